Context: an optimization exercise on an open-source flow, tuned for small area, a short achievable clock period and few clock cycles. The choices shown serve that exercise and are no tape-out recipe. Only simulation tests tie the RTL to the original design; equivalence was not proved. The runs stand in the order in which they began. Some may have run side by side, so a run need not build on the results above it, and the first need not be the original design. Some runs may be left out. An edit can pass the tests and still lose a function that they never use.

**flow/design.v**
```verilog
module pol_trtcm (
    input             clk,
    input             rst,
    input             in_valid,
    output            in_ready,
    input      [2:0]  in_op,
    input      [1:0]  in_flow,
    input      [15:0] in_len,
    input      [31:0] in_now,
    input      [3:0]  in_addr,
    input      [31:0] in_data,
    output reg        out_valid,
    input             out_ready,
    output reg [31:0] out_data
);
    localparam OP_FRAME  = 3'd0;
    localparam OP_SWEEP  = 3'd1;
    localparam OP_PWRITE = 3'd3;
    localparam OP_READ   = 3'd4;
    localparam [24:0] RATE_MAX  = 25'd25000000;
    localparam [23:0] BURST_MIN = 24'd1522;
    localparam [24:0] BPS       = 25'd8000000;
    localparam S_IDLE = 3'd0;
    localparam S_MX   = 3'd1;
    localparam S_MY   = 3'd2;
    localparam S_MA   = 3'd3;
    localparam S_MB   = 3'd4;
    localparam S_AP   = 3'd5;
    reg [3:0]  p_valid;
    reg [24:0] p_cir   [0:3];
    reg [24:0] p_pir   [0:3];
    reg [23:0] p_cbs   [0:3];
    reg [23:0] p_pbs   [0:3];
    reg [1:0]  p_ya    [0:3];
    reg [23:0] s_c     [0:3];
    reg [23:0] s_p     [0:3];
    reg [31:0] s_time  [0:3];
    reg [31:0] c_yel   [0:3];
    reg [31:0] c_red   [0:3];
    reg [24:0] stg_w0, stg_w1;
    reg [23:0] stg_w2;
    reg [2:0]  state;
    reg [1:0]  cur_flow;
    reg        cur_frame;
    reg [15:0] cur_len;
    reg [31:0] cur_now;
    reg [31:0] el;
    reg [56:0] xy;         
    reg [34:0] pb;
    reg [34:0] cq;
    reg [34:0] cb;
    reg [25:0] pa;         
    reg [24:0] dv_rem;
    reg [22:0] dv_num;
    reg [22:0] dv_q;
    reg [4:0]  dv_cnt;
    reg        dv_nz;      
    wire idle = (state == S_IDLE);
    assign in_ready = idle && (!out_valid || out_ready);
    wire accept = in_valid && in_ready;
    wire [24:0] cur_cir = p_cir[cur_flow];
    wire [24:0] cur_pir = p_pir[cur_flow];
    wire [23:0] cur_cbs = p_cbs[cur_flow];
    wire [23:0] cur_pbs = p_pbs[cur_flow];
    wire [1:0]  cur_ya  = p_ya[cur_flow];
    wire [23:0] cur_c   = s_c[cur_flow];
    wire [23:0] cur_p   = s_p[cur_flow];
    wire pir_zero = (cur_pir == 25'd0);
    wire cb_easy  = (cur_cir == cur_pir) || (cur_cir == 25'd0);
    reg [31:0] mul_a;
    reg [24:0] mul_b;
    always @* begin
        case (state)
            S_MX:    begin mul_a = el;                mul_b = cur_pir; end
            S_MY:    begin mul_a = el;                mul_b = cur_cir; end
            S_MA:    begin mul_a = {6'd0, pb[25:0]};  mul_b = cur_cir; end
            default: begin mul_a = {6'd0, cq[25:0]};  mul_b = cur_pir; end
        endcase
    end
    wire [56:0] mul_y = mul_a * mul_b;
    wire [71:0] dq_prod = xy[56:22] * 37'd72057594037;
    wire [34:0] dq_est  = dq_prod[71:37];
    wire [15:0] dq_m    = dq_est[15:0] * 16'd15625;
    wire [24:0] dq_rem  = xy[24:0] - {dq_m, 9'd0};
    wire        dq_ge   = dq_rem >= BPS;
    wire [34:0] dq_q    = dq_est + {34'd0, dq_ge};
    wire [22:0] dq_r    = dq_ge ? (dq_rem - BPS) : dq_rem;    
    reg [4:0] pir_len;
    integer k;
    always @* begin
        pir_len = 5'd0;
        for (k = 0; k < 25; k = k + 1)
            if (cur_pir[k]) pir_len = k[4:0] + 5'd1;
    end
    wire [4:0]  dv_it   = (pir_len >= 5'd24) ? 5'd0 : (5'd24 - pir_len);
    wire [22:0] dv_n    = dq_r - 23'd1;
    wire [22:0] dv_n_hi = dv_n >> dv_it;
    wire [22:0] dv_n_lo = dv_n << (5'd23 - dv_it);
    wire [25:0] dv_try  = {dv_rem, dv_num[22]};
    wire        dv_ge   = dv_try >= {1'b0, cur_pir};
    wire [25:0] dv_sub  = dv_try - {1'b0, cur_pir};
    wire        dv_done = (dv_cnt == 5'd0);
    wire [31:0] d_val   = dv_nz ? ({9'd0, dv_q} + 32'd1) : 32'd0;
    wire [35:0] p_sum   = {12'd0, cur_p} + {1'b0, pb};
    wire [35:0] c_sum   = {12'd0, cur_c} + {1'b0, cb};
    wire [23:0] p_new   = (p_sum > {12'd0, cur_pbs}) ? cur_pbs : p_sum[23:0];
    wire [23:0] c_new   = (c_sum > {12'd0, cur_cbs}) ? cur_cbs : c_sum[23:0];
    wire        is_red  = p_new < {8'd0, cur_len};
    wire        is_yel  = !is_red && (c_new < {8'd0, cur_len});
    wire        yel_drop = is_yel && (cur_ya == 2'd2);
    wire        yel_mark = is_yel && (cur_ya == 2'd1);
    wire [1:0]  colour  = is_red ? 2'd2 : is_yel ? 2'd1 : 2'd0;
    wire        passes  = !is_red && !yel_drop;
    wire        commit_ok = (stg_w0 <= stg_w1) && (stg_w1 <= RATE_MAX) &&
                            (stg_w2 >= BURST_MIN) && (in_data[23:0] >= BURST_MIN) &&
                            (in_data[25:24] != 2'd3);
    wire        do_commit = accept && in_op == OP_PWRITE && in_addr[1:0] == 2'd3 && commit_ok;
    reg [31:0] rd_data;
    always @* begin
        case (in_addr)
            4'd0: rd_data = {8'd0, s_c[in_flow]};
            4'd1: rd_data = {8'd0, s_p[in_flow]};
            4'd2: rd_data = s_time[in_flow];
            4'd3: rd_data = c_yel[in_flow];
            4'd4: rd_data = c_red[in_flow];
            4'd5: rd_data = {30'd0, p_ya[in_flow]};
            default: rd_data = 32'd0;
        endcase
        if (!p_valid[in_flow])
            rd_data = 32'd0;
        if (in_addr == 4'd5)
            rd_data[31] = p_valid[in_flow];
    end
    reg [31:0] quick_data;
    always @* begin
        case (in_op)
            OP_FRAME:  quick_data = 32'h0000_0010;    
            OP_PWRITE: quick_data = {31'd0, in_addr[1:0] == 2'd3 && commit_ok};
            OP_READ:   quick_data = rd_data;
            default:   quick_data = 32'd0;
        endcase
    end
    wire long_op = (in_op == OP_FRAME || in_op == OP_SWEEP) && p_valid[in_flow];
    always @(posedge clk) begin
        if (rst) begin
            state     <= S_IDLE;
            out_valid <= 1'b0;
            out_data  <= 32'd0;
            dv_cnt    <= 5'd0;
        end else begin
            if (out_valid && out_ready)
                out_valid <= 1'b0;
            if (!dv_done) begin
                dv_rem <= dv_ge ? dv_sub[24:0] : dv_try[24:0];
                dv_num <= {dv_num[21:0], 1'b0};
                dv_q   <= {dv_q[21:0], dv_ge};
                dv_cnt <= dv_cnt - 5'd1;
            end
            case (state)
                S_IDLE: begin
                    if (accept) begin
                        if (long_op) begin
                            state <= S_MX;
                        end else begin
                            out_valid <= 1'b1;
                            out_data  <= quick_data;
                        end
                    end
                end
                S_MX: begin
                    xy <= mul_y;
                    if (pir_zero) begin
                        pb    <= 35'd0;
                        cb    <= 35'd0;
                        dv_nz <= 1'b0;
                        state <= S_AP;
                    end else begin
                        state <= S_MY;
                    end
                end
                S_MY: begin
                    xy     <= mul_y;
                    pb     <= dq_q;
                    cb     <= (cur_cir == 25'd0) ? 35'd0 : dq_q;
                    dv_nz  <= (dq_r != 23'd0);
                    dv_rem <= {2'd0, dv_n_hi};
                    dv_num <= dv_n_lo;
                    dv_q   <= 23'd0;
                    dv_cnt <= (dq_r != 23'd0) ? dv_it : 5'd0;
                    state  <= cb_easy ? S_AP : S_MA;
                end
                S_MA: begin
                    pa    <= mul_y[25:0];
                    cq    <= dq_q;
                    state <= S_MB;
                end
                S_MB: begin
                    cb    <= (pa - mul_y[25:0]) >= 26'h200_0000 ? (cq - 35'd1) : cq;
                    state <= S_AP;
                end
                default: begin  
                    if (dv_done) begin
                        out_valid <= 1'b1;
                        if (cur_frame)
                            out_data <= {28'd0, yel_mark, passes, colour};
                        else
                            out_data <= 32'd0;
                        state <= S_IDLE;
                    end
                end
            endcase
        end
    end
    always @(posedge clk) begin
        if (accept) begin
            cur_flow  <= in_flow;
            cur_frame <= (in_op == OP_FRAME);
            cur_len   <= in_len;
            cur_now   <= in_now;
            el        <= in_now - s_time[in_flow];
        end
    end
    always @(posedge clk) begin
        if (rst) begin
            stg_w0 <= 25'd0;
            stg_w1 <= 25'd0;
            stg_w2 <= 24'd0;
        end else if (accept && in_op == OP_PWRITE) begin
            case (in_addr[1:0])
                2'd0: stg_w0 <= in_data[24:0];
                2'd1: stg_w1 <= in_data[24:0];
                2'd2: stg_w2 <= in_data[23:0];
                default: ;
            endcase
        end
    end
    wire apply = (state == S_AP) && dv_done;
    integer i;
    always @(posedge clk) begin
        for (i = 0; i < 4; i = i + 1) begin
            if (rst)
                p_valid[i] <= 1'b0;
            else if (do_commit && in_flow == i[1:0])
                p_valid[i] <= 1'b1;
            if (do_commit && in_flow == i[1:0]) begin
                p_cir[i]   <= stg_w0;
                p_pir[i]   <= stg_w1;
                p_cbs[i]   <= stg_w2;
                p_pbs[i]   <= in_data[23:0];
                p_ya[i]    <= in_data[25:24];
                s_c[i]     <= stg_w2;
                s_p[i]     <= in_data[23:0];
                s_time[i]  <= in_now;
                c_yel[i]   <= 32'd0;
                c_red[i]   <= 32'd0;
            end else if (apply && cur_flow == i[1:0]) begin
                s_time[i] <= cur_now - d_val;
                if (cur_frame) begin
                    s_p[i] <= is_red ? p_new : (p_new - {8'd0, cur_len});
                    s_c[i] <= (is_red || is_yel) ? c_new : (c_new - {8'd0, cur_len});
                    if (is_yel && !yel_drop)
                        c_yel[i] <= c_yel[i] + 32'd1;
                    if (is_red || yel_drop)
                        c_red[i] <= c_red[i] + 32'd1;
                end else begin
                    s_p[i] <= p_new;
                    s_c[i] <= c_new;
                end
            end
        end
    end
endmodule
```
**flow/config.mk**
```make
export PLATFORM = sky130hd
export DESIGN_NAME = pol_trtcm
export DESIGN_NICKNAME = pol_trtcm
export VERILOG_FILES = /design/flow/design.v
export SDC_FILE = /design/flow/constraint.sdc
export NUM_CORES = 4
export LEC_CHECK = 0
export CAP_MARGIN = 20
export CORE_MARGIN = 2
export CORE_UTILIZATION = 40
export SLEW_MARGIN = 20
```
**flow/constraint.sdc**
```tcl
create_clock -name core_clock -period 15.0 [get_ports {clk}]
set_input_delay 3.0000 -clock core_clock [delete_from_list [all_inputs] [get_ports {clk}]]
set_output_delay 3.0000 -clock core_clock [all_outputs]
set_load 0.01 [all_outputs]
```
**flow/run.sh**
```bash
#!/bin/bash
# synth_recipe.tcl (not shown) runs the flow's synth.tcl, then flattens the netlist and writes it again
# the make line also repeats each setting of config.mk as NAME=value (left out here)
make -C /OpenROAD-flow-scripts/flow DESIGN_CONFIG=/design/flow/config.mk WORK_HOME=/design/flow/orfs CLKGATE_MAP_FILE= SYNTH_SCRIPT=/design/flow/synth_recipe.tcl finish
```
==> flow_metrics.tcl, run 1 <==
set metrics [dict create \
    finalSetupViolations 0 \
    root_buffer "clkbuf_16" \
    drive_gt1_share_pct 9.47 \
    initial_core_util_pct 40.2 \
    synth_compound_area_share_pct 8.97 \
    grt_overflow_total 0 \
    drcViolationCount 0 \
    synthSimpleGateAreaFrac_pct 12.7 \
    min_period_over_period_pct 96.5 \
    hpwl_um 297000 \
    critPathMaxFanout 4 \
    syn_area_per_cell_um2 10.1 \
    fin_crit_ns 14.48 \
    gp_congestion 0.988 \
    grt_pass1_vias 92500 \
    grt_max_degree 133 \
    via_per_inst 5.53 \
    worstPathArrival_ns 15.02 \
    ys_seq_area_share_pct 31.8 \
    fmax_mhz 69.1 \
    clk_pin_slew_ns 0.06 \
    slew_headroom_pct 19.7 \
    crit_type "reg2reg" \
    tightestPinTransition_ns 1.20 \
    fin_hold_ws_ns 0.469 \
    clock_latency_ns 0.87 \
    grt_pass1_wl_um 591000 \
    nNetsFinal 14600 \
    die_w_um 561 \
    ios 127 \
    critPathLaunchType "flop" \
    grt_usage_pct 25.0 \
    netlist_area_mm2 0.124 \
    area_delta_synth_final_pct 11.0 \
    status "timing/DRC/antenna clean" \
    hold_class "reg2reg" \
    final_cells 16700 \
    drt-pass1-iter-count 6 \
    port_buffers 120 \
    synth_comb_area_leader "adder cells" \
    drt-total-wl_um 393000 \
    ctsHoldBuffers 0 \
    synth_nets 14500 \
    cpMaxStageDelayCell "fa_1" \
    cap_violations 0 \
    mostFrequentLayoutCells "inv_1 (1,819), nand2_1 (1,262), fa_1 (1,164), nor2_1 (1,107), edfxtp_1 (1,063)" \
    final_common_cell "inv_1" \
    synth_ff_type "edfxtp_1" \
    hold_violations 0 \
    async_flop_share_pct 0 \
    clockBufferDepth 4 \
    slew_viol_final 0 \
    synth-edff-count 1063 \
    hold_depth 2 \
    yosys.area_share.adder_pct 28.5 \
    synth_mux_area_share_pct 6.90 \
    routedWlPerCell_um 23.5 \
    skew_ns 0.0908 \
    required_ns 15.54 \
    ys_ff_latch 1438 \
    num_vias 92200 \
    placed_cells 16400 \
    core_area_mm2 0.309 \
    worst_path_most_repeated_cell "fa_1" \
    numCtsBuffers 163 \
    rows 204 \
    dieArea_mm2 0.315 \
    cts_tree "built" \
    die-height_um 561 \
    cts_max_level 4 \
    yosysWarnings 11 \
    drtIter0Drc 8690 \
    syn_inst 12200 \
    cts_num_sinks 1438 \
    r2r_cells 51 \
    critical_path.max_stage_delay_ns 0.74 \
    drt.antenna.violating_nets 0 \
    antenna_found_initial 27 \
    critPathCaptureType "flop" \
    synthXorXnorAreaFrac_pct 4.10 \
    synth.distinct_cells 118 \
]
routing by layer:
| metal | up-vias | GRT usage (%) | part of all wire [%] |
|---|---|---|---|
| li1 | 41700 | - | - |
| met1 | 46100 | 33.1 | 41 |
| met2 | 3632 | 40.7 | 47 |
| met3 | 708 | 3.87 | 8.0 |
| met4 | 6 | 10.4 | 4.8 |
| met5 | - | 0 | 0.0084 |
flip-flops by register name, summed over array words and instances, names as in the netlist, 35 cells and up:
name    count
p_cbs      96
cb         35
cq         35
c_yel     128
p_cir     100
p_pbs      96
s_p        96
s_c        96
p_pir     100
xy         57
c_red     128
s_time    128
pb         35
area by class of cell:
| class | count | area [um2] |
|---|---|---|
| fill | 29400 | 171000 |
| sequential | 1438 | 39400 |
| multi-input combinational | 8478 | 76400 |
| clock buffer | 209 | 4410 |
| tap | 4120 | 5150 |
| inverter | 1825 | 6880 |
| clock inverter | 78 | 1070 |
| timing repair buffer | 524 | 4340 |
| antenna | 16 | 40.0 |
stage by stage:
stage | instance area, um2 | setup slack, ns | util (%) | setup TNS, ns
floorplan | 124000 | 0.529 | - | 0
global placement | 132000 | -0.101 | 42.7 | -0.183
detailed placement | 132000 | -0.103 | 42.7 | -0.161
CTS | 137000 | 0.0773 | 44.5 | 0
global route | 138000 | -0.0213 | 44.6 | -0.0364
finish | 138000 | 0.520 | 44.6 | 0
Yosys cell counts (11+ instances only):
library cell | count | area (um2)
a211o_1 | 11 | 96.3
a211oi_1 | 27 | 203
a21boi_0 | 43 | 323
a21o_1 | 121 | 908
a21oi_1 | 605 | 3030
a221oi_1 | 11 | 96.3
a22oi_1 | 83 | 623
a31oi_1 | 44 | 275
and2_1 | 88 | 551
and3_1 | 116 | 726
and4_1 | 21 | 184
buf_1 | 67 | 251
buf_2 | 19 | 95.1
clkbuf_1 | 403 | 1510
dfxtp_1 | 375 | 7510
edfxtp_1 | 1063 | 31900
fa_1 | 1171 | 23400
ha_1 | 954 | 11900
inv_1 | 1823 | 6840
mux2_2 | 70 | 788
mux2i_1 | 122 | 1220
mux4_2 | 291 | 6550
nand2_1 | 1268 | 4760
nand2b_1 | 99 | 619
nand3_1 | 187 | 936
nand3b_1 | 16 | 120
nand4_1 | 127 | 795
nand4b_1 | 11 | 96.3
nor2_1 | 1112 | 4170
nor2b_1 | 72 | 450
nor3_1 | 135 | 676
nor3b_1 | 13 | 97.6
nor4_1 | 64 | 400
o211ai_1 | 41 | 308
o21a_1 | 43 | 323
o21ai_0 | 499 | 2500
o21ai_1 | 22 | 110
o21bai_1 | 23 | 173
o22ai_1 | 46 | 288
o31ai_1 | 24 | 180
or2_2 | 35 | 219
or3_1 | 82 | 513
or4_1 | 15 | 113
xnor2_1 | 341 | 2990
xor2_1 | 222 | 1940
cell families (layout without fill, tap and decap cells):
group,Yosys count,count (layout)
XOR/XNOR,571,571
AO/OA/AOI/OAI,1806,1806
AND/OR/NAND/NOR,3493,3493
flip-flops,1438,1438
buffers and inverters,2323,2636
other,0,16
multiplexers,483,483
adder cells (fa/ha/maj),2125,2125
worst max-delay path, delay by kind of cell, from the launching register on:
family / cells / cell delay (ns)
compound gates: 4 / 0.62
xor+xnor: 10 / 2.42
fa+ha+maj: 17 / 7.52
buf+inv: 9 / 0.86
flops: 1 / 0.43
simple gates: 11 / 2.33
worst paths after layout:
kind	from	end	slack (ns)
min reg2reg	c_red[3][31]	c_red[3][31]	0.47
min	c_red[3][31]	c_red[3][31]	0.47
max reg2reg	xy[36]	cb[34]	0.52
max	xy[36]	cb[34]	0.52
timing repair:
action | 4_1_cts | 5_1_grt
setup buffers | 0 | 6
pin swaps | 0 | 16
setup endpoints to repair | 3 | 50
resized for setup | 3 | 41
Testbench counts, summed over its fixed seeds: cycles 21,573.
Power of run 1 is not shown: default switching activity piles up to over one toggle a cycle in this logic, so the estimate is an artifact.
==> run 2, diff against run 1 <==
==> flow/design.v (replaced) <==
module pol_trtcm_div8m (
    input  [56:0] x,
    output [34:0] q,
    output [22:0] r
);
    localparam [24:0] BPS = 25'd8000000;
    wire [71:0] prod = x[56:22] * 37'd72057594037;
    wire [34:0] est  = prod[71:37];
    wire [15:0] m    = est[15:0] * 16'd15625;
    wire [24:0] rem  = x[24:0] - {m, 9'd0};
    wire        ge   = rem >= BPS;
    assign q = est + {34'd0, ge};
    assign r = ge ? (rem - BPS) : rem;
endmodule
module pol_trtcm (
    input             clk,
    input             rst,
    input             in_valid,
    output            in_ready,
    input      [2:0]  in_op,
    input      [1:0]  in_flow,
    input      [15:0] in_len,
    input      [31:0] in_now,
    input      [3:0]  in_addr,
    input      [31:0] in_data,
    output reg        out_valid,
    input             out_ready,
    output reg [31:0] out_data
);
    localparam OP_FRAME  = 3'd0;
    localparam OP_SWEEP  = 3'd1;
    localparam OP_PWRITE = 3'd3;
    localparam OP_READ   = 3'd4;
    localparam [24:0] RATE_MAX  = 25'd25000000;
    localparam [23:0] BURST_MIN = 24'd1522;
    localparam K_ZERO  = 3'd0;
    localparam K_ONE   = 3'd1;
    localparam K_NOFL  = 3'd2;    
    localparam K_READ  = 3'd3;
    localparam K_FRAME = 3'd4;
    localparam K_SWEEP = 3'd5;
    reg [3:0]  p_valid;
    reg [24:0] p_cir   [0:3];
    reg [24:0] p_pir   [0:3];
    reg [23:0] p_cbs   [0:3];
    reg [23:0] p_pbs   [0:3];
    reg [1:0]  p_ya    [0:3];
    reg [22:0] p_rm    [0:3];    
    reg [4:0]  p_rl    [0:3];    
    reg [23:0] s_c     [0:3];
    reg [23:0] s_p     [0:3];
    reg [31:0] s_time  [0:3];
    reg [31:0] c_yel   [0:3];
    reg [31:0] c_red   [0:3];
    reg [24:0] stg_w0, stg_w1;
    reg [23:0] stg_w2;
    reg        v0;
    reg [2:0]  op0;
    reg [1:0]  fl0;
    reg [15:0] len0;
    reg [31:0] now0;
    reg [3:0]  ad0;
    reg [31:0] dat0;
    reg        v1, v2, v3, v4;
    reg [2:0]  k1, k2, k3, k4;
    reg [1:0]  fl1, fl2, fl3, fl4;
    reg [15:0] len1, len2, len3, len4;
    reg [31:0] now1, now2, now3;
    reg [56:0] x2, y2;
    reg [34:0] pb3, cq3;
    reg [22:0] r3;
    reg [24:0] pb4, cb4;          
    wire lg1 = k1[2];
    wire lg2 = k2[2];
    wire lg3 = k3[2];
    wire lg4 = k4[2];
    wire adv = !out_valid || out_ready;
    reg [23:0] rd_p;
    reg [23:0] rd_rem;
    reg [23:0] rd_bits;
    reg [23:0] rd_q;
    reg [3:0]  rd_cnt;
    reg [4:0]  rd_l;
    wire       rd_busy = (rd_cnt != 4'd0);
    wire [24:0] rd_t1 = {rd_rem, rd_bits[23]};
    wire        rd_g1 = rd_t1 >= {1'b0, rd_p};
    wire [23:0] rd_r1 = rd_g1 ? (rd_t1[23:0] - rd_p) : rd_t1[23:0];
    wire [24:0] rd_t2 = {rd_r1, rd_bits[22]};
    wire        rd_g2 = rd_t2 >= {1'b0, rd_p};
    wire [23:0] rd_r2 = rd_g2 ? (rd_t2[23:0] - rd_p) : rd_t2[23:0];
    wire [24:0] rd_t3 = {rd_r2, rd_bits[21]};
    wire        rd_g3 = rd_t3 >= {1'b0, rd_p};
    wire [23:0] rd_r3 = rd_g3 ? (rd_t3[23:0] - rd_p) : rd_t3[23:0];
    wire [23:0] rd_m  = rd_q + 24'd1;      
    wire [24:0] w1_pm1 = dat0[24:0] - 25'd1;
    reg  [4:0]  w1_l;
    integer k;
    always @* begin
        w1_l = 5'd0;
        for (k = 0; k < 25; k = k + 1)
            if (w1_pm1[k]) w1_l = k[4:0] + 5'd1;
    end
    wire fs0     = (op0 == OP_FRAME) || (op0 == OP_SWEEP);
    wire long0   = fs0 && p_valid[fl0];
    wire commit0 = (op0 == OP_PWRITE) && (ad0[1:0] == 2'd3);
    wire hz_long = long0 && ((v1 && lg1 && fl1 == fl0) || (v2 && lg2 && fl2 == fl0));
    wire hz_comm = commit0 && (rd_busy ||
                               (v1 && fl1 == fl0) || (v2 && fl2 == fl0) ||
                               (v3 && fl3 == fl0) || (v4 && fl4 == fl0));
    wire go0     = v0 && adv && !hz_long && !hz_comm;
    assign in_ready = !v0 || go0;
    wire accept  = in_valid && in_ready;
    wire commit_ok = (stg_w0 <= stg_w1) && (stg_w1 <= RATE_MAX) &&
                     (stg_w2 >= BURST_MIN) && (dat0[23:0] >= BURST_MIN) &&
                     (dat0[25:24] != 2'd3);
    wire do_commit = go0 && commit0 && commit_ok;
    wire w1_write  = go0 && (op0 == OP_PWRITE) && (ad0[1:0] == 2'd1);
    reg [2:0] kind0;
    always @* begin
        case (op0)
            OP_FRAME:  kind0 = p_valid[fl0] ? K_FRAME : K_NOFL;
            OP_SWEEP:  kind0 = p_valid[fl0] ? K_SWEEP : K_ZERO;
            OP_PWRITE: kind0 = (commit0 && commit_ok) ? K_ONE : K_ZERO;
            OP_READ:   kind0 = K_READ;
            default:   kind0 = K_ZERO;
        endcase
    end
    wire [31:0] el1  = now1 - s_time[fl1];
    wire [56:0] x1   = el1 * p_pir[fl1];
    wire [56:0] y1   = el1 * p_cir[fl1];
    wire [34:0] pb2, cq2;
    wire [22:0] r2, cr2_unused;
    pol_trtcm_div8m u_dx (.x(x2), .q(pb2), .r(r2));
    pol_trtcm_div8m u_dy (.x(y2), .q(cq2), .r(cr2_unused));
    wire [22:0] n3    = r3 - 23'd1;
    wire [46:0] qp3   = n3 * {1'b1, p_rm[fl3]};
    wire [4:0]  l3    = p_rl[fl3];
    wire [23:0] qs3   = qp3[46:23] >> l3[4:0];
    wire [22:0] q3    = (l3 >= 5'd24) ? 23'd0 : qs3[22:0];
    wire [31:0] t3    = (r3 == 23'd0) ? now3 : (now3 + {9'h1ff, ~q3});
    wire [25:0] pa3   = pb3[25:0] * p_cir[fl3];
    wire [25:0] pc3   = cq3[25:0] * p_pir[fl3];
    wire [25:0] dd3   = pa3 - pc3;
    wire [34:0] cb3   = dd3[25] ? (cq3 - 35'd1) : cq3;
    wire [24:0] pbs3  = (pb3[34:24] != 11'd0) ? 25'h1000000 : pb3[24:0];
    wire [24:0] cbs3  = (cb3[34:24] != 11'd0) ? 25'h1000000 : cb3[24:0];
    wire [23:0] cur_cbs = p_cbs[fl4];
    wire [23:0] cur_pbs = p_pbs[fl4];
    wire [1:0]  cur_ya  = p_ya[fl4];
    wire [25:0] p_sum   = {2'd0, s_p[fl4]} + {1'b0, pb4};
    wire [25:0] c_sum   = {2'd0, s_c[fl4]} + {1'b0, cb4};
    wire [23:0] p_new   = (p_sum > {2'd0, cur_pbs}) ? cur_pbs : p_sum[23:0];
    wire [23:0] c_new   = (c_sum > {2'd0, cur_cbs}) ? cur_cbs : c_sum[23:0];
    wire        is_red  = p_new < {8'd0, len4};
    wire        is_yel  = !is_red && (c_new < {8'd0, len4});
    wire        yel_drop = is_yel && (cur_ya == 2'd2);
    wire        yel_mark = is_yel && (cur_ya == 2'd1);
    wire [1:0]  colour  = is_red ? 2'd2 : is_yel ? 2'd1 : 2'd0;
    wire        passes  = !is_red && !yel_drop;
    wire        frame4  = (k4 == K_FRAME);
    wire [3:0]  ad4 = len4[3:0];    
    reg  [31:0] rd_data;
    always @* begin
        case (ad4)
            4'd0: rd_data = {8'd0, s_c[fl4]};
            4'd1: rd_data = {8'd0, s_p[fl4]};
            4'd2: rd_data = s_time[fl4];
            4'd3: rd_data = c_yel[fl4];
            4'd4: rd_data = c_red[fl4];
            4'd5: rd_data = {30'd0, p_ya[fl4]};
            default: rd_data = 32'd0;
        endcase
        if (!p_valid[fl4])
            rd_data = 32'd0;
        if (ad4 == 4'd5)
            rd_data[31] = p_valid[fl4];
    end
    reg [31:0] res4;
    always @* begin
        case (k4)
            K_ONE:   res4 = 32'd1;
            K_NOFL:  res4 = 32'h0000_0010;
            K_READ:  res4 = rd_data;
            K_FRAME: res4 = {28'd0, yel_mark, passes, colour};
            default: res4 = 32'd0;
        endcase
    end
    always @(posedge clk) begin
        if (rst) begin
            v0 <= 1'b0;
            v1 <= 1'b0;
            v2 <= 1'b0;
            v3 <= 1'b0;
            v4 <= 1'b0;
            out_valid <= 1'b0;
            out_data  <= 32'd0;
            rd_cnt    <= 4'd0;
        end else begin
            if (accept)
                v0 <= 1'b1;
            else if (go0)
                v0 <= 1'b0;
            if (adv) begin
                v1 <= go0;
                v2 <= v1;
                v3 <= v2;
                v4 <= v3;
                out_valid <= v4;
                out_data  <= res4;
            end
            if (w1_write)
                rd_cnt <= 4'd8;
            else if (rd_busy)
                rd_cnt <= rd_cnt - 4'd1;
        end
    end
    always @(posedge clk) begin
        if (accept) begin
            op0  <= in_op;
            fl0  <= in_flow;
            len0 <= in_len;
            now0 <= in_now;
            ad0  <= in_addr;
            dat0 <= in_data;
        end
        if (adv) begin
            k1   <= kind0;
            fl1  <= fl0;
            len1 <= (op0 == OP_READ) ? {12'd0, ad0} : len0;
            now1 <= now0;
            k2   <= k1;
            fl2  <= fl1;
            len2 <= len1;
            now2 <= now1;
            x2   <= x1;
            y2   <= y1;
            k3   <= k2;
            fl3  <= fl2;
            len3 <= len2;
            now3 <= now2;
            pb3  <= pb2;
            cq3  <= cq2;
            r3   <= r2;
            k4   <= k3;
            fl4  <= fl3;
            len4 <= len3;
            pb4  <= pbs3;
            cb4  <= cbs3;
        end
        if (w1_write) begin
            rd_p    <= dat0[23:0];
            rd_l    <= w1_l;
            rd_rem  <= (w1_l == 5'd0) ? 24'd0 : ((24'd1 << (w1_l - 5'd1)) - 24'd1);
            rd_bits <= (w1_l == 5'd0) ? 24'h7fffff : 24'hffffff;
            rd_q    <= 24'd0;
        end else if (rd_busy) begin
            rd_rem  <= rd_r3;
            rd_bits <= {rd_bits[20:0], 3'd0};
            rd_q    <= {rd_q[20:0], rd_g1, rd_g2, rd_g3};
        end
    end
    always @(posedge clk) begin
        if (rst) begin
            stg_w0 <= 25'd0;
            stg_w1 <= 25'd0;
            stg_w2 <= 24'd0;
        end else if (go0 && op0 == OP_PWRITE) begin
            case (ad0[1:0])
                2'd0: stg_w0 <= dat0[24:0];
                2'd1: stg_w1 <= dat0[24:0];
                2'd2: stg_w2 <= dat0[23:0];
                default: ;
            endcase
        end
    end
    wire wr_t = adv && v3 && lg3;
    wire wr_b = adv && v4 && lg4;
    integer i;
    always @(posedge clk) begin
        for (i = 0; i < 4; i = i + 1) begin
            if (rst)
                p_valid[i] <= 1'b0;
            else if (do_commit && fl0 == i[1:0])
                p_valid[i] <= 1'b1;
            if (do_commit && fl0 == i[1:0]) begin
                p_cir[i]   <= stg_w0;
                p_pir[i]   <= stg_w1;
                p_cbs[i]   <= stg_w2;
                p_pbs[i]   <= dat0[23:0];
                p_ya[i]    <= dat0[25:24];
                p_rm[i]    <= rd_m[22:0];
                p_rl[i]    <= rd_l;
                s_c[i]     <= stg_w2;
                s_p[i]     <= dat0[23:0];
                s_time[i]  <= now0;
                c_yel[i]   <= 32'd0;
                c_red[i]   <= 32'd0;
            end else begin
                if (wr_t && fl3 == i[1:0])
                    s_time[i] <= t3;
                if (wr_b && fl4 == i[1:0]) begin
                    if (frame4) begin
                        s_p[i] <= is_red ? p_new : (p_new - {8'd0, len4});
                        s_c[i] <= (is_red || is_yel) ? c_new : (c_new - {8'd0, len4});
                        if (is_yel && !yel_drop)
                            c_yel[i] <= c_yel[i] + 32'd1;
                        if (is_red || yel_drop)
                            c_red[i] <= c_red[i] + 32'd1;
                    end else begin
                        s_p[i] <= p_new;
                        s_c[i] <= c_new;
                    end
                end
            end
        end
    end
endmodule
==> run 2 against run 1 <==
Effect of this change:
- maximum frequency grew 0.13%
- worst hold slack got worse by 0.076 ns
- cell area increased by 76%
- via count up 77%
- first-iteration DRC count rose by 68%
- non-clock buffer count up 281
- sequential share of layout area shrank 7.9 points
- cell count rose by 80%
- utilization shrank 0.79 points
- synthesized cell count is 83% higher
- die area rose by 79%
==> flow_metrics.tcl, run 2 <==
set metrics [dict create \
    status "timing/DRC/antenna clean" \
    clk_pin_slew_ns 0.07 \
    min_period_over_period_pct 96.4 \
    gp_congestion 0.952 \
    async_flop_share_pct 0 \
    area_delta_synth_final_pct 9.02 \
    drt.antenna.violating_nets 0 \
    ios 127 \
    cts_max_level 4 \
    drcViolationCount 0 \
    cts_num_sinks 1804 \
    utilization_pct 43.8 \
    critPathMaxFanout 4 \
    tightestPinTransition_ns 1.16 \
    critPathCaptureType "flop" \
    die-height_um 750 \
    hold_class "reg2reg" \
    dieArea_mm2 0.562 \
    hold_depth 0 \
    fin_crit_ns 14.46 \
    drtIter0Drc 14600 \
    r2r_slack_ns 0.54 \
    cap_violations 0 \
    synth-edff-count 1405 \
    r2r_start "x2[27]" \
    routedWlPerCell_um 23.5 \
    grt_pass1_wl_um 1060000 \
    netlist_area_mm2 0.222 \
    crit_type "reg2reg" \
    hold_violations 0 \
    synth_area_leaders "fa_1 (30%), edfxtp_1 (19%), ha_1 (11%)" \
    grt_usage_pct 25.0 \
    skew_ns 0.162 \
    via_per_inst 5.43 \
    cts_tree "built" \
    worstPathArrival_ns 15.07 \
    crit_path_end "pb3[34]" \
    nNetsFinal 28000 \
    slew_headroom_pct 22.9 \
    synth_ff_type "edfxtp_1" \
    top_regs "c_red (128), c_yel (128), s_time (128)" \
    placed_cells 29500 \
    final_common_cell "inv_1" \
    final_cells 30000 \
    r2r-end "pb3[34]" \
    worstSetupStartpoint "x2[27]" \
    drive_gt1_share_pct 7.69 \
    fmax_mhz 69.1 \
    critPathLaunchType "flop" \
    num_vias 163000 \
    syn_area_per_cell_um2 9.92 \
    worst_path_most_repeated_cell "fa_1" \
    ys_ff_latch 1804 \
    cpMaxStageDelayCell "fa_1" \
    r2r_cells 52 \
    synth_nets 27900 \
    grt_overflow_total 0 \
    drt-pass1-iter-count 6 \
    synthTopCellsByCount "inv_1 (4,232), fa_1 (3,354), nand2_1 (2,743), ha_1 (2,015), nor2_1 (1,448)" \
    yosysMostFrequentCell "inv_1" \
    root_buffer "clkbuf_16" \
    grt_max_degree 147 \
    initial_core_util_pct 40.2 \
    slew_viol_final 0 \
    yosys.area.top_type_share_pct 30.2 \
    clock_latency_ns 1.01 \
    clockBufferDepth 4 \
    antenna_found_initial 45 \
    hpwl_um 552000 \
    port_buffers 120 \
    ys_seq_area_share_pct 22.6 \
    rows 273 \
    core_area_mm2 0.553 \
    required_ns 15.61 \
    numCtsBuffers 199 \
    drt-total-wl_um 704000 \
    finalSetupViolations 0 \
    yosysWarnings 13 \
    grt_pass1_vias 167000 \
    synth_top_area_cell "fa_1" \
    die_w_um 750 \
    syn_inst 22400 \
    critical_path.max_stage_delay_ns 0.60 \
    mostFrequentLayoutCells "inv_1 (4,226), fa_1 (3,341), nand2_1 (2,730), ha_1 (2,007), nor2_1 (1,438)" \
    synth.distinct_cells 136 \
]
[run 2: cell type report]
class	count	area, um2
Tap cell	7287	9120
Fill cell	53000	311000
Inverter	4236	15900
Multi-Input combinational cell	15400	154000
Clock inverter	112	1280
Sequential cell	1804	50200
Timing Repair Buffer	805	6580
Antenna cell	15	37.5
Clock buffer	258	5370
[run 2: through the flow]
stage,setup TNS [ns],instance area (um2),setup slack [ns],hold slack [ns]
2_1_floorplan,0,222000,0.921,0.400
3_3_place_gp,0,235000,0.310,0.401
3_5_place_dp,0,235000,0.205,0.405
4_1_cts,0,242000,0.165,0.380
5_1_grt,-0.392,242000,-0.0405,0.398
6_report,0,242000,0.538,0.393
[run 2: worst min-delay path by stage]
stage	slack (ns)	endpoint	startpoint
2_1_floorplan	0.40	k2[0]	k1[0]
3_3_place_gp	0.40	now3[13]	now2[13]
3_5_place_dp	0.40	k2[0]	k1[0]
4_1_cts	0.38	k2[0]	k1[0]
5_1_grt	0.40	k2[0]	k1[0]
6_report	0.39	k2[0]	k1[0]
[run 2: repair_timing]
action	CTS	global route
resized for setup	0	83
setup buffers	0	27
setup endpoints to repair	0	69
hold buffers	0	0
[run 2: routing by layer]
metal / share of wire, % / GRT usage [%]
met1: 42 / 34.3
met3: 9.1 / 5.17
met4: 3.8 / 7.94
met5: 0.020 / 0
met2: 45 / 39.7
[run 2: cells by family after synthesis]
| kind of cell | synth area share (%) |
|---|---|
| AO/OA/AOI/OAI | 7.00 |
| XOR/XNOR | 3.40 |
| adder cells (fa/ha/maj) | 41.5 |
| buffers and inverters | 8.78 |
| flip-flops | 22.6 |
| multiplexers | 3.99 |
| AND/OR/NAND/NOR | 12.7 |
[run 2: worst max-delay path: cells and delay by family, from the launching register on]
family / cells / cell delay, ns
buffers and inverters: 11 / 1.25
DFF: 1 / 0.44
xor gates and xnor gates: 9 / 1.73
AOI/OAI and AO/OA: 7 / 1.56
muxes: 1 / 0.32
and+or+nand+nor: 7 / 1.72
adders and majority gates: 17 / 7.17
Testbench counts for the RTL of run 2, summed over its fixed seeds: cycles 6,011.
Power of run 2 is left out for the same reason.
==> run 3, diff against run 2 <==
==> flow/design.v (replaced) <==
module pol_trtcm_mul (
    input  [31:0] a,
    input  [24:0] b,
    output [56:0] y
);
    wire [26:0] bx = {2'b00, b};
    reg  [56:0] acc;
    reg  [2:0]  dg;
    reg  [32:0] sel;
    reg         neg;
    integer i;
    always @* begin
        acc = 57'd0;
        for (i = 0; i < 13; i = i + 1)
            acc = acc - (57'd1 << (33 + 2 * i));
        for (i = 0; i < 13; i = i + 1) begin
            dg = {bx[2*i+1], bx[2*i], (i == 0) ? 1'b0 : bx[2*i-1]};
            case (dg)
                3'b001, 3'b010: begin sel = {1'b0, a}; neg = 1'b0; end
                3'b011:         begin sel = {a, 1'b0}; neg = 1'b0; end
                3'b100:         begin sel = {a, 1'b0}; neg = 1'b1; end
                3'b101, 3'b110: begin sel = {1'b0, a}; neg = 1'b1; end
                default:        begin sel = 33'd0;     neg = 1'b0; end
            endcase
            acc = acc + ({23'd0, ~neg, neg ? ~sel : sel} << (2 * i))
                      + ({56'd0, neg} << (2 * i));
        end
    end
    assign y = acc;
endmodule
module pol_trtcm_div8m (
    input  [56:0] xp,
    input  [24:0] c,
    output [34:0] q,
    output [22:0] r,
    output [22:0] n,
    output        rz
);
    wire [34:0] nh = xp[56:22] + {32'd0, c[24:22]};
    wire [43:0] s =
          {9'd0, nh >> 31} + {9'd0, nh >> 29} - {9'd0, nh >> 27}
        - {9'd0, nh >> 25} + {9'd0, nh >> 23} + {9'd0, nh >> 18}
        - {9'd0, nh >> 16} - {9'd0, nh >> 12} - {9'd0, nh >> 7}
        + {9'd0, nh >> 4}  - {9'd0, nh >> 1}  + {8'd0, nh, 1'b0}
        + {4'd0, nh, 5'd0} - 44'd6;
    wire [34:0] est = s[43] ? 35'd0 : s[40:6];
    wire [24:0] e9  = {est[15:0], 9'd0};
    wire [24:0] rem = xp[24:0] + c - e9 - (e9 << 3) - (e9 << 8) + (e9 << 10) - (e9 << 14);
    wire        ge1 = rem >= 25'd8000000;
    wire        ge2 = rem >= 25'd16000000;
    assign q  = est + {33'd0, ge2, ge1 && !ge2};
    assign r  = ge2 ? (rem - 25'd16000000) : ge1 ? (rem - 25'd8000000) : rem;
    assign n  = ge2 ? (rem - 25'd16000001) : ge1 ? (rem - 25'd8000001) : (rem - 25'd1);
    assign rz = ge2 ? (rem == 25'd16000000) : ge1 ? (rem == 25'd8000000) : (rem == 25'd0);
endmodule
module pol_trtcm (
    input             clk,
    input             rst,
    input             in_valid,
    output            in_ready,
    input      [2:0]  in_op,
    input      [1:0]  in_flow,
    input      [15:0] in_len,
    input      [31:0] in_now,
    input      [3:0]  in_addr,
    input      [31:0] in_data,
    output reg        out_valid,
    input             out_ready,
    output reg [31:0] out_data
);
    localparam OP_FRAME  = 3'd0;
    localparam OP_SWEEP  = 3'd1;
    localparam OP_PWRITE = 3'd3;
    localparam OP_READ   = 3'd4;
    localparam [24:0] RATE_MAX  = 25'd25000000;
    localparam [23:0] BURST_MIN = 24'd1522;
    localparam K_ZERO  = 3'd0;
    localparam K_ONE   = 3'd1;
    localparam K_NOFL  = 3'd2;    
    localparam K_READ  = 3'd3;
    localparam K_FRAME = 3'd4;
    localparam K_SWEEP = 3'd5;
    reg [3:0]  p_valid;
    reg [24:0] p_cir   [0:3];
    reg [24:0] p_pir   [0:3];
    reg [23:0] p_cbs   [0:3];
    reg [23:0] p_pbs   [0:3];
    reg [1:0]  p_ya    [0:3];
    reg [23:0] s_c     [0:3];
    reg [23:0] s_p     [0:3];
    reg [31:0] s_time  [0:3];
    reg [31:0] c_yel   [0:3];
    reg [31:0] c_red   [0:3];
    reg [24:0] stg_w0, stg_w1;
    reg [23:0] stg_w2;
    reg        v0;
    reg [2:0]  op0;
    reg [1:0]  fl0;
    reg [15:0] len0;
    reg [31:0] now0;
    reg [3:0]  ad0;
    reg [31:0] dat0;
    reg        v1, v2, v3, v4, v5, v6;
    reg [2:0]  k1, k2, k3, k4, k5, k6;
    reg [1:0]  fl1, fl2, fl3, fl4, fl5, fl6;
    reg [15:0] len1, len2, len3, len4, len5, len6;
    reg [31:0] now1, now2, now3;
    reg [56:0] xp2;
    reg [31:0] elp2;
    reg [24:0] c2;
    reg [22:0] dq2;               
    reg        dv2;               
    reg [24:0] pir2, pir3;
    reg [34:0] pb3;
    reg [22:0] n3;                
    reg        r3z;               
    reg [31:0] el3;
    reg [2:0]  np3;               
    reg [26:0] p3x3;              
    reg [56:0] y4;                
    reg [25:0] pa4, pa5;
    reg [24:0] pbs4, pbs5, pbs6;  
    reg [34:0] cq5;               
    reg [24:0] cbs6;              
    wire lg1 = k1[2];
    wire lg2 = k2[2];
    wire lg3 = k3[2];
    wire lg6 = k6[2];
    wire out_ok = !out_valid || out_ready;
    wire d_hold;
    wire adv = out_ok && !d_hold;     
    wire fs0     = (op0 == OP_FRAME) || (op0 == OP_SWEEP);
    wire long0   = fs0 && p_valid[fl0];
    wire commit0 = (op0 == OP_PWRITE) && (ad0[1:0] == 2'd3);
    wire [31:0] gap0 = now0 - now2;
    wire hz_long = long0 && ((v1 && lg1 && fl1 == fl0) ||
                             (v2 && lg2 && fl2 == fl0 && gap0[31:23] == 9'h1ff));
    wire hz_comm = commit0 && ((v1 && fl1 == fl0) || (v2 && fl2 == fl0) ||
                               (v3 && fl3 == fl0) || (v4 && fl4 == fl0) ||
                               (v5 && fl5 == fl0) || (v6 && fl6 == fl0));
    wire go0     = v0 && adv && !hz_long && !hz_comm;
    assign in_ready = !v0 || go0;
    wire accept  = in_valid && in_ready;
    wire commit_ok = (stg_w0 <= stg_w1) && (stg_w1 <= RATE_MAX) &&
                     (stg_w2 >= BURST_MIN) && (dat0[23:0] >= BURST_MIN) &&
                     (dat0[25:24] != 2'd3);
    wire do_commit = go0 && commit0 && commit_ok;
    reg [2:0] kind0;
    always @* begin
        case (op0)
            OP_FRAME:  kind0 = p_valid[fl0] ? K_FRAME : K_NOFL;
            OP_SWEEP:  kind0 = p_valid[fl0] ? K_SWEEP : K_ZERO;
            OP_PWRITE: kind0 = (commit0 && commit_ok) ? K_ONE : K_ZERO;
            OP_READ:   kind0 = K_READ;
            default:   kind0 = K_ZERO;
        endcase
    end
    wire        fwd1  = v3 && lg3 && (fl3 == fl1);
    wire [31:0] base1 = fwd1 ? now3 : s_time[fl1];
    wire [31:0] elp1  = now1 - base1;
    wire [24:0] pir1  = p_pir[fl1];
    wire [56:0] xp1;
    pol_trtcm_mul u_mx (.a(elp1), .b(pir1), .y(xp1));
    wire [34:0] pb2;
    wire [22:0] r2_unused, n2;
    wire        rz2;
    pol_trtcm_div8m u_dx (.xp(xp2), .c(c2), .q(pb2), .r(r2_unused), .n(n2), .rz(rz2));
    wire [31:0] el2 = elp2 + (dv2 ? {9'd0, dq2} : 32'd0) + {31'd0, dv2};
    reg  [2:0]  np2;
    always @* begin
        if (pir2[24:23] != 2'd0)      np2 = 3'd0;    
        else if (pir2[22:17] != 6'd0) np2 = 3'd1;    
        else if (pir2[16:11] != 6'd0) np2 = 3'd2;    
        else if (pir2[10:5]  != 6'd0) np2 = 3'd3;    
        else                          np2 = 3'd4;    
    end
    wire [26:0] p3x2 = {2'd0, pir2} + {1'b0, pir2, 1'b0};
    wire [24:0] cir3  = p_cir[fl3];
    wire [25:0] p2x3  = {pir3, 1'b0};
    reg  [24:0] dv_rem;
    reg  [23:0] dv_num;
    reg  [22:0] dv_q;
    reg  [2:0]  dv_left;
    reg         dv_act;
    reg  [24:0] rem0;
    reg  [23:0] num0;
    always @* begin
        case (np3)
            3'd1:    begin rem0 = {2'd0, n3} >> 6;  num0 = {n3[5:0],  18'd0}; end
            3'd2:    begin rem0 = {2'd0, n3} >> 12; num0 = {n3[11:0], 12'd0}; end
            3'd3:    begin rem0 = {2'd0, n3} >> 18; num0 = {n3[17:0], 6'd0};  end
            default: begin rem0 = 25'd0;            num0 = {1'b0, n3};        end
        endcase
    end
    wire [24:0] dr_in = dv_act ? dv_rem : rem0;
    wire [23:0] dn_in = dv_act ? dv_num : num0;
    wire [22:0] dq_in = dv_act ? dv_q   : 23'd0;
    wire [2:0]  dl_in = dv_act ? dv_left : np3;
    reg  [24:0] dr_o;
    reg  [23:0] dn_o;
    reg  [22:0] dq_o;
    reg  [26:0] dtry;
    reg         g1, g2, g3;
    integer j;
    always @* begin
        dr_o = dr_in;
        dn_o = dn_in;
        dq_o = dq_in;
        for (j = 0; j < 3; j = j + 1) begin
            dtry = {dr_o, dn_o[23:22]};
            dn_o = {dn_o[21:0], 2'b00};
            g1 = dtry >= {2'd0, pir3};
            g2 = dtry >= {1'd0, p2x3};
            g3 = dtry >= p3x3;
            if (g3)
                dr_o = dtry - p3x3;
            else if (g2)
                dr_o = dtry - {1'd0, p2x3};
            else if (g1)
                dr_o = dtry - {2'd0, pir3};
            else
                dr_o = dtry[24:0];
            dq_o = {dq_o[20:0], g2, g1 && (g3 || !g2)};
        end
    end
    assign d_hold     = v3 && lg3 && !r3z && (dl_in > 3'd1);
    wire        dz    = (dl_in == 3'd0);
    wire [22:0] q3    = dz ? 23'd0 : dq_o;
    wire [24:0] rm3   = dz ? {2'd0, n3} : dr_o;           
    wire [25:0] np3s  = {3'd0, n3} + {1'b0, pir3};
    wire [25:0] c3w   = np3s - {1'b0, rm3};
    wire [24:0] c3    = r3z ? 25'd0 : c3w[24:0];
    wire [31:0] t3    = r3z ? now3 : (now3 + {9'h1ff, ~q3});
    wire [56:0] y3;
    pol_trtcm_mul u_my (.a(el3), .b(cir3), .y(y3));
    wire [25:0] pa3   = pb3[25:0] * cir3;
    wire [24:0] pbs3  = (pb3[34:24] != 11'd0) ? 25'h1000000 : pb3[24:0];
    wire        rd3   = (k3 == K_READ);
    wire [34:0] cq4;
    wire [22:0] cr4_unused;
    wire [22:0] cn4_unused;
    wire        cz4_unused;
    pol_trtcm_div8m u_dy (.xp(y4), .c(25'd0), .q(cq4), .r(cr4_unused), .n(cn4_unused), .rz(cz4_unused));
    wire        rd4   = (k4 == K_READ);
    wire [25:0] pc5   = cq5[25:0] * p_pir[fl5];
    wire [25:0] dd5   = pa5 - pc5;
    wire [34:0] cb5   = dd5[25] ? (cq5 - 35'd1) : cq5;
    wire [24:0] cbs5  = (cb5[34:24] != 11'd0) ? 25'h1000000 : cb5[24:0];
    wire        rd5   = (k5 == K_READ);
    wire [23:0] cur_cbs = p_cbs[fl6];
    wire [23:0] cur_pbs = p_pbs[fl6];
    wire [1:0]  cur_ya  = p_ya[fl6];
    wire [25:0] p_sum   = {2'd0, s_p[fl6]} + {1'b0, pbs6};
    wire [25:0] c_sum   = {2'd0, s_c[fl6]} + {1'b0, cbs6};
    wire [23:0] p_new   = (p_sum > {2'd0, cur_pbs}) ? cur_pbs : p_sum[23:0];
    wire [23:0] c_new   = (c_sum > {2'd0, cur_cbs}) ? cur_cbs : c_sum[23:0];
    wire        is_red  = p_new < {8'd0, len6};
    wire        is_yel  = !is_red && (c_new < {8'd0, len6});
    wire        yel_drop = is_yel && (cur_ya == 2'd2);
    wire        yel_mark = is_yel && (cur_ya == 2'd1);
    wire [1:0]  colour  = is_red ? 2'd2 : is_yel ? 2'd1 : 2'd0;
    wire        passes  = !is_red && !yel_drop;
    wire        frame6  = (k6 == K_FRAME);
    wire [3:0]  ad6 = len6[3:0];    
    reg  [31:0] rd_data;
    always @* begin
        case (ad6)
            4'd0: rd_data = {8'd0, s_c[fl6]};
            4'd1: rd_data = {8'd0, s_p[fl6]};
            4'd2: rd_data = {cbs6[6:0], pbs6};      
            4'd3: rd_data = c_yel[fl6];
            4'd4: rd_data = c_red[fl6];
            4'd5: rd_data = {30'd0, p_ya[fl6]};
            default: rd_data = 32'd0;
        endcase
        if (!p_valid[fl6])
            rd_data = 32'd0;
        if (ad6 == 4'd5)
            rd_data[31] = p_valid[fl6];
    end
    reg [31:0] res6;
    always @* begin
        case (k6)
            K_ONE:   res6 = 32'd1;
            K_NOFL:  res6 = 32'h0000_0010;
            K_READ:  res6 = rd_data;
            K_FRAME: res6 = {28'd0, yel_mark, passes, colour};
            default: res6 = 32'd0;
        endcase
    end
    always @(posedge clk) begin
        if (rst) begin
            v0 <= 1'b0;
            v1 <= 1'b0;
            v2 <= 1'b0;
            v3 <= 1'b0;
            v4 <= 1'b0;
            v5 <= 1'b0;
            v6 <= 1'b0;
            out_valid <= 1'b0;
            out_data  <= 32'd0;
            dv_act    <= 1'b0;
        end else begin
            if (accept)
                v0 <= 1'b1;
            else if (go0)
                v0 <= 1'b0;
            if (adv) begin
                v1 <= go0;
                v2 <= v1;
                v3 <= v2;
            end
            if (out_ok) begin
                v4 <= v3 && !d_hold;
                v5 <= v4;
                v6 <= v5;
                out_valid <= v6;
                out_data  <= res6;
            end
            if (d_hold)
                dv_act <= 1'b1;
            else if (adv)
                dv_act <= 1'b0;
        end
    end
    always @(posedge clk) begin
        if (accept) begin
            op0  <= in_op;
            fl0  <= in_flow;
            len0 <= in_len;
            now0 <= in_now;
            ad0  <= in_addr;
            dat0 <= in_data;
        end
        if (adv) begin
            k1   <= kind0;
            fl1  <= fl0;
            len1 <= (op0 == OP_READ) ? {12'd0, ad0} : len0;
            now1 <= now0;
            k2   <= k1;
            fl2  <= fl1;
            len2 <= len1;
            now2 <= now1;
            xp2  <= xp1;
            elp2 <= elp1;
            c2   <= fwd1 ? c3 : 25'd0;
            dq2  <= q3;
            dv2  <= fwd1 && !r3z;
            pir2 <= pir1;
            pir3 <= pir2;
            p3x3 <= p3x2;
            k3   <= k2;
            fl3  <= fl2;
            len3 <= len2;
            now3 <= now2;
            pb3  <= pb2;
            n3   <= n2;
            r3z  <= rz2;
            el3  <= el2;
            np3  <= np2;
        end
        if (out_ok) begin
            k4   <= k3;
            fl4  <= fl3;
            len4 <= len3;
            y4   <= rd3 ? {25'd0, s_time[fl3]} : y3;
            pa4  <= pa3;
            pbs4 <= pbs3;
            k5   <= k4;
            fl5  <= fl4;
            len5 <= len4;
            cq5  <= rd4 ? {3'd0, y4[31:0]} : cq4;
            pa5  <= pa4;
            pbs5 <= pbs4;
            k6   <= k5;
            fl6  <= fl5;
            len6 <= len5;
            cbs6 <= rd5 ? {18'd0, cq5[31:25]} : cbs5;
            pbs6 <= rd5 ? cq5[24:0] : pbs5;
        end
        if (d_hold) begin
            dv_rem  <= dr_o;
            dv_num  <= dn_o;
            dv_q    <= dq_o;
            dv_left <= dl_in - 3'd1;
        end
    end
    always @(posedge clk) begin
        if (rst) begin
            stg_w0 <= 25'd0;
            stg_w1 <= 25'd0;
            stg_w2 <= 24'd0;
        end else if (go0 && op0 == OP_PWRITE) begin
            case (ad0[1:0])
                2'd0: stg_w0 <= dat0[24:0];
                2'd1: stg_w1 <= dat0[24:0];
                2'd2: stg_w2 <= dat0[23:0];
                default: ;
            endcase
        end
    end
    wire wr_t = adv && v3 && lg3;
    wire wr_b = out_ok && v6 && lg6;
    integer i;
    always @(posedge clk) begin
        for (i = 0; i < 4; i = i + 1) begin
            if (rst)
                p_valid[i] <= 1'b0;
            else if (do_commit && fl0 == i[1:0])
                p_valid[i] <= 1'b1;
            if (do_commit && fl0 == i[1:0]) begin
                p_cir[i]   <= stg_w0;
                p_pir[i]   <= stg_w1;
                p_cbs[i]   <= stg_w2;
                p_pbs[i]   <= dat0[23:0];
                p_ya[i]    <= dat0[25:24];
                s_c[i]     <= stg_w2;
                s_p[i]     <= dat0[23:0];
                s_time[i]  <= now0;
                c_yel[i]   <= 32'd0;
                c_red[i]   <= 32'd0;
            end else begin
                if (wr_t && fl3 == i[1:0])
                    s_time[i] <= t3;
                if (wr_b && fl6 == i[1:0]) begin
                    if (frame6) begin
                        s_p[i] <= is_red ? p_new : (p_new - {8'd0, len6});
                        s_c[i] <= (is_red || is_yel) ? c_new : (c_new - {8'd0, len6});
                        if (is_yel && !yel_drop)
                            c_yel[i] <= c_yel[i] + 32'd1;
                        if (is_red || yel_drop)
                            c_red[i] <= c_red[i] + 32'd1;
                    end else begin
                        s_p[i] <= p_new;
                        s_c[i] <= c_new;
                    end
                end
            end
        end
    end
endmodule
==> run 3 against run 2 <==
Effect of this change:
- synthesized area fell by 12%
- via count fell by 3.1%
- cell count fell by 9.6%
- still clean
- die area fell by 11%
- non-clock buffer count rose by 650
- critical endpoint is now c2[24]
- clock-buffer cell count fell by 2
- global-route usage rose by 2.4 points
==> flow_metrics.tcl, run 3 <==
set metrics [dict create \
    fin_crit_ns 14.52 \
    clk_pin_slew_ns 0.06 \
    utilization_pct 45.3 \
    synthTopCellsByCount "inv_1 (2,347), nand2_1 (1,739), fa_1 (1,697), edfxtp_1 (1,640), ha_1 (1,593)" \
    hold_class "reg2reg" \
    initial_core_util_pct 40.2 \
    use_met1_pct 38.3 \
    grt_pass1_wl_um 1020000 \
    required_ns 15.78 \
    status "timing/DRC/antenna clean" \
    worst_path_most_repeated_cell "buf_4" \
    via_per_inst 5.83 \
    critPathTopFamily "compound AO/OA/AOI/OAI gates" \
    drcViolationCount 0 \
    cts_num_sinks 2015 \
    routedWlPerCell_um 25.9 \
    cpMaxStageDelayCell "fa_1" \
    port_buffers 120 \
    final_common_cell "inv_1" \
    critical_path.max_stage_delay_ns 0.48 \
    drt.antenna.violating_nets 0 \
    drive_gt1_share_pct 12.6 \
    synth-edff-count 1640 \
    dieArea_mm2 0.497 \
    synth_top_area_cell "edfxtp_1" \
    worstPathArrival_ns 15.30 \
    drtIter0Drc 18400 \
    die_w_um 705 \
    async_flop_share_pct 0 \
    nNetsFinal 23800 \
    fmax_mhz 68.9 \
    fin_hold_ws_ns 0.369 \
    grt_overflow_total 0 \
    ys_ff_latch 2015 \
    top_regs "c_red (128), c_yel (128), s_time (128)" \
    drt-total-wl_um 700000 \
    mostFrequentLayoutCells "inv_1 (2,340), nand2_1 (1,723), fa_1 (1,693), edfxtp_1 (1,640), ha_1 (1,567)" \
    grt_usage_pct 27.4 \
    synth_ff_type "edfxtp_1" \
    crit_type "reg2reg" \
    root_buffer "clkbuf_16" \
    critPathMaxFanout 9 \
    yosysMostFrequentCell "inv_1" \
    grt_pass1_vias 154000 \
    critPathCaptureType "flop" \
    rows 257 \
    tightestPinTransition_ns 1.20 \
    gp_congestion 0.987 \
    clockBufferDepth 4 \
    antenna_found_initial 35 \
    grt_max_degree 138 \
    clock_latency_ns 1.02 \
    slew_viol_final 0 \
    syn_inst 19700 \
    num_vias 158000 \
    drt-pass1-iter-count 8 \
    synth_nets 23100 \
    syn_area_per_cell_um2 9.96 \
    skew_ns 0.157 \
    synth.distinct_cells 111 \
    cts_max_level 4 \
    core_area_mm2 0.490 \
    yosysWarnings 12 \
    fillerInstances 46100 \
    gr-max-usage-layer "met2" \
    fin_area_mm2 0.222 \
    numCtsBuffers 226 \
    ios 127 \
    min_period_over_period_pct 96.8 \
    die-height_um 705 \
    yosys.area.top_type_share_pct 25.0 \
    area_delta_synth_final_pct 12.8 \
    critPathLaunchType "flop" \
    cap_violations 0 \
    met3_usage_pct 5.53 \
    synth_area_leaders "edfxtp_1 (25%), fa_1 (17%), ha_1 (10%)" \
    slew_headroom_pct 20.2 \
    ys_seq_area_share_pct 28.8 \
    hpwl_um 527000 \
    netlist_area_mm2 0.197 \
    hold_violations 0 \
    placed_cell_area_mm2 0.213 \
    grt_util_met2_pct 40.8 \
    finalSetupViolations 0 \
    cts_tree "built" \
    cp_num_buf_inv 20 \
]
## run 3: cell types whose count changed in the layout (fill, tap and decap cells not counted), moves of 158 or more
cell | previous run | this run
buf_4 | 665 | 1307
fa_1 | 3341 | 1693
a221oi_1 | 14 | 204
and2_1 | 487 | 321
inv_1 | 4226 | 2340
edfxtp_1 | 1405 | 1640
a22oi_1 | 88 | 460
xor2_1 | 218 | 407
nor2_1 | 1438 | 1280
xnor2_1 | 566 | 1244
nand2_1 | 2730 | 1723
a21oi_1 | 749 | 935
ha_1 | 2007 | 1567
## run 3: logic make-up after synthesis
group                    count (synthesis)  synth area share (%)
XOR/XNOR                              1692                  7.54
AND/OR/NAND/NOR                       4963                  11.8
adder cells (fa/ha/maj)               3290                  27.4
flip-flops                            2015                  28.8
multiplexers                           739                  5.80
AO/OA/AOI/OAI                         3615                  12.1
buffers and inverters                 3433                  6.57
## run 3: area by class of cell
cell class	instances	area, um2	area share (%)
Clock inverter	167	1810	0.817
Clock buffer	256	5870	2.64
Timing Repair Buffer	1455	11500	5.18
Sequential cell	2015	56800	25.6
Multi-Input combinational cell	14300	129000	58.1
Tap cell	6475	8100	3.65
Antenna cell	40	100	0.0451
Inverter	2371	8920	4.02
## run 3: worst paths after layout
check	to	cells past startpoint	slack (ns)	from
min	k2[1]	0	0.37	k1[1]
max	c2[24]	74	0.48	np3[0]
max reg2reg	c2[24]	74	0.48	np3[0]
min reg2reg	k2[1]	0	0.37	k1[1]
## run 3: timing repair
action / 4_1_cts / 5_1_grt
resized for setup: 29 / 178
hold buffers: 0 / 0
gates cloned: 0 / 1
pin swaps: 5 / 94
setup endpoints to repair: 68 / 126
setup buffers: 8 / 28
## run 3: layer usage
| layer | share of wire [%] | routed length (um) |
|---|---|---|
| met1 | 42 | 291000 |
| met2 | 42 | 297000 |
| met3 | 11 | 73700 |
| met4 | 5.5 | 38400 |
| met5 | 0.017 | 120 |
## run 3: stage by stage
step / instances / TNS, ns / worst slack (ns)
finish: 27100 / 0 / 0.480
global placement: 26600 / -25.82 / -0.957
floorplan: 19700 / - / -16.07
CTS: 27000 / 0 / 0.0136
detailed placement: 26600 / -17.86 / -0.809
global route: 27100 / -0.0834 / -0.0396
Testbench counts for the RTL of run 3, summed over its fixed seeds: cycles 5,098.
Power of run 3 is left out for the same reason.
==> run 4, diff against run 3 <==
--- a/flow/design.v
+++ b/flow/design.v
@@ -28,30 +28,43 @@
     end
     assign y = acc;
 endmodule
-module pol_trtcm_div8m (
+module pol_trtcm_div8m #(parameter KMAX = 6) (
     input  [56:0] xp,
-    input  [24:0] c,
-    output [34:0] q,
-    output [22:0] r,
+    input  [25:0] ca,
+    input  [24:0] cb,
+    output [34:0] e,
+    output [2:0]  k,
     output [22:0] n,
     output        rz
 );
-    wire [34:0] nh = xp[56:22] + {32'd0, c[24:22]};
+    wire [34:0] nh = xp[56:22];
     wire [43:0] s =
           {9'd0, nh >> 31} + {9'd0, nh >> 29} - {9'd0, nh >> 27}
         - {9'd0, nh >> 25} + {9'd0, nh >> 23} + {9'd0, nh >> 18}
         - {9'd0, nh >> 16} - {9'd0, nh >> 12} - {9'd0, nh >> 7}
         + {9'd0, nh >> 4}  - {9'd0, nh >> 1}  + {8'd0, nh, 1'b0}
         + {4'd0, nh, 5'd0} - 44'd6;
-    wire [34:0] est = s[43] ? 35'd0 : s[40:6];
-    wire [24:0] e9  = {est[15:0], 9'd0};
-    wire [24:0] rem = xp[24:0] + c - e9 - (e9 << 3) - (e9 << 8) + (e9 << 10) - (e9 << 14);
-    wire        ge1 = rem >= 25'd8000000;
-    wire        ge2 = rem >= 25'd16000000;
-    assign q  = est + {33'd0, ge2, ge1 && !ge2};
-    assign r  = ge2 ? (rem - 25'd16000000) : ge1 ? (rem - 25'd8000000) : rem;
-    assign n  = ge2 ? (rem - 25'd16000001) : ge1 ? (rem - 25'd8000001) : (rem - 25'd1);
-    assign rz = ge2 ? (rem == 25'd16000000) : ge1 ? (rem == 25'd8000000) : (rem == 25'd0);
+    assign e = s[43] ? 35'd0 : s[40:6];
+    wire [25:0] e9  = {e[16:0], 9'd0};
+    wire [25:0] rem = xp[25:0] + ca - {1'b0, cb} - e9 - (e9 << 3) - (e9 << 8) + (e9 << 10) - (e9 << 14);
+    reg  [2:0]  kk;
+    reg  [22:0] nn;
+    reg         zz;
+    integer j;
+    always @* begin
+        kk = 3'd0;
+        nn = rem[22:0] - 23'd1;
+        zz = (rem == 26'd0);
+        for (j = 1; j <= KMAX; j = j + 1)
+            if (rem >= j * 26'd8000000) begin
+                kk = j[2:0];
+                nn = rem - (j * 26'd8000000 + 26'd1);
+                zz = (rem == j * 26'd8000000);
+            end
+    end
+    assign k  = kk;
+    assign n  = nn;
+    assign rz = zz;
 endmodule
 module pol_trtcm (
     input             clk,
@@ -104,27 +117,35 @@
     reg [2:0]  k1, k2, k3, k4, k5, k6;
     reg [1:0]  fl1, fl2, fl3, fl4, fl5, fl6;
     reg [15:0] len1, len2, len3, len4, len5, len6;
-    reg [31:0] now1, now2, now3;
+    reg [31:0] now1, now2, now3, now4;
     reg [56:0] xp2;
     reg [31:0] elp2;
-    reg [24:0] c2;
+    reg [25:0] ca2;               
+    reg [24:0] cb2;
     reg [22:0] dq2;               
     reg        dv2;               
     reg [24:0] pir2, pir3;
-    reg [34:0] pb3;
+    reg [34:0] pe3;               
+    reg [2:0]  pk3;
     reg [22:0] n3;                
     reg        r3z;               
     reg [31:0] el3;
     reg [2:0]  np3;               
     reg [26:0] p3x3;              
-    reg [56:0] y4;                
+    reg [22:0] q4;                
+    reg        r4z;
+    reg [25:0] ca4;               
+    reg [24:0] cb4;
+    reg [56:0] y4;
     reg [25:0] pa4, pa5;
     reg [24:0] pbs4, pbs5, pbs6;  
-    reg [34:0] cq5;               
+    reg [34:0] ce5;               
+    reg        ck5;
     reg [24:0] cbs6;              
     wire lg1 = k1[2];
     wire lg2 = k2[2];
     wire lg3 = k3[2];
+    wire lg4 = k4[2];
     wire lg6 = k6[2];
     wire out_ok = !out_valid || out_ready;
     wire d_hold;
@@ -132,9 +153,11 @@
     wire fs0     = (op0 == OP_FRAME) || (op0 == OP_SWEEP);
     wire long0   = fs0 && p_valid[fl0];
     wire commit0 = (op0 == OP_PWRITE) && (ad0[1:0] == 2'd3);
-    wire [31:0] gap0 = now0 - now2;
+    wire [31:0] gap02 = now0 - now2;
+    wire [31:0] gap03 = now0 - now3;
     wire hz_long = long0 && ((v1 && lg1 && fl1 == fl0) ||
-                             (v2 && lg2 && fl2 == fl0 && gap0[31:23] == 9'h1ff));
+                             (v2 && lg2 && fl2 == fl0 && gap02[31:23] == 9'h1ff) ||
+                             (v3 && lg3 && fl3 == fl0 && gap03[31:23] == 9'h1ff));
     wire hz_comm = commit0 && ((v1 && fl1 == fl0) || (v2 && fl2 == fl0) ||
                                (v3 && fl3 == fl0) || (v4 && fl4 == fl0) ||
                                (v5 && fl5 == fl0) || (v6 && fl6 == fl0));
@@ -155,16 +178,18 @@
             default:   kind0 = K_ZERO;
         endcase
     end
-    wire        fwd1  = v3 && lg3 && (fl3 == fl1);
-    wire [31:0] base1 = fwd1 ? now3 : s_time[fl1];
+    reg         fw3, fw4;
+    wire [31:0] base1 = fw3 ? now3 : fw4 ? now4 : s_time[fl1];
     wire [31:0] elp1  = now1 - base1;
     wire [24:0] pir1  = p_pir[fl1];
     wire [56:0] xp1;
     pol_trtcm_mul u_mx (.a(elp1), .b(pir1), .y(xp1));
-    wire [34:0] pb2;
-    wire [22:0] r2_unused, n2;
+    wire [34:0] pe2;
+    wire [2:0]  pk2;
+    wire [22:0] n2;
     wire        rz2;
-    pol_trtcm_div8m u_dx (.xp(xp2), .c(c2), .q(pb2), .r(r2_unused), .n(n2), .rz(rz2));
+    pol_trtcm_div8m #(.KMAX(6)) u_dx (.xp(xp2), .ca(ca2), .cb(cb2),
+                                      .e(pe2), .k(pk2), .n(n2), .rz(rz2));
     wire [31:0] el2 = elp2 + (dv2 ? {9'd0, dq2} : 32'd0) + {31'd0, dv2};
     reg  [2:0]  np2;
     always @* begin
@@ -227,21 +252,21 @@
     wire        dz    = (dl_in == 3'd0);
     wire [22:0] q3    = dz ? 23'd0 : dq_o;
     wire [24:0] rm3   = dz ? {2'd0, n3} : dr_o;           
-    wire [25:0] np3s  = {3'd0, n3} + {1'b0, pir3};
-    wire [25:0] c3w   = np3s - {1'b0, rm3};
-    wire [24:0] c3    = r3z ? 25'd0 : c3w[24:0];
-    wire [31:0] t3    = r3z ? now3 : (now3 + {9'h1ff, ~q3});
+    wire [25:0] ca3   = {3'd0, n3} + {1'b0, pir3};
+    wire [34:0] pb3   = pe3 + {32'd0, pk3};
     wire [56:0] y3;
     pol_trtcm_mul u_my (.a(el3), .b(cir3), .y(y3));
     wire [25:0] pa3   = pb3[25:0] * cir3;
     wire [24:0] pbs3  = (pb3[34:24] != 11'd0) ? 25'h1000000 : pb3[24:0];
-    wire        rd3   = (k3 == K_READ);
-    wire [34:0] cq4;
-    wire [22:0] cr4_unused;
+    wire [31:0] t4    = r4z ? now4 : (now4 + {9'h1ff, ~q4});
+    wire [34:0] ce4;
+    wire [2:0]  ck4;
     wire [22:0] cn4_unused;
     wire        cz4_unused;
-    pol_trtcm_div8m u_dy (.xp(y4), .c(25'd0), .q(cq4), .r(cr4_unused), .n(cn4_unused), .rz(cz4_unused));
+    pol_trtcm_div8m #(.KMAX(1)) u_dy (.xp(y4), .ca(26'd0), .cb(25'd0),
+                                      .e(ce4), .k(ck4), .n(cn4_unused), .rz(cz4_unused));
     wire        rd4   = (k4 == K_READ);
+    wire [34:0] cq5   = ce5 + {34'd0, ck5};
     wire [25:0] pc5   = cq5[25:0] * p_pir[fl5];
     wire [25:0] dd5   = pa5 - pc5;
     wire [34:0] cb5   = dd5[25] ? (cq5 - 35'd1) : cq5;
@@ -309,10 +334,10 @@
                 v1 <= go0;
                 v2 <= v1;
                 v3 <= v2;
+                v4 <= v3;
             end
             if (out_ok) begin
-                v4 <= v3 && !d_hold;
-                v5 <= v4;
+                v5 <= v4 && adv;
                 v6 <= v5;
                 out_valid <= v6;
                 out_data  <= res6;
@@ -334,6 +359,8 @@
         end
         if (adv) begin
             k1   <= kind0;
+            fw3  <= v2 && lg2 && (fl2 == fl0);
+            fw4  <= v3 && lg3 && (fl3 == fl0);
             fl1  <= fl0;
             len1 <= (op0 == OP_READ) ? {12'd0, ad0} : len0;
             now1 <= now0;
@@ -343,33 +370,53 @@
             now2 <= now1;
             xp2  <= xp1;
             elp2 <= elp1;
-            c2   <= fwd1 ? c3 : 25'd0;
-            dq2  <= q3;
-            dv2  <= fwd1 && !r3z;
             pir2 <= pir1;
-            pir3 <= pir2;
-            p3x3 <= p3x2;
+            if (fw3) begin
+                ca2 <= r3z ? 26'd0 : ca3;
+                cb2 <= r3z ? 25'd0 : rm3;
+                dq2 <= q3;
+                dv2 <= !r3z;
+            end else if (fw4) begin
+                ca2 <= ca4;
+                cb2 <= cb4;
+                dq2 <= q4;
+                dv2 <= !r4z;
+            end else begin
+                ca2 <= 26'd0;
+                cb2 <= 25'd0;
+                dq2 <= 23'd0;
+                dv2 <= 1'b0;
+            end
             k3   <= k2;
             fl3  <= fl2;
             len3 <= len2;
             now3 <= now2;
-            pb3  <= pb2;
+            pir3 <= pir2;
+            p3x3 <= p3x2;
+            pe3  <= pe2;
+            pk3  <= pk2;
             n3   <= n2;
             r3z  <= rz2;
             el3  <= el2;
             np3  <= np2;
-        end
-        if (out_ok) begin
             k4   <= k3;
             fl4  <= fl3;
             len4 <= len3;
-            y4   <= rd3 ? {25'd0, s_time[fl3]} : y3;
+            now4 <= now3;
+            q4   <= q3;
+            r4z  <= r3z;
+            ca4  <= r3z ? 26'd0 : ca3;
+            cb4  <= r3z ? 25'd0 : rm3;
+            y4   <= y3;
             pa4  <= pa3;
             pbs4 <= pbs3;
+        end
+        if (out_ok) begin
             k5   <= k4;
             fl5  <= fl4;
             len5 <= len4;
-            cq5  <= rd4 ? {3'd0, y4[31:0]} : cq4;
+            ce5  <= rd4 ? {3'd0, s_time[fl4]} : ce4;
+            ck5  <= rd4 ? 1'b0 : ck4[0];
             pa5  <= pa4;
             pbs5 <= pbs4;
             k6   <= k5;
@@ -399,7 +446,7 @@
             endcase
         end
     end
-    wire wr_t = adv && v3 && lg3;
+    wire wr_t = adv && v4 && lg4;
     wire wr_b = out_ok && v6 && lg6;
     integer i;
     always @(posedge clk) begin
@@ -420,8 +467,8 @@
                 c_yel[i]   <= 32'd0;
                 c_red[i]   <= 32'd0;
             end else begin
-                if (wr_t && fl3 == i[1:0])
-                    s_time[i] <= t3;
+                if (wr_t && fl4 == i[1:0])
+                    s_time[i] <= t4;
                 if (wr_b && fl6 == i[1:0]) begin
                     if (frame6) begin
                         s_p[i] <= is_red ? p_new : (p_new - {8'd0, len6});
--- a/flow/config.mk
+++ b/flow/config.mk
@@ -8,4 +8,5 @@
 export CAP_MARGIN = 20
 export CORE_MARGIN = 2
 export CORE_UTILIZATION = 40
+export SETUP_SLACK_MARGIN = 2
 export SLEW_MARGIN = 20
==> run 4 against run 3 <==
Effect of this change:
- clock-buffer cell count rose by 26
- sequential cell count rose by 138
- cell area rose by 0.35%
- global-route usage fell by 0.42 points
- synthesized cell count rose by 2.5%
- cell count rose by 0.30%
- clock skew rose by 0.062 ns
- die area rose by 2.5%
- critical path depth fell by 15
- register-to-register slack improved by 0.98 ns
- synthesized area rose by 2.5%
- utilization fell by 0.92 points
==> flow_metrics.tcl, run 4 <==
set metrics [dict create \
    clock_latency_ns 1.06 \
    drive_gt1_share_pct 9.39 \
    synth_mux_area_share_pct 4.46 \
    synth-edff-count 1778 \
    drt-pass1-iter-count 8 \
    clk_pin_slew_ns 0.06 \
    synth_ff_type "edfxtp_1" \
    ctsHoldBuffers 0 \
    slew_viol_final 0 \
    skew_ns 0.219 \
    fin_area_mm2 0.223 \
    critPathMaxFanout 5 \
    crit_type "reg2reg" \
    synth.distinct_cells 113 \
    grt_max_degree 166 \
    drt-total-wl_um 704000 \
    final.setup.tns_ns 0 \
    syn_area_per_cell_um2 9.96 \
    netlist_area_mm2 0.202 \
    cpMaxStageDelayCell "fa_2" \
    via_per_inst 5.82 \
    status "timing/DRC/antenna clean" \
    synth_nets 23600 \
    core_area_mm2 0.502 \
    placed_cell_area_mm2 0.213 \
    drcViolationCount 0 \
    area_delta_synth_final_pct 10.4 \
    routedWlPerCell_um 25.9 \
    cap_violations 0 \
    numCtsBuffers 232 \
    rows 260 \
    synthSimpleGateAreaFrac_pct 11.5 \
    port_buffers 120 \
    synth_area_leaders "edfxtp_1 (26%), fa_1 (17%), ha_1 (9.9%)" \
    fin_crit_ns 13.54 \
    cts_max_level 4 \
    grt_overflow_total 0 \
    ys_ff_latch 2153 \
    utilization_pct 44.4 \
    synthTopCellsByCount "inv_1 (2,361), edfxtp_1 (1,778), nand2_1 (1,735), fa_1 (1,725), ha_1 (1,592)" \
    hold_violations 0 \
    drtIter0Drc 17100 \
    ios 127 \
    hpwl_um 531000 \
    final_common_cell "inv_1" \
    rsz0062_at_grt "true" \
    tightestPinTransition_ns 1.22 \
    min_period_over_period_pct 90.3 \
    worst_path_most_repeated_cell "a21o_1" \
    slew_headroom_pct 18.4 \
    yosysMostFrequentCell "inv_1" \
    worstPathArrival_ns 14.22 \
    synth_compound_area_share_pct 12.9 \
    antenna_found_initial 23 \
    critPathLaunchType "flop" \
    required_ns 15.67 \
    finalSetupViolations 0 \
    dieArea_mm2 0.510 \
    drt.antenna.violating_nets 0 \
    critPathCaptureType "flop" \
    hold_class "reg2reg" \
    grt_usage_pct 27.0 \
    die-height_um 714 \
    yosys.area.top_type_share_pct 26.5 \
    async_flop_share_pct 0 \
    fin_hold_ws_ns 0.342 \
    cts_tree "built" \
    nNetsFinal 23700 \
    fmax_mhz 73.8 \
    grt_pass1_vias 155000 \
    mostFrequentLayoutCells "inv_1 (2,355), edfxtp_1 (1,778), fa_1 (1,720), nand2_1 (1,717), ha_1 (1,578)" \
    top_regs "c_red (128), c_yel (128), s_time (128)" \
    grt_pass1_wl_um 1030000 \
    gp_congestion 0.967 \
    synth_comb_area_leader "adder cells" \
    critical_path.max_stage_delay_ns 0.57 \
    syn_inst 20200 \
    ys_seq_area_share_pct 30.2 \
    initial_core_util_pct 40.2 \
    clockBufferDepth 4 \
    yosysWarnings 14 \
    root_buffer "clkbuf_16" \
    synth_top_area_cell "edfxtp_1" \
    yosys.area_share.adder_pct 27.0 \
    die_w_um 714 \
    num_vias 158000 \
    synthXorXnorAreaFrac_pct 7.35 \
    cts_num_sinks 2153 \
]
## run 4: cells by family (layout without fill, tap and decap cells)
logic type | count (synthesis) | in the layout
buffers and inverters | 3479 | 3709
AND/OR/NAND/NOR | 5038 | 5038
adder cells (fa/ha/maj) | 3317 | 3317
other | 0 | 12
flip-flops | 2153 | 2153
multiplexers | 519 | 519
XOR/XNOR | 1678 | 1678
AO/OA/AOI/OAI | 4052 | 4052
## run 4: worst paths after layout
check	from	endpoint	slack, ns	depth (start not counted)
min reg2reg	pbs4[21]	pbs5[21]	0.34	0
min	pbs4[21]	pbs5[21]	0.34	0
max	xp2[53]	n3[19]	1.46	59
max reg2reg	xp2[53]	n3[19]	1.46	59
## run 4: cell type report
cell class,count,area (um2)
Clock buffer,282,6120
Antenna cell,12,30.0
Inverter,2393,9010
Fill cell,47300,279000
Sequential cell,2153,60900
Clock inverter,147,1570
Multi-Input combinational cell,14600,129000
Tap cell,6681,8360
Timing Repair Buffer,887,7210
## run 4: metrics by stage
stage                     worst slack (ns)  cells
final                                 1.46  27200
after global routing                 0.946  27100
after CTS                             1.45  27100
after detailed placement             0.419  26700
after global placement               0.395  26600
after floorplan                     -26.81  20200
## run 4: critical path: cells and delay by family, from the launching register on
kind	cells	cell delay, ns
adders and majority gates	14	5.44
AOI/OAI and AO/OA	24	4.54
and+or+nand+nor	10	1.84
buffers and inverters	10	0.98
DFF	1	0.47
xor gates and xnor gates	1	0.10
## run 4: timing repair
item | CTS | global route
setup endpoints to repair | 94 | 479
setup buffers | 33 | 35
resized for setup | 111 | 115
pin swaps | 67 | 36
## run 4: layer usage
metal	up-vias	global-route usage, %	share of wire, %
met5	-	0	0.0091
met4	10	12.6	5.5
met3	1489	6.05	10
met2	7694	41.9	44
met1	78600	35.8	40
li1	70200	-	-
Testbench counts for the RTL of run 4, summed over its fixed seeds: cycles 5,098.
Power of run 4 is left out for the same reason.
==> run 5, diff against run 4 <==
==> flow/design.v (replaced) <==
module pol_trtcm_mul (
    input  [31:0] a,
    input  [24:0] b,
    output [56:0] y
);
    wire [26:0] bx = {2'b00, b};
    reg  [56:0] acc;
    reg  [2:0]  dg;
    reg  [32:0] sel;
    reg         neg;
    integer i;
    always @* begin
        acc = 57'd0;
        for (i = 0; i < 13; i = i + 1)
            acc = acc - (57'd1 << (33 + 2 * i));
        for (i = 0; i < 13; i = i + 1) begin
            dg = {bx[2*i+1], bx[2*i], (i == 0) ? 1'b0 : bx[2*i-1]};
            case (dg)
                3'b001, 3'b010: begin sel = {1'b0, a}; neg = 1'b0; end
                3'b011:         begin sel = {a, 1'b0}; neg = 1'b0; end
                3'b100:         begin sel = {a, 1'b0}; neg = 1'b1; end
                3'b101, 3'b110: begin sel = {1'b0, a}; neg = 1'b1; end
                default:        begin sel = 33'd0;     neg = 1'b0; end
            endcase
            acc = acc + ({23'd0, ~neg, neg ? ~sel : sel} << (2 * i))
                      + ({56'd0, neg} << (2 * i));
        end
    end
    assign y = acc;
endmodule
module pol_trtcm_est8m (
    input  [56:0] x,
    output [34:0] e
);
    wire [34:0] nh = x[56:22];
    wire [43:0] s =
          {9'd0, nh >> 31} + {9'd0, nh >> 29} - {9'd0, nh >> 27}
        - {9'd0, nh >> 25} + {9'd0, nh >> 23} + {9'd0, nh >> 18}
        - {9'd0, nh >> 16} - {9'd0, nh >> 12} - {9'd0, nh >> 7}
        + {9'd0, nh >> 4}  - {9'd0, nh >> 1}  + {8'd0, nh, 1'b0}
        + {4'd0, nh, 5'd0} - 44'd6;
    assign e = s[43] ? 35'd0 : s[40:6];
endmodule
module pol_trtcm (
    input             clk,
    input             rst,
    input             in_valid,
    output            in_ready,
    input      [2:0]  in_op,
    input      [1:0]  in_flow,
    input      [15:0] in_len,
    input      [31:0] in_now,
    input      [3:0]  in_addr,
    input      [31:0] in_data,
    output reg        out_valid,
    input             out_ready,
    output reg [31:0] out_data
);
    localparam OP_FRAME  = 3'd0;
    localparam OP_SWEEP  = 3'd1;
    localparam OP_PWRITE = 3'd3;
    localparam OP_READ   = 3'd4;
    localparam [24:0] RATE_MAX  = 25'd25000000;
    localparam [23:0] BURST_MIN = 24'd1522;
    localparam K_ZERO  = 3'd0;
    localparam K_ONE   = 3'd1;
    localparam K_NOFL  = 3'd2;    
    localparam K_READ  = 3'd3;
    localparam K_FRAME = 3'd4;
    localparam K_SWEEP = 3'd5;
    reg [3:0]  p_valid;
    reg [24:0] p_cir   [0:3];
    reg [24:0] p_pir   [0:3];
    reg [23:0] p_cbs   [0:3];
    reg [23:0] p_pbs   [0:3];
    reg [1:0]  p_ya    [0:3];
    reg [23:0] s_c     [0:3];
    reg [23:0] s_p     [0:3];
    reg [31:0] s_time  [0:3];
    reg [31:0] c_yel   [0:3];
    reg [31:0] c_red   [0:3];
    reg [24:0] stg_w0, stg_w1;
    reg [23:0] stg_w2;
    reg        v0;
    reg [2:0]  op0;
    reg [1:0]  fl0;
    reg [15:0] len0;
    reg [31:0] now0;
    reg [3:0]  ad0;
    reg [31:0] dat0;
    reg        v1, v2, v3, v4, v5, v6, v7, v8, v9, v10;
    reg [2:0]  k1, k2, k3, k4, k5, k6, k7, k8, k9, k10;
    reg [1:0]  fl1, fl2, fl3, fl4, fl5, fl6, fl7, fl8, fl9, fl10;
    reg [15:0] len1, len2, len3, len4, len5, len6, len7, len8, len9, len10;
    reg [31:0] now1, now2, now3, now4, now5;
    reg        fa1, fb1, fc1, fd1, fa2, fb2, fa3;
    reg [31:0] bd1;            
    reg [25:0] ca1;
    reg [24:0] cb1;
    reg [31:0] elp2;
    reg [56:0] xp3;
    reg [25:0] ca2, ca3, ca4;  
    reg [24:0] cb2, cb3, cb4;
    reg [34:0] e4;
    reg [25:0] xl4;            
    reg [2:0]  np4;            
    reg [24:0] pir2;
    reg [22:0] n5;             
    reg        rz5;            
    reg [25:0] ca5;            
    reg [24:0] pir5;
    reg [26:0] p3x5;           
    reg [34:0] pb5;
    reg [31:0] el6;
    reg [24:0] cir6;
    reg [31:0] now6;
    reg [22:0] q6;             
    reg        rz6;            
    reg [25:0] pl6, pl7, pl8, pl9;      
    reg        ps6, ps7, ps8, ps9;      
    reg [24:0] pbs10;                   
    reg [56:0] y7;             
    reg [34:0] ce8;            
    reg [25:0] yl8;
    reg [34:0] cq9;            
    reg [24:0] cbs10;          
    reg [23:0] lp10, lc10;     
    reg [23:0] mp10, mc10;     
    reg [1:0]  ya10;
    wire lg1 = k1[2];
    wire lg2 = k2[2];
    wire lg3 = k3[2];
    wire lg4 = k4[2];
    wire lg5 = k5[2];
    wire lg6 = k6[2];
    wire lg10 = k10[2];
    wire out_ok = !out_valid || out_ready;
    reg  d_hold;                      
    wire adv = out_ok && !d_hold;     
    wire fs0     = (op0 == OP_FRAME) || (op0 == OP_SWEEP);
    wire long0   = fs0 && p_valid[fl0];
    wire commit0 = (op0 == OP_PWRITE) && (ad0[1:0] == 2'd3);
    wire sm1 = v1 && lg1 && (fl1 == fl0);
    wire sm2 = v2 && lg2 && (fl2 == fl0);
    wire sm3 = v3 && lg3 && (fl3 == fl0);
    wire sm4 = v4 && lg4 && (fl4 == fl0);
    wire sm5 = v5 && lg5 && (fl5 == fl0);
    wire [31:0] gp2 = now0 - now2;
    wire [31:0] gp3 = now0 - now3;
    wire [31:0] gp4 = now0 - now4;
    wire [31:0] gp5 = now0 - now5;
    wire ov0 = sm2 ? (gp2[31:23] == 9'h1ff) :
               sm3 ? (gp3[31:23] == 9'h1ff) :
               sm4 ? (gp4[31:23] == 9'h1ff) :
               sm5 ? (gp5[31:23] == 9'h1ff) : 1'b0;
    wire hz_long = long0 && (sm1 || ov0);
    wire u1  = v1  && (k1[2]  || k1  == K_READ);
    wire u2  = v2  && (k2[2]  || k2  == K_READ);
    wire u3  = v3  && (k3[2]  || k3  == K_READ);
    wire u4  = v4  && (k4[2]  || k4  == K_READ);
    wire u5  = v5  && (k5[2]  || k5  == K_READ);
    wire u6  = v6  && (k6[2]  || k6  == K_READ);
    wire u7  = v7  && (k7[2]  || k7  == K_READ);
    wire u8  = v8  && (k8[2]  || k8  == K_READ);
    wire u9  = v9  && (k9[2]  || k9  == K_READ);
    wire u10 = v10 && (k10[2] || k10 == K_READ);
    wire hz_comm = commit0 && ((u1 && fl1 == fl0) || (u2 && fl2 == fl0) ||
                               (u3 && fl3 == fl0) || (u4 && fl4 == fl0) ||
                               (u5 && fl5 == fl0) || (u6 && fl6 == fl0) ||
                               (u7 && fl7 == fl0) || (u8 && fl8 == fl0) ||
                               (u9 && fl9 == fl0) || (u10 && fl10 == fl0));
    wire go0     = v0 && adv && !hz_long && !hz_comm;
    assign in_ready = !v0 || go0;
    wire accept  = in_valid && in_ready;
    wire commit_ok = (stg_w0 <= stg_w1) && (stg_w1 <= RATE_MAX) &&
                     (stg_w2 >= BURST_MIN) && (dat0[23:0] >= BURST_MIN) &&
                     (dat0[25:24] != 2'd3);
    wire do_commit = go0 && commit0 && commit_ok;
    reg [2:0] kind0;
    always @* begin
        case (op0)
            OP_FRAME:  kind0 = p_valid[fl0] ? K_FRAME : K_NOFL;
            OP_SWEEP:  kind0 = p_valid[fl0] ? K_SWEEP : K_ZERO;
            OP_PWRITE: kind0 = (commit0 && commit_ok) ? K_ONE : K_ZERO;
            OP_READ:   kind0 = K_READ;
            default:   kind0 = K_ZERO;
        endcase
    end
    wire [31:0] base1 = fa1 ? now3 : fb1 ? now4 : fc1 ? now5 : fd1 ? bd1 : s_time[fl1];
    wire [31:0] elp1  = now1 - base1;
    wire [56:0] xp2;
    pol_trtcm_mul u_mx (.a(elp2), .b(pir2), .y(xp2));
    wire [34:0] e3;
    pol_trtcm_est8m u_ex (.x(xp3), .e(e3));
    wire [24:0] pir3 = p_pir[fl3];
    reg  [2:0]  np3;
    always @* begin
        if (pir3[24:23] != 2'd0)      np3 = 3'd0;    
        else if (pir3[22:17] != 6'd0) np3 = 3'd1;    
        else if (pir3[16:11] != 6'd0) np3 = 3'd2;    
        else if (pir3[10:5]  != 6'd0) np3 = 3'd3;    
        else                          np3 = 3'd4;    
    end
    wire [25:0] e94  = {e4[16:0], 9'd0};
    wire [25:0] rm4  = xl4 + ca4 - {1'b0, cb4} - e94 - (e94 << 3) - (e94 << 8) + (e94 << 10) - (e94 << 14);
    reg  [2:0]  kx4;
    reg  [22:0] n4;
    reg         rz4;
    integer j;
    always @* begin
        kx4 = 3'd0;
        n4  = rm4[22:0] - 23'd1;
        rz4 = (rm4 == 26'd0);
        for (j = 1; j <= 6; j = j + 1)
            if (rm4 >= j * 26'd8000000) begin
                kx4 = j[2:0];
                n4  = rm4 - (j * 26'd8000000 + 26'd1);
                rz4 = (rm4 == j * 26'd8000000);
            end
    end
    wire [24:0] pir4 = p_pir[fl4];
    reg  [24:0] rem04;
    reg  [23:0] num04;
    always @* begin
        case (np4)
            3'd1:    begin rem04 = {2'd0, n4} >> 6;  num04 = {n4[5:0],  18'd0}; end
            3'd2:    begin rem04 = {2'd0, n4} >> 12; num04 = {n4[11:0], 12'd0}; end
            3'd3:    begin rem04 = {2'd0, n4} >> 18; num04 = {n4[17:0], 6'd0};  end
            default: begin rem04 = 25'd0;            num04 = {1'b0, n4};        end
        endcase
    end
    wire [25:0] p2x5  = {pir5, 1'b0};
    reg  [24:0] dv_rem;
    reg  [23:0] dv_num;
    reg  [22:0] dv_q;
    reg  [2:0]  dv_left;
    wire [24:0] dr_in = dv_rem;
    wire [23:0] dn_in = dv_num;
    wire [22:0] dq_in = dv_q;
    wire [2:0]  dl_in = dv_left;
    reg  [24:0] dr_o;
    reg  [23:0] dn_o;
    reg  [22:0] dq_o;
    reg  [26:0] dtry;
    reg         g1, g2, g3;
    always @* begin
        dr_o = dr_in;
        dn_o = dn_in;
        dq_o = dq_in;
        for (j = 0; j < 3; j = j + 1) begin
            dtry = {dr_o, dn_o[23:22]};
            dn_o = {dn_o[21:0], 2'b00};
            g1 = dtry >= {2'd0, pir5};
            g2 = dtry >= {1'd0, p2x5};
            g3 = dtry >= p3x5;
            if (g3)
                dr_o = dtry - p3x5;
            else if (g2)
                dr_o = dtry - {1'd0, p2x5};
            else if (g1)
                dr_o = dtry - {2'd0, pir5};
            else
                dr_o = dtry[24:0];
            dq_o = {dq_o[20:0], g2, g1 && (g3 || !g2)};
        end
    end
    wire        dz5   = (dl_in == 3'd0);
    wire [22:0] q5    = dz5 ? 23'd0 : dq_o;
    wire [25:0] ca5o  = rz5 ? 26'd0 : ca5;
    wire [24:0] cb5o  = rz5 ? 25'd0 : (dz5 ? {2'd0, n5} : dr_o);
    wire [31:0] el5   = now5 - s_time[fl5];
    wire [24:0] cir5  = p_cir[fl5];
    wire        rd5   = (k5 == K_READ);
    wire [56:0] y6;
    pol_trtcm_mul u_my (.a(el6), .b(cir6), .y(y6));
    wire [31:0] t6    = rz6 ? now6 : (now6 + {9'h1ff, ~q6});
    wire [34:0] ce7;
    pol_trtcm_est8m u_ey (.x(y7), .e(ce7));
    wire        rd7   = (k7 == K_READ);
    wire [31:0] tr7   = s_time[fl7];
    wire [25:0] ce98  = {ce8[16:0], 9'd0};
    wire [25:0] rmy8  = yl8 - ce98 - (ce98 << 3) - (ce98 << 8) + (ce98 << 10) - (ce98 << 14);
    wire [34:0] cq8   = ce8 + {34'd0, rmy8 >= 26'd8000000};
    wire        rd8   = (k8 == K_READ);
    wire [25:0] dd9   = pl9 * p_cir[fl9] - cq9[25:0] * p_pir[fl9];
    wire [24:0] pbs9  = ps9 ? 25'h1000000 : {1'b0, pl9[23:0]};
    wire        fw9   = v10 && lg10 && (fl10 == fl9);
    wire [34:0] cb9   = dd9[25] ? (cq9 - 35'd1) : cq9;
    wire [24:0] cbs9  = (cb9[34:24] != 11'd0) ? 25'h1000000 : cb9[24:0];
    wire        rd9   = (k9 == K_READ);
    wire [23:0] cur_cbs = mc10;
    wire [23:0] cur_pbs = mp10;
    wire [1:0]  cur_ya  = ya10;
    wire [25:0] p_sum   = {2'd0, lp10} + {1'b0, pbs10};
    wire [25:0] c_sum   = {2'd0, lc10} + {1'b0, cbs10};
    wire [23:0] p_new   = (p_sum > {2'd0, cur_pbs}) ? cur_pbs : p_sum[23:0];
    wire [23:0] c_new   = (c_sum > {2'd0, cur_cbs}) ? cur_cbs : c_sum[23:0];
    wire        is_red  = p_new < {8'd0, len10};
    wire        is_yel  = !is_red && (c_new < {8'd0, len10});
    wire        yel_drop = is_yel && (cur_ya == 2'd2);
    wire        yel_mark = is_yel && (cur_ya == 2'd1);
    wire [1:0]  colour  = is_red ? 2'd2 : is_yel ? 2'd1 : 2'd0;
    wire        passes  = !is_red && !yel_drop;
    wire        frame10 = (k10 == K_FRAME);
    wire [23:0] p_wr    = (frame10 && !is_red) ? (p_new - {8'd0, len10}) : p_new;
    wire [23:0] c_wr    = (frame10 && !is_red && !is_yel) ? (c_new - {8'd0, len10}) : c_new;
    wire        up_yel  = frame10 && is_yel && !yel_drop;
    wire        up_red  = frame10 && (is_red || yel_drop);
    wire [31:0] n_yel   = c_yel[fl10] + 32'd1;
    wire [31:0] n_red   = c_red[fl10] + 32'd1;
    wire [3:0]  ad10 = len10[3:0];    
    reg  [31:0] rd_data;
    always @* begin
        case (ad10)
            4'd0: rd_data = {8'd0, lc10};
            4'd1: rd_data = {8'd0, lp10};
            4'd2: rd_data = {cbs10[6:0], pbs10};      
            4'd3: rd_data = c_yel[fl10];
            4'd4: rd_data = c_red[fl10];
            4'd5: rd_data = {30'd0, p_ya[fl10]};
            default: rd_data = 32'd0;
        endcase
        if (!p_valid[fl10])
            rd_data = 32'd0;
        if (ad10 == 4'd5)
            rd_data[31] = p_valid[fl10];
    end
    reg [31:0] res10;
    always @* begin
        case (k10)
            K_ONE:   res10 = 32'd1;
            K_NOFL:  res10 = 32'h0000_0010;
            K_READ:  res10 = rd_data;
            K_FRAME: res10 = {28'd0, yel_mark, passes, colour};
            default: res10 = 32'd0;
        endcase
    end
    always @(posedge clk) begin
        if (rst) begin
            v0 <= 1'b0;
            v1 <= 1'b0;
            v2 <= 1'b0;
            v3 <= 1'b0;
            v4 <= 1'b0;
            v5 <= 1'b0;
            v6 <= 1'b0;
            v7 <= 1'b0;
            v8 <= 1'b0;
            v9 <= 1'b0;
            v10 <= 1'b0;
            out_valid <= 1'b0;
            out_data  <= 32'd0;
            d_hold    <= 1'b0;
        end else begin
            if (adv)
                d_hold <= v4 && lg4 && !rz4 && (np4 > 3'd1);
            else if (d_hold)
                d_hold <= (dv_left > 3'd2);
            if (accept)
                v0 <= 1'b1;
            else if (go0)
                v0 <= 1'b0;
            if (adv) begin
                v1 <= go0;
                v2 <= v1;
                v3 <= v2;
                v4 <= v3;
                v5 <= v4;
            end
            if (out_ok) begin
                v6  <= v5 && adv;
                v7  <= v6;
                v8  <= v7;
                v9  <= v8;
                v10 <= v9;
                out_valid <= v10;
                out_data  <= res10;
            end
        end
    end
    always @(posedge clk) begin
        if (accept) begin
            op0  <= in_op;
            fl0  <= in_flow;
            len0 <= in_len;
            now0 <= in_now;
            ad0  <= in_addr;
            dat0 <= in_data;
        end
        if (adv) begin
            k1   <= kind0;
            fl1  <= fl0;
            len1 <= (op0 == OP_READ) ? {12'd0, ad0} : len0;
            now1 <= now0;
            fa1  <= sm2;
            fb1  <= !sm2 && sm3;
            fc1  <= !sm2 && !sm3 && sm4;
            fd1  <= !sm2 && !sm3 && !sm4 && sm5;
            bd1  <= now5;
            ca1  <= ca5o;
            cb1  <= cb5o;
            k2   <= k1;
            fl2  <= fl1;
            len2 <= len1;
            now2 <= now1;
            elp2 <= elp1;
            pir2 <= p_pir[fl1];
            fa2  <= fa1;
            fb2  <= fb1;
            if (fc1) begin
                ca2 <= ca5o;
                cb2 <= cb5o;
            end else if (fd1) begin
                ca2 <= ca1;
                cb2 <= cb1;
            end else begin
                ca2 <= 26'd0;
                cb2 <= 25'd0;
            end
            k3   <= k2;
            fl3  <= fl2;
            len3 <= len2;
            now3 <= now2;
            xp3  <= xp2;
            fa3  <= fa2;
            if (fb2) begin
                ca3 <= ca5o;
                cb3 <= cb5o;
            end else begin
                ca3 <= ca2;
                cb3 <= cb2;
            end
            k4   <= k3;
            fl4  <= fl3;
            len4 <= len3;
            now4 <= now3;
            e4   <= e3;
            xl4  <= xp3[25:0];
            np4  <= np3;
            if (fa3) begin
                ca4 <= ca5o;
                cb4 <= cb5o;
            end else begin
                ca4 <= ca3;
                cb4 <= cb3;
            end
            k5   <= k4;
            fl5  <= fl4;
            len5 <= len4;
            now5 <= now4;
            dv_rem  <= rem04;
            dv_num  <= num04;
            dv_q    <= 23'd0;
            dv_left <= np4;
            n5   <= n4;
            rz5  <= rz4;
            ca5  <= {3'd0, n4} + {1'b0, pir4};
            pir5 <= pir4;
            p3x5 <= {2'd0, pir4} + {1'b0, pir4, 1'b0};
            pb5  <= e4 + {32'd0, kx4};
        end
        if (out_ok) begin
            k6   <= k5;
            fl6  <= fl5;
            len6 <= len5;
            el6  <= el5;
            cir6 <= cir5;
            now6 <= now5;
            q6   <= q5;
            rz6  <= rz5 || !lg5;
            pl6  <= pb5[25:0];
            ps6  <= (pb5[34:24] != 11'd0);
            k7   <= k6;
            fl7  <= fl6;
            len7 <= len6;
            y7   <= y6;
            pl7  <= pl6;
            ps7  <= ps6;
            k8   <= k7;
            fl8  <= fl7;
            len8 <= len7;
            ce8  <= rd7 ? {3'd0, tr7} : ce7;
            yl8  <= y7[25:0];
            pl8  <= pl7;
            ps8  <= ps7;
            k9   <= k8;
            fl9  <= fl8;
            len9 <= len8;
            cq9  <= rd8 ? ce8 : cq8;
            pl9  <= pl8;
            ps9  <= ps8;
            k10   <= k9;
            fl10  <= fl9;
            len10 <= len9;
            cbs10 <= rd9 ? {18'd0, cq9[31:25]} : cbs9;
            pbs10 <= rd9 ? cq9[24:0] : pbs9;
            lp10  <= fw9 ? p_wr : s_p[fl9];
            lc10  <= fw9 ? c_wr : s_c[fl9];
            mp10  <= p_pbs[fl9];
            mc10  <= p_cbs[fl9];
            ya10  <= p_ya[fl9];
        end
        if (d_hold) begin
            dv_rem  <= dr_o;
            dv_num  <= dn_o;
            dv_q    <= dq_o;
            dv_left <= dl_in - 3'd1;
        end
    end
    always @(posedge clk) begin
        if (rst) begin
            stg_w0 <= 25'd0;
            stg_w1 <= 25'd0;
            stg_w2 <= 24'd0;
        end else if (go0 && op0 == OP_PWRITE) begin
            case (ad0[1:0])
                2'd0: stg_w0 <= dat0[24:0];
                2'd1: stg_w1 <= dat0[24:0];
                2'd2: stg_w2 <= dat0[23:0];
                default: ;
            endcase
        end
    end
    wire wr_t = out_ok && v6 && lg6;
    wire wr_b = out_ok && v10 && lg10;
    integer i;
    always @(posedge clk) begin
        for (i = 0; i < 4; i = i + 1) begin
            if (rst)
                p_valid[i] <= 1'b0;
            else if (do_commit && fl0 == i[1:0])
                p_valid[i] <= 1'b1;
            if (do_commit && fl0 == i[1:0]) begin
                p_cir[i]   <= stg_w0;
                p_pir[i]   <= stg_w1;
                p_cbs[i]   <= stg_w2;
                p_pbs[i]   <= dat0[23:0];
                p_ya[i]    <= dat0[25:24];
                s_c[i]     <= stg_w2;
                s_p[i]     <= dat0[23:0];
                s_time[i]  <= now0;
                c_yel[i]   <= 32'd0;
                c_red[i]   <= 32'd0;
            end else begin
                if (wr_t && fl6 == i[1:0])
                    s_time[i] <= t6;
                if (wr_b && fl10 == i[1:0]) begin
                    s_p[i] <= p_wr;
                    s_c[i] <= c_wr;
                    if (up_yel)
                        c_yel[i] <= n_yel;
                    if (up_red)
                        c_red[i] <= n_red;
                end
            end
        end
    end
endmodule
--- a/flow/config.mk
+++ b/flow/config.mk
@@ -7,6 +7,6 @@
 export LEC_CHECK = 0
 export CAP_MARGIN = 20
 export CORE_MARGIN = 2
-export CORE_UTILIZATION = 40
-export SETUP_SLACK_MARGIN = 2
+export CORE_UTILIZATION = 30
+export SETUP_SLACK_MARGIN = 4
 export SLEW_MARGIN = 20
==> run 5 against run 4 <==
Effect of this change:
- utilization fell by 11 points
- maximum frequency is 25% higher
- global-route usage shrank 8.2 points
- die area is 48% higher
- worst hold slack improved by 0.051 ns
- synthesized cell count grew 3.5%
- clock-buffer cell count increased by 107
- synthesized area grew 11%
- cell count increased by 13%
- non-clock buffer count fell by 281
- sequential share of layout area up 3.8 points
- largest cell class unchanged
==> flow_metrics.tcl, run 5 <==
set metrics [dict create \
    area_delta_synth_final_pct 10.6 \
    worstSetupStartpoint "out_ready" \
    synth_top_area_cell "edfxtp_1" \
    yosysWarnings 12 \
    synthSimpleGateAreaFrac_pct 9.56 \
    r2r_start "pir5[12]" \
    cts_tree "built" \
    top_regs "c_red (128), c_yel (128), s_time (128)" \
    dieArea_mm2 0.754 \
    required_ns 12.00 \
    synthXorXnorAreaFrac_pct 6.60 \
    rsz0062_at_grt "false" \
    min_period_over_period_pct 72.0 \
    synth.distinct_cells 108 \
    num_vias 164000 \
    slew_viol_final 0 \
    tightestPinTransition_ns 1.28 \
    initial_core_util_pct 30.1 \
    ios 127 \
    gp_congestion 0.943 \
    nNetsFinal 24100 \
    synthTopCellsByCount "edfxtp_1 (2,313), inv_1 (2,301), fa_1 (1,745), nor2_1 (1,623), ha_1 (1,607)" \
    cp_num_buf_inv 6 \
    critPathCaptureType "output pin" \
    r2r_cells 35 \
    r2r-end "dv_rem[1]" \
    clockBufferDepth 4 \
    crit_path_end "in_ready" \
    status "timing/DRC/antenna clean" \
    yosys.area_share.adder_pct 24.6 \
    clk_pin_slew_ns 0.06 \
    crit_type "in2out" \
    drt-pass1-iter-count 9 \
    grt_overflow_total 0 \
    critPathMaxFanout 101 \
    cpMaxStageDelayCell "o311ai_4" \
    cts_num_sinks 2698 \
    die-height_um 868 \
    rows 317 \
    ys_seq_area_share_pct 34.4 \
    drt-total-wl_um 736000 \
    skew_ns 0.114 \
    critPathTopFamily "buffers and inverters" \
    hpwl_um 531000 \
    synth_compound_area_share_pct 11.5 \
    root_buffer "clkbuf_16" \
    final.setup.tns_ns 0 \
    mostFrequentLayoutCells "edfxtp_1 (2,313), inv_1 (2,282), fa_1 (1,745), nor2_1 (1,605), ha_1 (1,597)" \
    async_flop_share_pct 0 \
    critical_path.max_stage_delay_ns 0.64 \
    via_per_inst 5.33 \
    clock_latency_ns 1.02 \
    slew_headroom_pct 14.9 \
    drt.antenna.violating_nets 0 \
    grt_max_degree 187 \
    grt_pass1_wl_um 1070000 \
    drive_gt1_share_pct 9.86 \
    ys_ff_latch 2698 \
    routedWlPerCell_um 23.9 \
    cts_max_level 5 \
    numCtsBuffers 303 \
    r2r_slack_ns 4.33 \
    hold_class "reg2reg" \
    critPathLaunchType "input port" \
    yosys.area.top_type_share_pct 31.0 \
    crit_cells 12 \
    crit_path_cell_trace "clkdlybuf4s50_1 > nor2b_4 > buf_4 > inv_8 > nand2_1 > bufinv_16 > and3_1 > o21ai_1 > buf_4 > a311o_1 > o311ai_4 > clkdlybuf4s50_1" \
    synth_ff_type "edfxtp_1" \
    netlist_area_mm2 0.224 \
    hold_violations 0 \
    synth_comb_area_leader "adder cells" \
    final_common_cell "edfxtp_1" \
    grt_usage_pct 18.7 \
    synth_mux_area_share_pct 7.37 \
    core_area_mm2 0.745 \
    drtIter0Drc 16900 \
    antenna_found_initial 58 \
    syn_inst 20900 \
    fmax_mhz 92.6 \
    worstPathArrival_ns 7.80 \
    syn_area_per_cell_um2 10.7 \
    synth-edff-count 2313 \
    cap_violations 0 \
    synth_area_leaders "edfxtp_1 (31%), fa_1 (16%), ha_1 (9.0%)" \
    synth_nets 24400 \
    fin_crit_ns 10.80 \
    grt_pass1_vias 163000 \
    finalSetupViolations 0 \
    die_w_um 868 \
    drcViolationCount 0 \
    yosysMostFrequentCell "edfxtp_1" \
    port_buffers 120 \
]
==> run 5: kinds of logic (layout without fill, tap and decap cells) <==
kind of cell / count (synthesis) / in the layout
other cells: 0 / 10
xor+xnor: 1689 / 1689
buf+inv: 3511 / 3444
simple gates: 4660 / 4661
flops: 2698 / 2698
compound gates: 3921 / 3921
mux: 1110 / 1119
fa+ha+maj: 3352 / 3352
==> run 5: how the worst min path moves through the flow <==
stage                  start        end  slack (ns)  depth (start not counted)
floorplan                fa2        fa3        0.40                          0
global placement     len7[6]    len8[6]        0.40                          0
detailed placement  len9[10]  len10[10]        0.40                          0
CTS                 len5[13]   len6[13]        0.39                          0
global route        len4[15]   len5[15]        0.40                          0
finish              len5[13]   len6[13]        0.39                          0
==> run 5: area by class of cell <==
cell class / count / area (um2)
fill: 74600 / 497000
multi-input combinational: 14700 / 135000
sequential: 2698 / 77200
tap: 9889 / 12400
inverter: 2304 / 8740
clock buffer: 389 / 8130
timing repair buffer: 606 / 5010
clock inverter: 145 / 1530
antenna: 10 / 25.0
==> run 5: repair_timing <==
item                       CTS  global route
hold buffers                 0             0
setup buffers               29            31
pin swaps                    6             8
cloned                       2             8
resized for setup           73            73
setup endpoints to repair  160           600
==> run 5: through the flow <==
step           cell area, um2  hold WS [ns]  utilization (%)  std cells  setup WS, ns
3_3_place_gp           237000         0.401             31.8      30200          2.17
4_1_cts                247000         0.393             33.2      30700          3.99
6_report               248000         0.393             33.3      30800          4.20
5_1_grt                248000         0.395             33.3      30800          3.95
2_1_floorplan          224000         0.400                -      20900          4.50
3_5_place_dp           237000         0.405             31.8      30200          2.33
==> run 5: layer usage <==
| layer | GRT usage (%) | vias to the layer above | wire length [um] |
|---|---|---|---|
| li1 | - | 72600 | - |
| met1 | 24.7 | 82900 | 300000 |
| met2 | 30.3 | 7120 | 334000 |
| met3 | 2.93 | 1448 | 62200 |
| met4 | 8.59 | 26 | 39400 |
| met5 | 0 | - | 177 |
Testbench counts for the RTL of run 5, summed over its fixed seeds: cycles 4,887.
Power of run 5 is left out for the same reason.
==> run 6, diff against run 5 <==
--- a/flow/config.mk
+++ b/flow/config.mk
@@ -7,6 +7,6 @@
 export LEC_CHECK = 0
 export CAP_MARGIN = 20
 export CORE_MARGIN = 2
-export CORE_UTILIZATION = 30
-export SETUP_SLACK_MARGIN = 4
+export CORE_UTILIZATION = 40
+export SETUP_SLACK_MARGIN = 5
 export SLEW_MARGIN = 20
==> run 6 against run 5 <==
Effect of this change:
- register-to-register slack better by 0.78 ns
- setup slack better by 0.86 ns
- synthesized area stayed put
==> flow_metrics.tcl, run 6 <==
set metrics [dict create \
    status "timing/DRC/antenna clean" \
    grt_pass1_vias 162000 \
    critPathMaxFanout 35 \
    syn_area_per_cell_um2 10.7 \
    root_buffer "clkbuf_16" \
    rsz0062_at_grt "true" \
    r2r_slack_ns 5.11 \
    grt_overflow_total 0 \
    multi_input_area_mm2 0.137 \
    drtIter0Drc 18100 \
    synth_area_leaders "edfxtp_1 (31%), fa_1 (16%), ha_1 (9.0%)" \
    drt-pass1-iter-count 9 \
    gp_congestion 0.949 \
    required_ns 12.00 \
    yosysMostFrequentCell "edfxtp_1" \
    hpwl_um 526000 \
    synth_ff_type "edfxtp_1" \
    skew_ns 0.140 \
    regArea_mm2 0.0772 \
    worstPathArrival_ns 6.94 \
    ys_seq_area_share_pct 34.4 \
    critPathLaunchType "input port" \
    fillerInstances 51900 \
    fmax_mhz 101 \
    die-height_um 753 \
    slew_viol_final 0 \
    slew_headroom_pct 15.5 \
    drt-total-wl_um 747000 \
    netlist_area_mm2 0.224 \
    area_delta_synth_final_pct 11.3 \
    async_flop_share_pct 0 \
    synth.distinct_cells 108 \
    hold_class "reg2reg" \
    synth_mux_area_share_pct 7.37 \
    final.setup.tns_ns 0 \
    synthTopCellsByCount "edfxtp_1 (2,313), inv_1 (2,301), fa_1 (1,745), nor2_1 (1,623), ha_1 (1,607)" \
    final_common_cell "edfxtp_1" \
    synthSimpleGateAreaFrac_pct 9.56 \
    synth-edff-count 2313 \
    routedWlPerCell_um 26.1 \
    clockBufferDepth 4 \
    core_area_mm2 0.557 \
    yosys.area.top_type_share_pct 31.0 \
    top_regs "c_red (128), c_yel (128), s_time (128)" \
    num_vias 165000 \
    rows 274 \
    crit_type "in2out" \
    cts_tree "built" \
    synth_compound_area_share_pct 11.5 \
    synth_top_area_cell "edfxtp_1" \
    drcViolationCount 0 \
    synth_comb_area_leader "adder cells" \
    fin_crit_ns 9.94 \
    die_w_um 753 \
    initial_core_util_pct 40.2 \
    yosysWarnings 12 \
    syn_inst 20900 \
    finalSetupViolations 0 \
    via_per_inst 5.78 \
    dieArea_mm2 0.566 \
    port_buffers 120 \
    yosys.area_share.adder_pct 24.6 \
    nNetsFinal 24300 \
    ios 127 \
    clock_latency_ns 1.02 \
    cts_max_level 5 \
    drive_gt1_share_pct 12.0 \
    grt_max_degree 174 \
    antenna_found_initial 52 \
    cts_num_sinks 2698 \
    mostFrequentLayoutCells "edfxtp_1 (2,313), inv_1 (2,266), fa_1 (1,731), nor2_1 (1,597), ha_1 (1,564)" \
    numCtsBuffers 304 \
    clk_pin_slew_ns 0.07 \
    grt_pass1_wl_um 1090000 \
    grt_usage_pct 25.6 \
    synthXorXnorAreaFrac_pct 6.60 \
    min_period_over_period_pct 66.2 \
    synth_nets 24400 \
    drt.antenna.violating_nets 0 \
    cap_violations 0 \
    tightestPinTransition_ns 1.27 \
    hold_violations 0 \
    critPathCaptureType "output pin" \
    ys_ff_latch 2698 \
]
## run 6: worst max-delay path, cell delays in order
cell	delay (ns)
clkdlybuf4s50_1	0.50
nor2b_4	0.04
buf_4	0.27
inv_8	0.33
nand2_4	0.27
inv_16	0.26
and3_1	0.22
o21ai_0	0.12
buf_4	0.20
a311o_1	0.37
o311ai_2	0.29
buf_4	0.31
clkdlybuf4s50_1	0.59
## run 6: metal layers
layer  vias up  track usage, %  wire [um]
met3      1623            4.98      69200
met5         -               0        100
met4        14            11.0      38200
li1      73200               -          -
met1     82800            34.3     303000
met2      7523            40.5     337000
## run 6: repair_timing
action,CTS,global route
setup buffers,131,113
gates resized for setup,255,264
hold buffers,0,0
hold endpoints to repair,0,0
pin swaps,33,76
gates cloned,18,8
setup endpoints to repair,679,678
## run 6: worst paths after layout
path / cells after the start / to / start
worst max-delay path: 13 / in_ready / out_ready
worst min-delay path: 0 / xl4[13] / xp3[13]
worst max register to register: 39 / cb4[18] / dv_rem[1]
worst min register to register: 0 / xl4[13] / xp3[13]
## run 6: kinds of logic (layout without fill, tap and decap cells)
group / after synthesis / after routing
other cells: 0 / 13
mux: 1110 / 1126
fa+ha+maj: 3352 / 3352
xor+xnor: 1689 / 1689
compound gates: 3921 / 3921
buf+inv: 3511 / 3688
flops: 2698 / 2698
simple gates: 4660 / 4661
## run 6: area by class of cell
| class | count | area share (%) |
|---|---|---|
| well taps | 7452 | 3.74 |
| diodes | 13 | 0.0130 |
| clock buffers | 378 | 3.28 |
| repair buffers | 828 | 2.85 |
| flip-flops and latches | 2698 | 30.9 |
| inverters | 2304 | 3.52 |
| clock inverters | 177 | 0.862 |
| multi-input cells | 14700 | 54.8 |
| repair inverters | 1 | 0.00351 |
## run 6: per-stage QoR
stage / cell area, um2 / utilization, % / hold slack [ns] / instances / worst slack, ns
after floorplan: 224000 / - / 0.400 / 20900 / 4.88
after global placement: 234000 / 42.0 / 0.401 / 27800 / 2.17
after detailed placement: 234000 / 42.0 / 0.405 / 27800 / 2.20
after CTS: 247000 / 44.3 / 0.392 / 28500 / 4.99
after global routing: 249000 / 44.7 / 0.399 / 28600 / 4.91
final: 249000 / 44.7 / 0.396 / 28600 / 5.06
Power of run 6 is left out for the same reason.
==> run 7, diff against run 6 <==
--- a/flow/design.v
+++ b/flow/design.v
@@ -52,9 +52,9 @@
     input      [31:0] in_now,
     input      [3:0]  in_addr,
     input      [31:0] in_data,
-    output reg        out_valid,
+    output            out_valid,
     input             out_ready,
-    output reg [31:0] out_data
+    output     [31:0] out_data
 );
     localparam OP_FRAME  = 3'd0;
     localparam OP_SWEEP  = 3'd1;
@@ -88,6 +88,18 @@
     reg [31:0] now0;
     reg [3:0]  ad0;
     reg [31:0] dat0;
+    reg        vb;
+    reg [2:0]  opb;
+    reg [1:0]  flb;
+    reg [15:0] lenb;
+    reg [31:0] nowb;
+    reg [3:0]  adb;
+    reg [31:0] datb;
+    reg        ea1, ea2, ea3, ea4, ea5, ea6, ea7, ea8, ea9, ea10;
+    reg [31:0] fq0, fq1;
+    reg [1:0]  fcnt;
+    reg        sbv;
+    reg [31:0] sbd;
     reg        v1, v2, v3, v4, v5, v6, v7, v8, v9, v10;
     reg [2:0]  k1, k2, k3, k4, k5, k6, k7, k8, k9, k10;
     reg [1:0]  fl1, fl2, fl3, fl4, fl5, fl6, fl7, fl8, fl9, fl10;
@@ -134,7 +146,14 @@
     wire lg5 = k5[2];
     wire lg6 = k6[2];
     wire lg10 = k10[2];
-    wire out_ok = !out_valid || out_ready;
+    assign out_valid = (fcnt != 2'd0);
+    assign out_data  = fq0;
+    wire   pop    = out_valid && out_ready;
+    wire [1:0] need = (v10 && !ea10) ? (sbv ? 2'd2 : 2'd1) : 2'd0;
+    wire [2:0] fill = {1'b0, fcnt} + {1'b0, need};
+    wire   ok_np  = (fill <= 3'd2);
+    wire   ok_p   = (fill == 3'd3) && out_valid;
+    wire   out_ok = ok_np || (ok_p && out_ready);
     reg  d_hold;                      
     wire adv = out_ok && !d_hold;     
     wire fs0     = (op0 == OP_FRAME) || (op0 == OP_SWEEP);
@@ -170,7 +189,25 @@
                                (u7 && fl7 == fl0) || (u8 && fl8 == fl0) ||
                                (u9 && fl9 == fl0) || (u10 && fl10 == fl0));
     wire go0     = v0 && adv && !hz_long && !hz_comm;
-    assign in_ready = !v0 || go0;
+    wire fsb     = (opb == OP_FRAME) || (opb == OP_SWEEP);
+    wire longb   = fsb && p_valid[flb];
+    wire sb1 = v1 && lg1 && (fl1 == flb);
+    wire sb2 = v2 && lg2 && (fl2 == flb);
+    wire sb3 = v3 && lg3 && (fl3 == flb);
+    wire sb4 = v4 && lg4 && (fl4 == flb);
+    wire sb5 = v5 && lg5 && (fl5 == flb);
+    wire [31:0] gb2 = nowb - now2;
+    wire [31:0] gb3 = nowb - now3;
+    wire [31:0] gb4 = nowb - now4;
+    wire [31:0] gb5 = nowb - now5;
+    wire ovb = sb2 ? (gb2[31:23] == 9'h1ff) :
+               sb3 ? (gb3[31:23] == 9'h1ff) :
+               sb4 ? (gb4[31:23] == 9'h1ff) :
+               sb5 ? (gb5[31:23] == 9'h1ff) : 1'b0;
+    wire gob     = v0 && vb && adv && long0 && sm1 &&
+                   (opb != OP_PWRITE) && (flb != fl0) && !(longb && (sb1 || ovb));
+    wire issue   = go0 || gob;
+    assign in_ready = !(v0 && vb) || issue;
     wire accept  = in_valid && in_ready;
     wire commit_ok = (stg_w0 <= stg_w1) && (stg_w1 <= RATE_MAX) &&
                      (stg_w2 >= BURST_MIN) && (dat0[23:0] >= BURST_MIN) &&
@@ -186,6 +223,15 @@
             default:   kind0 = K_ZERO;
         endcase
     end
+    reg [2:0] kindb;
+    always @* begin
+        case (opb)
+            OP_FRAME:  kindb = p_valid[flb] ? K_FRAME : K_NOFL;
+            OP_SWEEP:  kindb = p_valid[flb] ? K_SWEEP : K_ZERO;
+            OP_READ:   kindb = K_READ;
+            default:   kindb = K_ZERO;
+        endcase
+    end
     wire [31:0] base1 = fa1 ? now3 : fb1 ? now4 : fc1 ? now5 : fd1 ? bd1 : s_time[fl1];
     wire [31:0] elp1  = now1 - base1;
     wire [56:0] xp2;
@@ -335,6 +381,24 @@
             default: res10 = 32'd0;
         endcase
     end
+    wire        mv10     = out_ok && v10;
+    wire        sbv_load = mv10 && ea10;
+    wire        pu1      = mv10 && !ea10;
+    wire        pu2      = pu1 && sbv;
+    wire [1:0]  fbase    = fcnt - {1'd0, pop};
+    reg  [31:0] fq0_n, fq1_n;
+    always @* begin
+        fq0_n = pop ? fq1 : fq0;
+        fq1_n = fq1;
+        if (pu1) begin
+            if (fbase == 2'd0)
+                fq0_n = res10;
+            else
+                fq1_n = res10;
+        end
+        if (pu2)
+            fq1_n = sbd;
+    end
     always @(posedge clk) begin
         if (rst) begin
             v0 <= 1'b0;
@@ -348,20 +412,28 @@
             v8 <= 1'b0;
             v9 <= 1'b0;
             v10 <= 1'b0;
-            out_valid <= 1'b0;
-            out_data  <= 32'd0;
+            vb        <= 1'b0;
+            fcnt      <= 2'd0;
+            sbv       <= 1'b0;
             d_hold    <= 1'b0;
         end else begin
             if (adv)
                 d_hold <= v4 && lg4 && !rz4 && (np4 > 3'd1);
             else if (d_hold)
                 d_hold <= (dv_left > 3'd2);
-            if (accept)
-                v0 <= 1'b1;
-            else if (go0)
-                v0 <= 1'b0;
+            if (go0) begin
+                v0 <= vb || accept;
+                vb <= vb && accept;
+            end else if (gob) begin
+                vb <= accept;
+            end else if (accept) begin
+                if (v0)
+                    vb <= 1'b1;
+                else
+                    v0 <= 1'b1;
+            end
             if (adv) begin
-                v1 <= go0;
+                v1 <= issue;
                 v2 <= v1;
                 v3 <= v2;
                 v4 <= v3;
@@ -373,13 +445,23 @@
                 v8  <= v7;
                 v9  <= v8;
                 v10 <= v9;
-                out_valid <= v10;
-                out_data  <= res10;
+                if (v10 && ea10)
+                    sbv <= 1'b1;
+                else if (v10)
+                    sbv <= 1'b0;
             end
+            fcnt <= fcnt - {1'd0, pop} + {1'd0, pu1} + {1'd0, pu2};
         end
     end
     always @(posedge clk) begin
-        if (accept) begin
+        if (go0 && vb) begin
+            op0  <= opb;
+            fl0  <= flb;
+            len0 <= lenb;
+            now0 <= nowb;
+            ad0  <= adb;
+            dat0 <= datb;
+        end else if (accept && (!v0 || go0)) begin
             op0  <= in_op;
             fl0  <= in_flow;
             len0 <= in_len;
@@ -387,15 +469,42 @@
             ad0  <= in_addr;
             dat0 <= in_data;
         end
+        if (accept && !(!v0 || (go0 && !vb))) begin
+            opb  <= in_op;
+            flb  <= in_flow;
+            lenb <= in_len;
+            nowb <= in_now;
+            adb  <= in_addr;
+            datb <= in_data;
+        end
+        if (sbv_load) sbd <= res10;
+        fq0 <= fq0_n;
+        fq1 <= fq1_n;
         if (adv) begin
-            k1   <= kind0;
-            fl1  <= fl0;
-            len1 <= (op0 == OP_READ) ? {12'd0, ad0} : len0;
-            now1 <= now0;
-            fa1  <= sm2;
-            fb1  <= !sm2 && sm3;
-            fc1  <= !sm2 && !sm3 && sm4;
-            fd1  <= !sm2 && !sm3 && !sm4 && sm5;
+            if (gob) begin
+                k1   <= kindb;
+                fl1  <= flb;
+                len1 <= (opb == OP_READ) ? {12'd0, adb} : lenb;
+                now1 <= nowb;
+                fa1  <= sb2;
+                fb1  <= !sb2 && sb3;
+                fc1  <= !sb2 && !sb3 && sb4;
+                fd1  <= !sb2 && !sb3 && !sb4 && sb5;
+            end else begin
+                k1   <= kind0;
+                fl1  <= fl0;
+                len1 <= (op0 == OP_READ) ? {12'd0, ad0} : len0;
+                now1 <= now0;
+                fa1  <= sm2;
+                fb1  <= !sm2 && sm3;
+                fc1  <= !sm2 && !sm3 && sm4;
+                fd1  <= !sm2 && !sm3 && !sm4 && sm5;
+            end
+            ea1  <= gob;
+            ea2  <= ea1;
+            ea3  <= ea2;
+            ea4  <= ea3;
+            ea5  <= ea4;
             bd1  <= now5;
             ca1  <= ca5o;
             cb1  <= cb5o;
@@ -460,6 +569,11 @@
             pb5  <= e4 + {32'd0, kx4};
         end
         if (out_ok) begin
+            ea6  <= ea5;
+            ea7  <= ea6;
+            ea8  <= ea7;
+            ea9  <= ea8;
+            ea10 <= ea9;
             k6   <= k5;
             fl6  <= fl5;
             len6 <= len5;
==> run 7 against run 6 <==
Effect of this change:
- still clean on timing, DRC and antenna
- maximum frequency decreased by 0.20%
- critical endpoint is now cb2[5]
- critical path depth increased by 34
- first-iteration DRC count increased by 4.8%
- synthesized cell count increased by 6.2%
- largest cell class unchanged
- die area increased by 4.7%
- cell area increased by 5.3%
- sequential cell count increased by 160
- global-route usage increased by 0.70 points
- utilization increased by 0.16 points
==> flow_metrics.tcl, run 7 <==
set metrics [dict create \
    status "timing/DRC/antenna clean" \
    critPathCaptureType "flop" \
    r2r_slack_ns 5.04 \
    port_buffers 120 \
    antenna_found_initial 85 \
    utilization_pct 44.9 \
    ios 127 \
    netlist_area_mm2 0.235 \
    clock_latency_ns 1.02 \
    synth_area_leaders "edfxtp_1 (32%), fa_1 (15%), ha_1 (9.2%)" \
    syn_inst 22200 \
    fillerInstances 54500 \
    grt_max_degree 169 \
    async_flop_share_pct 0 \
    worstPathArrival_ns 10.68 \
    cts_num_sinks 2858 \
    cts_max_level 5 \
    core_area_mm2 0.585 \
    yosysMostFrequentCell "edfxtp_1" \
    numCtsBuffers 313 \
    final_common_cell "edfxtp_1" \
    die-height_um 770 \
    multi_input_area_mm2 0.143 \
    hold_depth 0 \
    cap_violations 0 \
    syn_area_per_cell_um2 10.5 \
    critical_path.max_stage_delay_ns 0.47 \
    drt.antenna.violating_nets 0 \
    synthTopCellsByCount "edfxtp_1 (2,470), inv_1 (2,325), nor2_1 (2,118), fa_1 (1,745), ha_1 (1,731)" \
    initial_core_util_pct 40.1 \
    synth_top_area_cell "edfxtp_1" \
    yosys.area.top_type_share_pct 31.6 \
    required_ns 15.73 \
    fin_crit_ns 9.96 \
    via_per_inst 5.79 \
    hpwl_um 565000 \
    drt-pass1-iter-count 6 \
    final.setup.tns_ns 0 \
    grt_usage_pct 26.3 \
    yosysWarnings 12 \
    cts_tree "built" \
    num_vias 176000 \
    area_delta_synth_final_pct 12.0 \
    root_buffer "clkbuf_16" \
    nNetsFinal 25800 \
    r2r_start "pir5[9]" \
    hp-start "pl8[15]" \
    drcViolationCount 0 \
    die_w_um 770 \
    drtIter0Drc 19000 \
    crit_type "reg2reg" \
    r2r-end "cb2[5]" \
    cp_num_buf_inv 9 \
    finalSetupViolations 0 \
    ys_seq_area_share_pct 34.9 \
    regArea_mm2 0.0819 \
    placed_cell_area_mm2 0.245 \
    synth-edff-count 2470 \
    cpMaxStageDelayCell "a2111oi_4" \
    ys_ff_latch 2858 \
    drive_gt1_share_pct 11.8 \
    worst_path_most_repeated_cell "a21o_1" \
    tightestPinTransition_ns 1.15 \
    clk_pin_slew_ns 0.07 \
    top_regs "c_red (128), c_yel (128), s_time (128)" \
    skew_ns 0.0886 \
    fin_hold_ws_ns 0.385 \
    r2r_cells 47 \
    mostFrequentLayoutCells "edfxtp_1 (2,470), inv_1 (2,283), nor2_1 (2,081), fa_1 (1,737), ha_1 (1,668)" \
    gp_congestion 0.956 \
    fmax_mhz 100 \
    fin_area_mm2 0.263 \
    hold_class "reg2reg" \
    grt_overflow_total 0 \
    grt_pass1_wl_um 1160000 \
    slew_viol_final 0 \
    critPathLaunchType "flop" \
    hold_violations 0 \
    synth_ff_type "edfxtp_1" \
    min_to "pl9[15]" \
    ctsHoldBuffers 0 \
    slew_headroom_pct 22.2 \
    rsz0062_at_grt "true" \
    clockBufferDepth 4 \
    min_period_over_period_pct 66.4 \
    critPathTopFamily "compound AO/OA/AOI/OAI gates" \
    dieArea_mm2 0.593 \
    grt_pass1_vias 171000 \
    critPathMaxFanout 12 \
    synth.distinct_cells 104 \
    rows 281 \
    drt-total-wl_um 801000 \
    synth_nets 25800 \
    routedWlPerCell_um 26.4 \
]
==> run 7: changes by cell type in the layout (fill, tap and decap cells not counted), sizes merged, moves of 149 or more <==
cell / change
a21oi: -149
edfxtp: +157
mux2: -181
mux2i: +161
nand2: +181
nor2: +495
o21ai: +309
o22ai: -221
==> run 7: what timing repair did <==
action	CTS	global route
cloned	25	9
gates resized for setup	338	481
setup buffers	169	170
setup endpoints to repair	665	657
pin swaps	71	200
==> run 7: final cells by class <==
cell class              instances  area share (%)
repair inverters                2         0.00667
clock inverters               186           0.790
diodes                         40          0.0381
well taps                    7782            3.71
repair buffers                938            3.18
flip-flops and latches       2858            31.2
inverters                    2327            3.39
clock buffers                 392            3.19
multi-input cells           15800            54.5
==> run 7: kinds of logic after synthesis <==
family          count (synthesis)  share of synthesized area (%)
buf+inv                      3586                           5.78
compound gates               4210                           11.8
xor+xnor                     1681                           6.28
simple gates                 5347                           10.3
fa+ha+maj                    3476                           24.1
flops                        2858                           34.9
mux                          1091                           6.87
==> run 7: metal layers <==
layer | GRT usage (%) | part of all wire (%)
met1 | 35.4 | 41
met2 | 40.6 | 44
met3 | 5.40 | 9.7
met4 | 12.5 | 5.6
met5 | 0 | 0.017
==> run 7: worst max path at each step <==
stage	start	endpoint	slack [ns]	cells past startpoint
2_1_floorplan	dv_num[23]	cb3[21]	4.56	47
3_3_place_gp	pir5[0]	cb4[11]	2.25	42
3_5_place_dp	pir5[0]	cb4[11]	2.39	42
4_1_cts	cbs10[0]	c_yel[0][29]	5.00	35
5_1_grt	dv_num[23]	dv_rem[13]	4.75	49
6_report	pir5[9]	cb2[5]	5.04	47
==> run 7: metrics by stage <==
stage          setup slack (ns)  cells
4_1_cts                    5.00  30100
6_report                   5.04  30400
2_1_floorplan              4.56  22200
3_3_place_gp               2.25  29400
5_1_grt                    4.75  30300
3_5_place_dp               2.39  29400
Testbench counts for the RTL of run 7, summed over its fixed seeds: cycles 4,363.
Power of run 7 is left out for the same reason.
==> run 8, diff against run 7 <==
--- a/flow/design.v
+++ b/flow/design.v
@@ -41,6 +41,45 @@
         + {4'd0, nh, 5'd0} - 44'd6;
     assign e = s[43] ? 35'd0 : s[40:6];
 endmodule
+module pol_trtcm_dchk (
+    input  [25:0] p,
+    input  [24:0] c,
+    input  [25:0] q,
+    input  [24:0] r,
+    output [25:0] d
+);
+    wire [26:0] bc = {2'b00, c};
+    wire [26:0] br = {2'b00, r};
+    reg  [25:0] acc;
+    reg  [2:0]  dg;
+    reg  [26:0] sel;
+    reg         neg;
+    integer i;
+    always @* begin
+        acc = 26'd0;
+        for (i = 0; i < 13; i = i + 1) begin
+            dg = {bc[2*i+1], bc[2*i], (i == 0) ? 1'b0 : bc[2*i-1]};
+            case (dg)
+                3'b001, 3'b010: begin sel = {1'b0, p}; neg = 1'b0; end
+                3'b011:         begin sel = {p, 1'b0}; neg = 1'b0; end
+                3'b100:         begin sel = {p, 1'b0}; neg = 1'b1; end
+                3'b101, 3'b110: begin sel = {1'b0, p}; neg = 1'b1; end
+                default:        begin sel = 27'd0;     neg = 1'b0; end
+            endcase
+            acc = acc + ((neg ? ~sel[25:0] : sel[25:0]) << (2 * i)) + ({25'd0, neg} << (2 * i));
+            dg = {br[2*i+1], br[2*i], (i == 0) ? 1'b0 : br[2*i-1]};
+            case (dg)
+                3'b001, 3'b010: begin sel = {1'b0, q}; neg = 1'b1; end
+                3'b011:         begin sel = {q, 1'b0}; neg = 1'b1; end
+                3'b100:         begin sel = {q, 1'b0}; neg = 1'b0; end
+                3'b101, 3'b110: begin sel = {1'b0, q}; neg = 1'b0; end
+                default:        begin sel = 27'd0;     neg = 1'b0; end
+            endcase
+            acc = acc + ((neg ? ~sel[25:0] : sel[25:0]) << (2 * i)) + ({25'd0, neg} << (2 * i));
+        end
+    end
+    assign d = acc;
+endmodule
 module pol_trtcm (
     input             clk,
     input             rst,
@@ -135,6 +174,7 @@
     reg [34:0] ce8;            
     reg [25:0] yl8;
     reg [34:0] cq9;            
+    reg [24:0] cir9, pir9;
     reg [24:0] cbs10;          
     reg [23:0] lp10, lc10;     
     reg [23:0] mp10, mc10;     
@@ -204,7 +244,8 @@
                sb3 ? (gb3[31:23] == 9'h1ff) :
                sb4 ? (gb4[31:23] == 9'h1ff) :
                sb5 ? (gb5[31:23] == 9'h1ff) : 1'b0;
-    wire gob     = v0 && vb && adv && long0 && sm1 &&
+    reg  byp;
+    wire gob     = v0 && vb && adv && !byp && ((long0 && sm1) || hz_comm) &&
                    (opb != OP_PWRITE) && (flb != fl0) && !(longb && (sb1 || ovb));
     wire issue   = go0 || gob;
     assign in_ready = !(v0 && vb) || issue;
@@ -328,7 +369,8 @@
     wire [25:0] rmy8  = yl8 - ce98 - (ce98 << 3) - (ce98 << 8) + (ce98 << 10) - (ce98 << 14);
     wire [34:0] cq8   = ce8 + {34'd0, rmy8 >= 26'd8000000};
     wire        rd8   = (k8 == K_READ);
-    wire [25:0] dd9   = pl9 * p_cir[fl9] - cq9[25:0] * p_pir[fl9];
+    wire [25:0] dd9;
+    pol_trtcm_dchk u_dc (.p(pl9), .c(cir9), .q(cq9[25:0]), .r(pir9), .d(dd9));
     wire [24:0] pbs9  = ps9 ? 25'h1000000 : {1'b0, pl9[23:0]};
     wire        fw9   = v10 && lg10 && (fl10 == fl9);
     wire [34:0] cb9   = dd9[25] ? (cq9 - 35'd1) : cq9;
@@ -413,6 +455,7 @@
             v9 <= 1'b0;
             v10 <= 1'b0;
             vb        <= 1'b0;
+            byp       <= 1'b0;
             fcnt      <= 2'd0;
             sbv       <= 1'b0;
             d_hold    <= 1'b0;
@@ -421,6 +464,10 @@
                 d_hold <= v4 && lg4 && !rz4 && (np4 > 3'd1);
             else if (d_hold)
                 d_hold <= (dv_left > 3'd2);
+            if (go0)
+                byp <= 1'b0;
+            else if (gob)
+                byp <= 1'b1;
             if (go0) begin
                 v0 <= vb || accept;
                 vb <= vb && accept;
@@ -601,6 +648,8 @@
             fl9  <= fl8;
             len9 <= len8;
             cq9  <= rd8 ? ce8 : cq8;
+            cir9 <= p_cir[fl8];
+            pir9 <= p_pir[fl8];
             pl9  <= pl8;
             ps9  <= ps8;
             k10   <= k9;
==> run 8 against run 7 <==
Effect of this change:
- synthesized cell count fell by 0.48%
- clock skew rose by 0.057 ns
- setup slack got worse by 0.12 ns
- first-iteration DRC count fell by 8.5%
- critical path type unchanged
- highest routed layer unchanged
==> flow_metrics.tcl, run 8 <==
set metrics [dict create \
    synth_area_leaders "edfxtp_1 (32%), fa_1 (13%), ha_1 (8.7%)" \
    worstPathArrival_ns 10.80 \
    antenna_found_initial 31 \
    area_delta_synth_final_pct 11.3 \
    die_w_um 770 \
    async_flop_share_pct 0 \
    drt-total-wl_um 774000 \
    yosysMostFrequentCell "edfxtp_1" \
    port_buffers 120 \
    min_period_over_period_pct 67.2 \
    cap_violations 0 \
    rows 281 \
    final.setup.tns_ns 0 \
    gp_congestion 0.966 \
    drive_gt1_share_pct 12.4 \
    critPathLaunchType "flop" \
    ios 127 \
    synth_ff_type "edfxtp_1" \
    hold_class "reg2reg" \
    grt_pass1_wl_um 1130000 \
    critPathTopFamily "compound AO/OA/AOI/OAI gates" \
    synth.distinct_cells 119 \
    critPathMaxFanout 7 \
    grt_overflow_total 0 \
    grt_usage_pct 25.4 \
    required_ns 15.72 \
    die-height_um 770 \
    drt-pass1-iter-count 6 \
    ys_ff_latch 2909 \
    core_area_mm2 0.585 \
    drcViolationCount 0 \
    clk_pin_slew_ns 0.06 \
    skew_ns 0.145 \
    synth_top_area_cell "edfxtp_1" \
    nNetsFinal 25200 \
    clockBufferDepth 4 \
    rsz0062_at_grt "true" \
    hpwl_um 558000 \
    cts_tree "built" \
    drt.antenna.violating_nets 0 \
    routedWlPerCell_um 25.8 \
    final_common_cell "edfxtp_1" \
    cp_num_buf_inv 5 \
    yosysWarnings 13 \
    netlist_area_mm2 0.235 \
    ctsHoldBuffers 0 \
    cpMaxStageDelayCell "edfxtp_1" \
    grt_pass1_vias 170000 \
    synthTopCellsByCount "edfxtp_1 (2,520), nor2_1 (2,283), inv_1 (1,998), ha_1 (1,635), fa_1 (1,473)" \
    tightestPinTransition_ns 1.30 \
    fmax_mhz 99.2 \
    syn_area_per_cell_um2 10.6 \
    drtIter0Drc 17400 \
    synth_nets 25300 \
    clock_latency_ns 1.02 \
    status "timing/DRC/antenna clean" \
    slew_headroom_pct 13.1 \
    yosys.area.top_type_share_pct 32.3 \
    hold_violations 0 \
    synth-edff-count 2520 \
    cts_num_sinks 2909 \
    via_per_inst 5.81 \
    numCtsBuffers 328 \
    slew_viol_final 0 \
    critPathCaptureType "flop" \
    dieArea_mm2 0.593 \
    top_regs "c_red (128), c_yel (128), s_time (128)" \
    crit_type "reg2reg" \
    ys_seq_area_share_pct 35.6 \
    mostFrequentLayoutCells "edfxtp_1 (2,520), nor2_1 (2,238), inv_1 (1,963), ha_1 (1,575), fa_1 (1,472)" \
    fin_crit_ns 10.08 \
    critical_path.max_stage_delay_ns 0.54 \
    finalSetupViolations 0 \
    worst_path_most_repeated_cell "o21ai_4" \
    cts_max_level 5 \
    grt_max_degree 132 \
    initial_core_util_pct 40.1 \
    num_vias 175000 \
    syn_inst 22100 \
    root_buffer "clkbuf_16" \
]
==> run 8: changes by cell type after synthesis, sizes merged, moves of 174 or more <==
cell	change
xor2	+229
a221o	+209
fa	-272
nand2	-479
and2	-174
inv	-323
==> run 8: kinds of logic (layout without fill, tap and decap cells) <==
family,after synthesis,in the layout,synth area share [%]
buf+inv,3405,3514,5.50
simple gates,4875,4879,9.36
xor+xnor,1963,1963,7.36
other cells,0,11,0
compound gates,4793,4797,14.0
fa+ha+maj,3108,3108,21.3
flops,2909,2909,35.6
mux,1090,1090,6.96
==> run 8: area by class of cell <==
cell class	instances	area, um2
repair buffers	902	7680
clock buffers	416	8920
repair inverters	2	17.5
multi-input cells	15800	142000
flip-flops and latches	2909	83500
diodes	11	27.5
well taps	7782	9740
clock inverters	187	2070
inverters	2007	7680
fillers	54500	324000
==> run 8: worst reg2reg max path, delay by kind of cell, from the launching register on <==
kind	cells	cell delay [ns]
mux	2	0.47
fa+ha+maj	3	0.83
compound gates	24	6.23
simple gates	4	0.86
buf+inv	5	0.87
flops	1	0.54
==> run 8: worst paths after layout <==
path / startpoint / endpoint / slack [ns] / cells past startpoint
max: dv_rem[8] / cb4[10] / 4.92 / 38
min: len4[14] / len5[14] / 0.39 / 0
max reg2reg: dv_rem[8] / cb4[10] / 4.92 / 38
min reg2reg: len4[14] / len5[14] / 0.39 / 0
==> run 8: repair_timing <==
| action | 4_1_cts | 5_1_grt |
|---|---|---|
| setup buffers | 163 | 138 |
| gates cloned | 10 | 7 |
| setup endpoints to repair | 679 | 625 |
| resized for setup | 322 | 364 |
| pin swaps | 86 | 150 |
==> run 8: layer usage <==
| layer | wire [um] | vias up | track usage (%) | part of all wire (%) |
|---|---|---|---|---|
| li1 | - | 78600 | - | - |
| met1 | 322000 | 86900 | 34.6 | 42 |
| met2 | 349000 | 7520 | 40.0 | 45 |
| met3 | 61300 | 1553 | 3.65 | 7.9 |
| met4 | 41700 | 10 | 11.5 | 5.4 |
| met5 | 74 | - | 0 | 0.0096 |
==> run 8: stage by stage <==
stage	hold slack (ns)	cell area, um2	util [%]	setup WS (ns)	std cells
after floorplan	0.400	235000	-	4.23	22100
final	0.391	261000	44.6	4.92	30100
after detailed placement	0.405	244000	41.8	2.03	29100
after CTS	0.387	258000	44.2	4.94	29900
after global placement	0.400	244000	41.8	2.01	29100
after global routing	0.401	261000	44.6	4.71	30000
Testbench counts for the RTL of run 8, summed over its fixed seeds: cycles 4,348.
Power of run 8 is left out for the same reason.

==> afterwards: timing with drivers on the ports <==
No port has a modelled driver above. Below, the same layouts with a new extraction and two added sets of constraints. Step 1 assumes that a clkbuf_16 drives the clock port and a buf_2 every other input. Step 2 adds t to the input delays and takes it off the output delays; t is the mean of the earliest and latest rising clock arrival at the registers after step 1. Input paths then give back, and output paths get back, about the clock's delay inside the block. Slacks: no drivers / after step 1 / after step 2; pairs: no drivers / after step 1.
run	t, ns	setup slack, ns	worst setup path after step 2
run 1	0.927	0.520 / 0.520 / 0.520	register to register
run 2	1.046	0.538 / 0.538 / 0.538	register to register
run 3	1.049	0.480 / 0.480 / 0.480	register to register
run 4	1.075	1.458 / 1.458 / 1.458	register to register
run 5	1.072	4.199 / 4.167 / 4.167	input to output
run 6	1.078	5.063 / 5.035 / 5.035	input to output
run 7	1.117	5.043 / 5.043 / 5.043	register to register
run 8	1.077	4.922 / 4.922 / 4.922	register to register
After both steps every run listed still meets setup and hold. For run 5, which loses most, drivers alone change the setup slack by -0.032 ns; drivers and shift together by -0.032 ns.
